Source: an optimization exercise on an open RTL-to-GDS flow (aim: small area, a short achievable clock period and few clock cycles per item). Production flows keep margins and buffers that such runs may drop. Only simulation tests tie the RTL to the original design; equivalence was not proved. Runs are listed by start time; runs that overlapped did not see each other's results, and the first one shown may already differ from the original design. The series may have gaps, and a smaller design here may also do less where the tests do not look. Power figures rest on the tool's default switching activity, not on a simulated workload.

$ cat flow/constraint.sdc
create_clock -name core_clock -period 25.0 [get_ports {clk}]
set_input_delay 5.0000 -clock core_clock [delete_from_list [all_inputs] [get_ports {clk}]]
set_output_delay 5.0000 -clock core_clock [all_outputs]
set_load 0.01 [all_outputs]
$ cat flow/config.mk
export PLATFORM = sky130hd
export DESIGN_NAME = zone_biquad
export DESIGN_NICKNAME = zone_biquad
export VERILOG_FILES = /design/flow/design.v
export SDC_FILE = /design/flow/constraint.sdc
export NUM_CORES = 4
export LEC_CHECK = 0
export CAP_MARGIN = 20
export CORE_MARGIN = 2
export CORE_UTILIZATION = 30
export PLACE_DENSITY = 0.5
export SLEW_MARGIN = 20
$ cat flow/design.v
module zone_biquad (
    input  wire        clk,
    input  wire        rst,           
    input  wire        cfg_valid,
    output wire        cfg_ready,
    input  wire [3:0]  cfg_sec,       
    input  wire [2:0]  cfg_coef,      
    input  wire [23:0] cfg_data,      
    input  wire        in_valid,
    output wire        in_ready,
    input  wire [23:0] in_data,       
    output wire        out_valid,
    input  wire        out_ready,
    output wire [23:0] out_data,      
    output wire        out_clip       
);
    localparam [23:0] ONE_Q21 = 24'h200000;    
    localparam [1:0] S_IDLE = 2'd0,
                     S_RUN  = 2'd1,
                     S_DONE = 2'd2;
    reg [1:0] state;
    reg [3:0] sec;
    reg signed [23:0] x_cur;      
    reg               clip;
    reg signed [23:0] b0 [0:15];
    reg signed [23:0] b1 [0:15];
    reg signed [23:0] b2 [0:15];
    reg signed [23:0] a1 [0:15];
    reg signed [23:0] a2 [0:15];
    reg signed [23:0] x1 [0:15];
    reg signed [23:0] x2 [0:15];
    reg signed [23:0] y1 [0:15];
    reg signed [23:0] y2 [0:15];
    wire signed [55:0] acc = $signed(b0[sec]) * x_cur
                           + $signed(b1[sec]) * x1[sec]
                           + $signed(b2[sec]) * x2[sec]
                           - $signed(a1[sec]) * y1[sec]
                           - $signed(a2[sec]) * y2[sec];
    wire signed [34:0] q    = acc[55:21];
    wire        [20:0] rem  = acc[20:0];
    wire               up   = rem[20] && ((rem[19:0] != 20'd0) || q[0]);
    wire signed [34:0] qr   = q + {34'd0, up};
    wire pos_sat = !qr[34] && (qr[33:23] != 11'd0);
    wire neg_sat =  qr[34] && (qr[33:23] != 11'h7FF);
    wire signed [23:0] y = pos_sat ? 24'sh7FFFFF :
                           neg_sat ? 24'sh800000 : qr[23:0];
    assign in_ready  = (state == S_IDLE) && !cfg_valid;    
    assign cfg_ready = (state == S_IDLE);
    assign out_valid = (state == S_DONE);
    assign out_data  = x_cur;
    assign out_clip  = clip;
    integer i;
    always @(posedge clk) begin
        if (rst) begin
            state <= S_IDLE;
            sec   <= 4'd0;
            x_cur <= 24'sd0;
            clip  <= 1'b0;
            for (i = 0; i < 16; i = i + 1) begin
                b0[i] <= ONE_Q21;
                b1[i] <= 24'sd0;
                b2[i] <= 24'sd0;
                a1[i] <= 24'sd0;
                a2[i] <= 24'sd0;
                x1[i] <= 24'sd0;
                x2[i] <= 24'sd0;
                y1[i] <= 24'sd0;
                y2[i] <= 24'sd0;
            end
        end else begin
            case (state)
                S_IDLE: begin
                    if (cfg_valid) begin
                        case (cfg_coef)
                            3'd0: b0[cfg_sec] <= cfg_data;
                            3'd1: b1[cfg_sec] <= cfg_data;
                            3'd2: b2[cfg_sec] <= cfg_data;
                            3'd3: a1[cfg_sec] <= cfg_data;
                            3'd4: a2[cfg_sec] <= cfg_data;
                            default: ;
                        endcase
                    end else if (in_valid) begin
                        x_cur <= in_data;
                        clip  <= 1'b0;
                        sec   <= 4'd0;
                        state <= S_RUN;
                    end
                end
                S_RUN: begin
                    x1[sec] <= x_cur;
                    x2[sec] <= x1[sec];
                    y1[sec] <= y;
                    y2[sec] <= y1[sec];
                    x_cur   <= y;
                    clip    <= clip | pos_sat | neg_sat;
                    sec     <= sec + 4'd1;
                    if (sec == 4'd15)
                        state <= S_DONE;
                end
                S_DONE: begin
                    if (out_ready)
                        state <= S_IDLE;
                end
                default: state <= S_IDLE;
            endcase
        end
    end
endmodule
$ cat flow/run.sh
#!/bin/bash
# synth_recipe.tcl (not shown) runs the flow's synth.tcl, then flattens the netlist and writes it again
# the make line also repeats each setting of config.mk as NAME=value (left out here)
make -C /OpenROAD-flow-scripts/flow DESIGN_CONFIG=/design/flow/config.mk WORK_HOME=/design/flow/orfs CLKGATE_MAP_FILE= SYNTH_SCRIPT=/design/flow/synth_recipe.tcl finish
==> impl_metrics.py, run 1 <==
metrics = {
    "outcome": {
        "status": "timing/DRC/antenna clean",
    },
    "finish": {
        "synthToLayoutAreaGrowth_pct": 10.3,
        "multi_input_area_mm2": 0.142,
        "regArea_mm2": 0.105,
        "layout-drive-gt1-share_pct": 11.8,
        "fin_nets": 25349,
        "fillers": 87419,
    },
    "detailed_routing": {
        "drcViolationCount": 0,
        "avgViaCountPerCell": 4.96,
        "num_vias": 165010,
        "drt_pass1_iterations": 6,
        "wirelength_um": 915000,
        "wl_per_cell_um": 27.5,
        "drtIter0Drc": 16506,
        "antenna_left": 0,
    },
    "worst_setup_path": {
        "worstPathBufferInverterCount": 11,
        "path_class": "register to register",
        "cp_common_cell": "fa_1",
        "worstPathMaxFanout": 221,
        "max_stage_delay_ns": 0.91,
        "end_kind": "register",
        "critPathArrivalTime_ns": 18.68,
        "cp_data_required_time_ns": 25.64,
        "cpMaxStageDelayCell": "nor4_1",
        "start_kind": "register",
        "crit_family": "adder cells",
    },
    "clock_network": {
        "clk_latency_ns": 1.04,
        "clockBufferDepth": 4,
        "cts_sinks": 3491,
        "cts_made_buffers": 377,
        "cts_hold_buf": 0,
        "path_clk_slew_ns": 0.06,
        "tritoncts": "done",
        "cts_setup_buffers": 0,
        "htreeDepth": 5,
        "cts-root-buf": "clkbuf_16",
        "ctsResizeCount": 0,
    },
    "sta": {
        "hold_viol": 0,
        "grt_setup_unrepaired": "no",
        "slew_headroom_pct": 8.94,
        "clock_skew_ns": 0.0891,
        "finalMaxSlewViolations": 0,
        "max_freq_ghz": 0.0554,
        "setup_violations": 0,
        "worstMarginPinSlew_ns": 1.37,
        "fin_setup_tns_ns": 0,
        "min_period_ns": 18.04,
        "finalCritPeriodShare_pct": 72.2,
    },
    "synthesis": {
        "synth_area_leaders": "edfxtp_1 (39%), fa_1 (27%), mux4_2 (8.4%)",
        "synth_area_per_cell_um2": 12.2,
        "netlist_area_mm2": 0.265,
        "syn_inst": 21681,
        "synth_ff_type": "edfxtp_1",
        "synth_top_area_share_pct": 39.1,
        "ys_seq_elements": 3491,
        "syn-num-nets": 25860,
        "synth_cell_types": 99,
        "synth_warnings": 1,
        "ys_seq_area_share_pct": 39.4,
        "synth_enable_flop_cells": 3456,
        "synth-async-reset-ratio_pct": 0,
        "synth_top_area_cell": "edfxtp_1",
    },
    "die": {
        "io_pins": 88,
        "initial_core_util_pct": 30.1,
        "fp.dieW_um": 945,
        "die_h_um": 945,
        "rows": 345,
        "core-area_mm2": 0.882,
        "die_area_mm2": 0.892,
    },
    "global_routing": {
        "grt-ovfl-total": 0,
        "grt_max_degree": 222,
        "grt_usage_pct": 20.5,
        "grt_pass1_wl_um": 1310000,
        "grt_pass1_vias": 177063,
        "antenna_found_initial": 64,
    },
    "worst_hold_path": {
        "hold_path.class": "register to register",
    },
    "job": {
        "maxCapViolations": 0,
    },
    "placed_design": {
        "dp_hpwl_um": 651000,
        "place_congestion": 0.935,
        "port_buffers": 87,
    },
}
[kinds of logic after synthesis]
logic type | count (synthesis) | share of synthesized area [%]
buffers and inverters | 5339 | 7.63
and+or+nand+nor | 6655 | 12.2
xor gates and xnor gates | 87 | 0.287
DFF | 3491 | 39.4
AOI/OAI and AO/OA | 813 | 1.89
adders and majority gates | 4119 | 29.5
muxes | 1177 | 9.13
[cell type report]
cell class | instances | share of cell area [%]
Tap cell | 11798 | 5.04
Clock inverter | 184 | 0.550
Multi-Input combinational cell | 12851 | 48.6
Inverter | 3811 | 4.89
Timing Repair Buffer | 638 | 1.79
Sequential cell | 3491 | 35.7
Clock buffer | 480 | 3.40
Antenna cell | 18 | 0.0154
[registers in the layout, summed over array words and instances (netlist names), named ones only]
register  cells
a2          384
clip          1
x2          384
sec           4
state         2
y1          384
a1          384
b1          384
x1          384
b2          384
b0          384
y2          384
x_cur        24
[cell usage in the layout, fill, tap and decap left out, drive strengths merged, types with 68 or more instances in the layout]
cell type / Yosys / routed
inv: 3799 / 3809
fa: 3555 / 3555
edfxtp: 3456 / 3456
and2: 2305 / 2305
nand2: 1959 / 1959
nor2: 1723 / 1723
mux4: 985 / 985
buf: 239 / 576
ha: 564 / 564
clkbuf: 1289 / 480
a21oi: 345 / 345
and3: 272 / 272
o21ai: 222 / 222
clkinv: 12 / 164
nor2b: 97 / 97
mux2i: 97 / 97
mux2: 95 / 95
nand2b: 83 / 83
nor3: 68 / 68
[per-layer routing]
layer	vias up	part of all wire (%)	GRT usage, %
met5	-	0.018	0
met4	24	4.7	7.79
met3	1264	6.5	2.58
met2	6004	48	34.2
met1	89646	41	27.3
li1	68072	-	-
[stage by stage]
step           instance area [µm²]  hold slack (ns)  util (%)  setup slack, ns  instances
6_report                    293000            0.639      33.2             6.96      33271
5_1_grt                     293000            0.653      33.2             6.36      33255
4_1_cts                     292000            0.634      33.2             7.36      33252
3_5_place_dp                281000            0.621      31.9             7.46      32588
3_3_place_gp                281000            0.626      31.8             7.63      32582
2_1_floorplan               265000            0.522         -            11.12      21681
[path summary, 6_finish.rpt]
check / start / to / cells past startpoint / slack [ns]
worst max-delay path: register / y1[2][12] / 38 / 6.96
worst min-delay path: sec[1] / register / 1 / 0.64
worst max register to register: register / y1[2][12] / 38 / 6.96
worst min register to register: sec[1] / register / 1 / 0.64
[Yosys cell counts, drive strengths merged, types with 27 or more instances]
master,n
fa,3555
ha,564
edfxtp,3456
nor2,1723
o21a,66
nand2b,83
clkbuf,1289
nor3,68
nand3,43
mux2i,97
nand2,1959
a22oi,27
and3,272
dfxtp,35
o21ai,222
a21oi,345
xnor2,65
mux4,985
inv,3799
and2,2305
buf,239
nor2b,97
mux2,95
Testbench counts, summed over its fixed seeds: cycles 86,400, items 4,800.
Power of run 1 is left out: the tool's default activity adds up to more than one toggle a clock period on the data nets, which glitch-free logic cannot reach.
==> run 2: too many edits to list; what changed since run 1 <==
flow/design.v: 108 -> 488 lines; modules unchanged: 0
  zone_biquad: edited, 108 -> 235 lines
  zb_rsat: new, 13 lines
  zb_acc: new, 88 lines
  zb_pre: new, 152 lines, shown in part
==> module zone_biquad as of run 2 <==
module zone_biquad (
    input  wire        clk,
    input  wire        rst,           
    input  wire        cfg_valid,
    output wire        cfg_ready,
    input  wire [3:0]  cfg_sec,       
    input  wire [2:0]  cfg_coef,      
    input  wire [23:0] cfg_data,      
    input  wire        in_valid,
    output wire        in_ready,
    input  wire [23:0] in_data,       
    output wire        out_valid,
    input  wire        out_ready,
    output wire [23:0] out_data,      
    output wire        out_clip       
);
    localparam [23:0] ONE_Q21 = 24'h200000;    
    function [34:0] dec;
        input [23:0] v;
        integer i;
        begin
            for (i = 0; i < 11; i = i + 1) begin
                dec[3*i]   = !v[2*i+1] &&  v[2*i];
                dec[3*i+1] =  v[2*i+1] && !v[2*i];
                dec[3*i+2] =  v[2*i+1] &&  v[2*i];
            end
            dec[33] = v[22];
            dec[34] = v[23];
        end
    endfunction
    function [23:0] undec;
        input [34:0] d;
        integer i;
        begin
            for (i = 0; i < 11; i = i + 1) begin
                undec[2*i+1] = d[3*i+1] || d[3*i+2];
                undec[2*i]   = d[3*i]   || d[3*i+2];
            end
            undec[22] = d[33];
            undec[23] = d[34];
        end
    endfunction
    reg  [2:0]  ph;                   
    wire        last = (ph == 3'd7);
    reg         in_rdy;
    reg         cfg_rdy;
    reg  [3:0]  cnt;                  
    reg  [34:0] ib_d;
    reg         ib_v;
    reg         w_pend;
    reg  [3:0]  w_sec;
    reg  [2:0]  w_coef;
    reg  [23:0] w_data;
    wire        w_go  = w_pend && (ph == w_sec[2:0]);
    wire        w_neg = (w_coef == 3'd3) || (w_coef == 3'd4);
    wire [24:0] w_val = w_neg ? -{w_data[23], w_data} : {w_data[23], w_data};
    reg  [34:0] xe [0:1];             
    reg  [1:0]  ve;
    reg  [1:0]  ce;
    wire [23:0] ye [0:1];
    wire [1:0]  se;
    reg  [23:0] oq_d [0:7];
    reg  [7:0]  oq_c;
    reg  [3:0]  oq_n;
    reg  push;                        
    wire in_acc  = in_valid && in_rdy;
    wire cfg_acc = cfg_valid && cfg_rdy;
    wire pop     = (oq_n != 4'd0) && out_ready;
    assign in_ready  = in_rdy;
    assign cfg_ready = cfg_rdy;
    assign out_valid = (oq_n != 4'd0);
    assign out_data  = oq_d[0];
    assign out_clip  = oq_c[0];
    genvar e;
    generate
        for (e = 0; e < 2; e = e + 1) begin : eng
            reg [23:0] rb0 [0:7];
            reg [23:0] rb1 [0:7];
            reg [23:0] rb2 [0:7];
            reg [24:0] rna1 [0:7];            
            reg [24:0] rna2 [0:7];            
            reg [23:0] rx1 [0:7];
            reg [23:0] rx2 [0:7];
            reg [23:0] ry1 [0:7];
            reg [23:0] ry2 [0:7];
            reg [34:0] d2_x1, d2_x2, d2_y1, d2_y2;
            reg [25:0] d2_b1x3, d2_b2x3, d2_na1x3, d2_na2x3;
            reg [25:0] d1_b0x3;
            reg [49:0] d1_q0, d1_q1;
            wire [49:0] pre0, pre1;
            zb_pre u_pre (.b1(rb1[1]), .b2(rb2[1]), .na1(rna1[1]), .na2(rna2[1]),
                          .b1x3(d2_b1x3), .b2x3(d2_b2x3), .na1x3(d2_na1x3), .na2x3(d2_na2x3),
                          .x1(d2_x1), .x2(d2_x2), .y1(d2_y1), .y2(d2_y2),
                          .s0(pre0), .s1(pre1));
            always @(posedge clk) begin
                d2_x1    <= dec(rx1[2]);
                d2_x2    <= dec(rx2[2]);
                d2_y1    <= dec(ry1[2]);
                d2_y2    <= dec(ry2[2]);
                d2_b1x3  <= {{2{rb1[2][23]}}, rb1[2]} + {rb1[2][23], rb1[2], 1'b0};
                d2_b2x3  <= {{2{rb2[2][23]}}, rb2[2]} + {rb2[2][23], rb2[2], 1'b0};
                d2_na1x3 <= {rna1[2][24], rna1[2]} + {rna1[2], 1'b0};
                d2_na2x3 <= {rna2[2][24], rna2[2]} + {rna2[2], 1'b0};
                d1_b0x3  <= {{2{rb0[1][23]}}, rb0[1]} + {rb0[1][23], rb0[1], 1'b0};
                d1_q0    <= pre0;
                d1_q1    <= pre1;
            end
            wire [49:0] acc0, acc1;
            zb_acc u_acc (.b0(rb0[0]), .b0x3(d1_b0x3),
                          .x(xe[e]), .q0(d1_q0), .q1(d1_q1),
                          .s0(acc0), .s1(acc1));
            wire [21:0] lo  = {1'b0, acc0[20:0]} + {1'b0, acc1[20:0]};
            wire        c21 = lo[21];
            wire        tie = ((acc0[20:0] ^ acc1[20:0]) == {acc0[19:0] | acc1[19:0], 1'b0});
            wire [28:0] h0  = acc0[49:21] + acc1[49:21];
            wire [28:0] h1  = acc0[49:21] + acc1[49:21] + 29'd1;
            wire [23:0] r0, r1;
            wire        sat0, sat1;
            zb_rsat u_rs0 (.q(h0), .tie(tie), .y(r0), .sat(sat0));
            zb_rsat u_rs1 (.q(h1), .tie(tie), .y(r1), .sat(sat1));
            assign se[e] = c21 ? sat1 : sat0;
            assign ye[e] = c21 ? r1 : r0;
            wire        upd = ve[e];
            wire        wr  = w_go && (w_sec[3] == e);
            wire [23:0] xin = undec(xe[e]);
            integer i;
            always @(posedge clk) begin
                if (rst) begin
                    for (i = 0; i < 8; i = i + 1) begin
                        rb0[i]  <= ONE_Q21;
                        rb1[i]  <= 24'd0;
                        rb2[i]  <= 24'd0;
                        rna1[i] <= 25'd0;
                        rna2[i] <= 25'd0;
                        rx1[i]  <= 24'd0;
                        rx2[i]  <= 24'd0;
                        ry1[i]  <= 24'd0;
                        ry2[i]  <= 24'd0;
                    end
                end else begin
                    for (i = 0; i < 7; i = i + 1) begin
                        rb0[i]  <= rb0[i+1];
                        rb1[i]  <= rb1[i+1];
                        rb2[i]  <= rb2[i+1];
                        rna1[i] <= rna1[i+1];
                        rna2[i] <= rna2[i+1];
                        rx1[i]  <= rx1[i+1];
                        rx2[i]  <= rx2[i+1];
                        ry1[i]  <= ry1[i+1];
                        ry2[i]  <= ry2[i+1];
                    end
                    rb0[7]  <= (wr && w_coef == 3'd0) ? w_val[23:0] : rb0[0];
                    rb1[7]  <= (wr && w_coef == 3'd1) ? w_val[23:0] : rb1[0];
                    rb2[7]  <= (wr && w_coef == 3'd2) ? w_val[23:0] : rb2[0];
                    rna1[7] <= (wr && w_coef == 3'd3) ? w_val       : rna1[0];
                    rna2[7] <= (wr && w_coef == 3'd4) ? w_val       : rna2[0];
                    rx1[7]  <= upd ? xin    : rx1[0];
                    rx2[7]  <= upd ? rx1[0] : rx2[0];
                    ry1[7]  <= upd ? ye[e]  : ry1[0];
                    ry2[7]  <= upd ? ry1[0] : ry2[0];
                end
            end
            always @(posedge clk) begin
                if (!last) begin
                    xe[e] <= dec(ye[e]);
                    ce[e] <= ce[e] | se[e];
                end else if (e == 0) begin
                    xe[e] <= ib_d;
                    ce[e] <= 1'b0;
                end else begin
                    xe[e] <= dec(ye[e-1]);
                    ce[e] <= ce[e-1] | se[e-1];
                end
            end
        end
    endgenerate
    wire [1:0] ve_n  = rst ? 2'd0 : last ? {ve[0], ib_v} : ve;
    wire       ib_v_n = rst ? 1'b0 : in_acc ? 1'b1 : last ? 1'b0 : ib_v;
    always @(posedge clk) begin
        ve   <= ve_n;
        ib_v <= ib_v_n;
        if (in_acc)
            ib_d <= dec(in_data);
    end
    reg  [23:0] res_d;
    reg         res_c;
    always @(posedge clk) begin
        res_d <= ye[1];
        res_c <= ce[1] | se[1];
        push  <= !rst && last && ve[1];
    end
    integer j;
    always @(posedge clk) begin
        for (j = 0; j < 8; j = j + 1) begin
            if (pop) begin
                if (push && oq_n == j + 1) begin
                    oq_d[j] <= res_d;
                    oq_c[j] <= res_c;
                end else if (j < 7) begin
                    oq_d[j] <= oq_d[j+1];
                    oq_c[j] <= oq_c[j+1];
                end
            end else if (push && oq_n == j) begin
                oq_d[j] <= res_d;
                oq_c[j] <= res_c;
            end
        end
        if (rst)
            oq_n <= 4'd0;
        else
            oq_n <= oq_n + {3'd0, push} - {3'd0, pop};
    end
    wire [3:0] cnt_n    = cnt + {3'd0, in_acc} - {3'd0, pop};
    wire       w_pend_n = cfg_acc || (w_pend && !w_go);
    always @(posedge clk) begin
        if (rst) begin
            ph      <= 3'd0;
            cnt     <= 4'd0;
            in_rdy  <= 1'b1;
            cfg_rdy <= 1'b1;
            w_pend  <= 1'b0;
        end else begin
            ph      <= ph + 3'd1;
            cnt     <= cnt_n;
            in_rdy  <= (!ib_v_n || ph == 3'd6) && (cnt_n < 4'd8) && !w_pend_n;
            cfg_rdy <= !w_pend_n && !ib_v_n && (ve_n == 2'd0);
            w_pend  <= w_pend_n;
        end
        if (cfg_acc) begin
            w_sec  <= cfg_sec;
            w_coef <= cfg_coef;
            w_data <= cfg_data;
        end
    end
endmodule
==> module zb_rsat as of run 2 <==
module zb_rsat (
    input  wire [28:0] q,
    input  wire        tie,
    output wire [23:0] y,
    output wire        sat
);
    wire pos_sat = !q[28] && (q[27:23] != 5'd0);
    wire neg_sat =  q[28] && (q[27:23] != 5'h1F);
    assign sat = pos_sat || neg_sat;
    assign y   = pos_sat ? 24'h7FFFFF :
                 neg_sat ? 24'h800000 :
                 {q[23:1], q[0] && !tie};
endmodule
==> module zb_acc as of run 2 <==
module zb_acc (
    input  wire [23:0] b0,
    input  wire [25:0] b0x3,
    input  wire [34:0] x,
    input  wire [49:0] q0, q1,
    output wire [49:0] s0, s1
);
    wire [25:0] p0_m1 = {{2{b0[23]}}, b0};
    wire [25:0] p0_m2 = {{1{b0[23]}}, b0, 1'b0};
    wire [25:0] p0_r0 = ({26{x[0]}} & p0_m1) | ({26{x[1]}} & p0_m2) | ({26{x[2]}} & b0x3);
    wire [25:0] p0_r1 = ({26{x[3]}} & p0_m1) | ({26{x[4]}} & p0_m2) | ({26{x[5]}} & b0x3);
    wire [25:0] p0_r2 = ({26{x[6]}} & p0_m1) | ({26{x[7]}} & p0_m2) | ({26{x[8]}} & b0x3);
    wire [25:0] p0_r3 = ({26{x[9]}} & p0_m1) | ({26{x[10]}} & p0_m2) | ({26{x[11]}} & b0x3);
    wire [25:0] p0_r4 = ({26{x[12]}} & p0_m1) | ({26{x[13]}} & p0_m2) | ({26{x[14]}} & b0x3);
    wire [25:0] p0_r5 = ({26{x[15]}} & p0_m1) | ({26{x[16]}} & p0_m2) | ({26{x[17]}} & b0x3);
    wire [25:0] p0_r6 = ({26{x[18]}} & p0_m1) | ({26{x[19]}} & p0_m2) | ({26{x[20]}} & b0x3);
    wire [25:0] p0_r7 = ({26{x[21]}} & p0_m1) | ({26{x[22]}} & p0_m2) | ({26{x[23]}} & b0x3);
    wire [25:0] p0_r8 = ({26{x[24]}} & p0_m1) | ({26{x[25]}} & p0_m2) | ({26{x[26]}} & b0x3);
    wire [25:0] p0_r9 = ({26{x[27]}} & p0_m1) | ({26{x[28]}} & p0_m2) | ({26{x[29]}} & b0x3);
    wire [25:0] p0_r10 = ({26{x[30]}} & p0_m1) | ({26{x[31]}} & p0_m2) | ({26{x[32]}} & b0x3);
    wire [23:0] p0_rh = {24{x[33]}} & b0;
    wire [23:0] p0_rs = {24{x[34]}} & ~b0;
    wire [132:0] l1f_i0 = {1'b1, 1'b1, 1'b1, ~p0_r10[25], 1'b1, p0_r10[24], 1'b1, p0_r10[23], q0[43], p0_r9[24], 1'b1, p0_r9[23], q0[41], p0_r8[24], 1'b1, p0_r8[23], q0[39], p0_r10[18], p0_r7[24], 1'b1, p0_r10[17], p0_r7[23], q0[37], p0_r9[18], p0_r6[24], 1'b1, p0_r9[17], p0_r6[23], q0[35], p0_r8[18], p0_r5[24], 1'b1, p0_r8[17], p0_r5[23], q0[33], p0_r10[12], p0_r7[18], p0_r4[24], 1'b1, p0_r10[11], p0_r7[17], p0_r4[23], q0[31], p0_r9[12], p0_r6[18], p0_r3[24], 1'b1, p0_r9[11], p0_r6[17], p0_r3[23], q0[29], p0_r8[12], p0_r5[18], p0_r2[24], 1'b1, p0_r8[11], p0_r5[17], p0_r2[23], q0[27], p0_r10[6], p0_r7[12], p0_r4[18], p0_r1[24], 1'b1, p0_r9[7], p0_r6[13], p0_r3[19], ~p0_r0[25], 1'b1, p0_r10[4], p0_r7[10], p0_r4[16], p0_r1[22], q0[24], p0_r9[5], p0_r6[11], p0_r3[17], p0_r0[23], x[34], p0_r7[8], p0_r4[14], p0_r1[20], q0[22], p0_r7[7], p0_r4[13], p0_r1[19], q0[21], p0_r7[6], p0_r4[12], p0_r1[18], q0[20], p0_r7[5], p0_r4[11], p0_r1[17], q0[19], p0_r7[4], p0_r4[10], p0_r1[16], q0[18], p0_r4[9], p0_r1[15], q0[17], p0_r4[8], p0_r1[14], q0[16], p0_r4[7], p0_r1[13], q0[15], p0_r4[6], p0_r1[12], q0[14], p0_r4[5], p0_r1[11], q0[13], p0_r4[4], p0_r1[10], q0[12], p0_r1[9], q0[11], p0_r1[8], q0[10], p0_r1[7], q0[9], p0_r1[6], q0[8], p0_r1[5], q0[7], p0_r1[4], q0[6], q0[5], q0[4], q0[3], q0[2]};
    wire [132:0] l1f_i1 = {q0[49], q0[48], q0[46], ~p0_rh[23], q0[45], p0_rh[22], q0[44], p0_rh[21], q1[43], p0_r10[22], q0[42], p0_r10[21], q1[41], p0_r9[22], q0[40], p0_r9[21], q1[39], p0_rh[16], p0_r8[22], q0[38], p0_rh[15], p0_r8[21], q1[37], p0_r10[16], p0_r7[22], q0[36], p0_r10[15], p0_r7[21], q1[35], p0_r9[16], p0_r6[22], q0[34], p0_r9[15], p0_r6[21], q1[33], p0_rh[10], p0_r8[16], p0_r5[22], q0[32], p0_rh[9], p0_r8[15], p0_r5[21], q1[31], p0_r10[10], p0_r7[16], p0_r4[22], q0[30], p0_r10[9], p0_r7[15], p0_r4[21], q1[29], p0_r9[10], p0_r6[16], p0_r3[22], q0[28], p0_r9[9], p0_r6[15], p0_r3[21], q1[27], p0_rh[4], p0_r8[10], p0_r5[16], p0_r2[22], q0[26], p0_r10[5], p0_r7[11], p0_r4[17], p0_r1[23], q0[25], p0_rh[2], p0_r8[8], p0_r5[14], p0_r2[20], q1[24], p0_r10[3], p0_r7[9], p0_r4[15], p0_r1[21], q0[23], p0_r8[6], p0_r5[12], p0_r2[18], q1[22], p0_r8[5], p0_r5[11], p0_r2[17], q1[21], p0_r8[4], p0_r5[10], p0_r2[16], q1[20], p0_r8[3], p0_r5[9], p0_r2[15], q1[19], p0_r8[2], p0_r5[8], p0_r2[14], q1[18], p0_r5[7], p0_r2[13], q1[17], p0_r5[6], p0_r2[12], q1[16], p0_r5[5], p0_r2[11], q1[15], p0_r5[4], p0_r2[10], q1[14], p0_r5[3], p0_r2[9], q1[13], p0_r5[2], p0_r2[8], q1[12], p0_r2[7], q1[11], p0_r2[6], q1[10], p0_r2[5], q1[9], p0_r2[4], q1[8], p0_r2[3], q1[7], p0_r2[2], q1[6], q1[5], q1[4], q1[3], q1[2]};
    wire [132:0] l1f_i2 = {q1[49], q1[48], q1[46], p0_rs[22], q1[45], p0_rs[21], q1[44], p0_rs[20], ~p0_r9[25], p0_rh[20], q1[42], p0_rh[19], ~p0_r8[25], p0_r10[20], q1[40], p0_r10[19], ~p0_r7[25], p0_rs[15], p0_r9[20], q1[38], p0_rs[14], p0_r9[19], ~p0_r6[25], p0_rh[14], p0_r8[20], q1[36], p0_rh[13], p0_r8[19], ~p0_r5[25], p0_r10[14], p0_r7[20], q1[34], p0_r10[13], p0_r7[19], ~p0_r4[25], p0_rs[9], p0_r9[14], p0_r6[20], q1[32], p0_rs[8], p0_r9[13], p0_r6[19], ~p0_r3[25], p0_rh[8], p0_r8[14], p0_r5[20], q1[30], p0_rh[7], p0_r8[13], p0_r5[19], ~p0_r2[25], p0_r10[8], p0_r7[14], p0_r4[20], q1[28], p0_r10[7], p0_r7[13], p0_r4[19], ~p0_r1[25], p0_rs[3], p0_r9[8], p0_r6[14], p0_r3[20], q1[26], p0_rh[3], p0_r8[9], p0_r5[15], p0_r2[21], q1[25], p0_rs[1], p0_r9[6], p0_r6[12], p0_r3[18], p0_r0[24], p0_rh[1], p0_r8[7], p0_r5[13], p0_r2[19], q1[23], p0_r9[4], p0_r6[10], p0_r3[16], p0_r0[22], p0_r9[3], p0_r6[9], p0_r3[15], p0_r0[21], p0_r9[2], p0_r6[8], p0_r3[14], p0_r0[20], p0_r9[1], p0_r6[7], p0_r3[13], p0_r0[19], p0_r9[0], p0_r6[6], p0_r3[12], p0_r0[18], p0_r6[5], p0_r3[11], p0_r0[17], p0_r6[4], p0_r3[10], p0_r0[16], p0_r6[3], p0_r3[9], p0_r0[15], p0_r6[2], p0_r3[8], p0_r0[14], p0_r6[1], p0_r3[7], p0_r0[13], p0_r6[0], p0_r3[6], p0_r0[12], p0_r3[5], p0_r0[11], p0_r3[4], p0_r0[10], p0_r3[3], p0_r0[9], p0_r3[2], p0_r0[8], p0_r3[1], p0_r0[7], p0_r3[0], p0_r0[6], p0_r0[5], p0_r0[4], p0_r0[3], p0_r0[2]};
    wire [132:0] l1f_s = l1f_i0 ^ l1f_i1 ^ l1f_i2;
    wire [132:0] l1f_co = (l1f_i0 & l1f_i1) | (l1f_i0 & l1f_i2) | (l1f_i1 & l1f_i2);
    wire [0:0] l1h_i0 = {q0[0]};
    wire [0:0] l1h_i1 = {q1[0]};
    wire [0:0] l1h_s = l1h_i0 ^ l1h_i1;
    wire [0:0] l1h_co = l1h_i0 & l1h_i1;
    wire [84:0] l2f_i0 = {q0[47], ~p0_rs[23], l1f_co[126], l1f_s[126], l1f_co[122], p0_rs[19], p0_rs[18], p0_rh[18], l1f_co[114], p0_rh[17], l1f_co[112], l1f_s[113], l1f_s[110], l1f_co[107], l1f_co[105], p0_rs[13], l1f_co[103], p0_rs[12], l1f_co[98], p0_rh[12], l1f_s[98], l1f_co[95], p0_rh[11], l1f_co[92], l1f_s[94], l1f_co[89], l1f_co[86], l1f_s[87], l1f_co[83], p0_rs[7], l1f_s[83], l1f_co[80], p0_rs[6], l1f_co[74], p0_rh[6], l1f_co[73], l1f_co[70], p0_rh[5], l1f_s[70], l1f_co[66], l1f_co[64], l1f_co[63], l1f_co[60], p0_rs[2], l1f_s[60], l1f_co[57], l1f_co[54], l1f_s[55], l1f_co[51], p0_rs[0], l1f_s[50], l1f_co[47], p0_r10[2], l1f_s[47], l1f_co[44], p0_r10[1], l1f_s[43], l1f_co[40], p0_r10[0], l1f_co[37], l1f_co[34], l1f_s[34], l1f_co[31], l1f_co[29], p0_r7[3], l1f_co[26], p0_r7[2], l1f_co[24], p0_r7[1], l1f_co[21], p0_r7[0], l1f_s[19], l1f_co[16], l1f_co[14], l1f_co[13], p0_r4[3], l1f_co[11], p0_r4[2], p0_r4[1], p0_r4[0], l1f_co[4], l1f_co[3], p0_r1[3], p0_r1[2], q0[1]};
    wire [84:0] l2f_i1 = {q1[47], l1f_co[128], l1f_s[128], l1f_co[124], l1f_co[123], l1f_s[122], l1f_co[118], p0_rs[17], l1f_co[115], p0_rs[16], l1f_s[114], l1f_co[110], l1f_s[111], l1f_co[108], l1f_co[106], l1f_s[107], l1f_s[104], l1f_co[101], l1f_co[99], p0_rs[11], l1f_s[99], l1f_co[96], p0_rs[10], l1f_co[93], l1f_co[90], l1f_s[90], l1f_co[87], l1f_s[88], l1f_co[84], l1f_s[86], l1f_s[84], l1f_co[81], l1f_co[78], l1f_co[75], p0_rs[5], l1f_s[74], l1f_co[71], p0_rs[4], l1f_s[71], l1f_co[67], l1f_s[69], l1f_s[65], l1f_co[61], l1f_s[64], l1f_s[61], l1f_co[58], l1f_co[55], l1f_s[56], l1f_co[52], l1f_s[54], l1f_s[51], l1f_co[48], p0_rh[0], l1f_s[48], l1f_co[45], l1f_co[42], l1f_s[44], l1f_co[41], l1f_co[38], l1f_s[38], l1f_co[35], l1f_s[35], l1f_co[32], l1f_co[30], p0_r8[1], l1f_co[27], p0_r8[0], l1f_s[25], l1f_co[22], l1f_s[22], l1f_co[19], l1f_s[20], l1f_co[17], l1f_co[15], l1f_s[14], p0_r5[1], l1f_s[12], p0_r5[0], l1f_co[8], l1f_co[6], l1f_co[5], l1f_s[4], p0_r2[1], p0_r2[0], q1[1]};
    wire [84:0] l2f_i2 = {l1f_co[130], l1f_s[130], l1f_co[127], l1f_co[125], l1f_s[124], l1f_co[120], l1f_co[119], l1f_s[118], l1f_s[116], l1f_co[113], l1f_s[115], l1f_co[111], l1f_s[112], l1f_co[109], l1f_s[108], l1f_co[104], l1f_s[105], l1f_co[102], l1f_co[100], l1f_s[101], l1f_s[100], l1f_co[97], l1f_co[94], l1f_s[95], l1f_co[91], l1f_s[91], l1f_co[88], l1f_s[89], l1f_co[85], l1f_co[82], l1f_s[85], l1f_s[82], l1f_co[79], l1f_co[76], l1f_s[78], l1f_s[75], l1f_co[72], l1f_co[69], l1f_s[72], l1f_co[68], l1f_co[65], l1f_s[66], l1f_co[62], l1f_co[59], l1f_s[62], l1f_s[59], l1f_co[56], l1f_s[57], l1f_co[53], l1f_co[50], l1f_s[52], l1f_co[49], l1f_co[46], l1f_s[49], l1f_s[46], l1f_co[43], l1f_s[45], l1f_s[42], l1f_co[39], l1f_s[39], l1f_co[36], l1f_s[36], l1f_co[33], l1f_s[31], l1f_co[28], l1f_s[28], l1f_co[25], l1f_s[26], l1f_co[23], l1f_s[23], l1f_co[20], l1f_s[21], l1f_co[18], l1f_s[16], l1f_s[15], l1f_co[12], l1f_s[13], l1f_co[10], l1f_co[9], l1f_co[7], l1f_s[6], l1f_s[5], l1f_co[2], l1f_co[1], l1h_co[0]};
    wire [84:0] l2f_s = l2f_i0 ^ l2f_i1 ^ l2f_i2;
    wire [84:0] l2f_co = (l2f_i0 & l2f_i1) | (l2f_i0 & l2f_i2) | (l2f_i1 & l2f_i2);
    wire [0:0] l2h_i0 = {l1f_co[131]};
    wire [0:0] l2h_i1 = {l1f_s[132]};
    wire [0:0] l2h_s = l2h_i0 ^ l2h_i1;
    wire [0:0] l2h_co = l2h_i0 & l2h_i1;
    wire [57:0] l3f_i0 = {l1f_co[129], l1f_s[129], l1f_s[127], l1f_s[125], l1f_co[121], l1f_s[120], l1f_s[119], l1f_co[116], l1f_s[117], l2f_co[71], l2f_co[69], l1f_s[109], l1f_s[106], l2f_s[65], l2f_co[62], l2f_s[62], l2f_co[59], l1f_s[96], l2f_co[56], l1f_s[92], l2f_s[55], l2f_co[52], l2f_s[52], l2f_co[48], l1f_s[80], l1f_co[77], l2f_co[44], l1f_s[76], l2f_co[43], l1f_s[73], l2f_co[39], l1f_s[67], l2f_co[37], l1f_s[63], l2f_co[34], l1f_s[58], l2f_co[31], l1f_s[53], l2f_s[29], l2f_co[26], l2f_co[24], l2f_co[23], l1f_s[40], l1f_s[37], l2f_co[19], l1f_s[32], l2f_co[17], l1f_s[29], l1f_s[27], l1f_s[24], l2f_co[11], l1f_s[17], l2f_co[7], l2f_co[6], l1f_s[10], l1f_s[8], l1f_s[7], l1f_s[3]};
    wire [57:0] l3f_i1 = {l2f_s[83], l2f_co[81], l2f_co[80], l2f_co[79], l1f_s[123], l1f_s[121], l2f_s[77], l1f_co[117], l2f_s[75], l2f_co[72], l2f_co[70], l2f_co[67], l2f_co[65], l2f_co[63], l1f_s[102], l2f_co[60], l2f_s[60], l1f_s[97], l2f_co[57], l1f_s[93], l2f_s[56], l2f_co[53], l2f_s[53], l2f_co[49], l1f_s[81], l2f_co[47], l2f_co[45], l1f_s[77], l2f_s[44], l2f_co[41], l2f_co[40], l1f_s[68], l2f_s[38], l2f_co[35], l2f_s[35], l2f_co[32], l2f_s[32], l2f_co[29], l2f_s[30], l2f_co[27], l2f_co[25], l2f_s[24], l1f_s[41], l2f_co[20], l2f_s[20], l1f_s[33], l2f_s[18], l1f_s[30], l2f_co[14], l2f_co[12], l2f_s[12], l1f_s[18], l2f_co[8], l2f_s[7], l1f_s[11], l1f_s[9], l2f_co[3], l2f_co[1]};
    wire [57:0] l3f_i2 = {l2f_co[82], l2f_s[82], l2f_s[81], l2f_s[80], l2f_co[78], l2f_co[77], l2f_co[76], l2f_co[75], l2f_co[73], l2f_s[73], l2f_s[71], l2f_co[68], l2f_co[66], l2f_co[64], l1f_s[103], l2f_co[61], l2f_s[61], l2f_co[58], l2f_s[58], l2f_co[55], l2f_s[57], l2f_co[54], l2f_s[54], l2f_s[51], l2f_s[50], l1f_s[79], l2f_co[46], l2f_s[47], l2f_s[45], l2f_co[42], l2f_s[41], l2f_co[38], l2f_s[39], l2f_co[36], l2f_s[36], l2f_co[33], l2f_s[33], l2f_co[30], l2f_s[31], l2f_co[28], l2f_s[26], l2f_s[25], l2f_co[22], l2f_co[21], l2f_s[21], l2f_co[18], l2f_s[19], l2f_co[16], l2f_co[15], l2f_co[13], l2f_s[13], l2f_co[9], l2f_s[9], l2f_s[8], l2f_co[5], l2f_co[4], l2f_s[4], l2f_s[2]};
    wire [57:0] l3f_s = l3f_i0 ^ l3f_i1 ^ l3f_i2;
    wire [57:0] l3f_co = (l3f_i0 & l3f_i1) | (l3f_i0 & l3f_i2) | (l3f_i1 & l3f_i2);
    wire [2:0] l3h_i0 = {l1f_s[131], l2f_co[2], p0_r1[0]};
    wire [2:0] l3h_i1 = {l2f_co[84], l2f_s[3], l2f_co[0]};
    wire [2:0] l3h_s = l3h_i0 ^ l3h_i1;
    wire [2:0] l3h_co = l3h_i0 & l3h_i1;
    wire [34:0] l4f_i0 = {l2f_co[83], l2f_s[79], l3f_co[50], l3f_s[50], l2f_co[74], l2f_s[74], l2f_s[72], l2f_s[69], l3f_co[43], l2f_s[66], l2f_s[63], l3f_co[38], l2f_s[59], l2f_co[50], l3f_co[30], l3f_co[28], l2f_s[48], l2f_s[46], l3f_s[26], l2f_s[42], l2f_s[40], l2f_s[37], l2f_s[34], l3f_co[17], l2f_s[27], l3f_co[14], l2f_s[22], l3f_co[10], l3f_co[9], l2f_s[16], l2f_s[14], l2f_co[10], l2f_s[10], l2f_s[6], p0_r1[1]};
    wire [34:0] l4f_i1 = {l2f_s[84], l3f_co[52], l2f_s[78], l3f_co[49], l2f_s[76], l3f_co[47], l3f_co[46], l2f_s[70], l2f_s[67], l3f_s[43], l2f_s[64], l3f_co[39], l3f_co[36], l2f_co[51], l3f_s[32], l3f_co[29], l2f_s[49], l3f_co[26], l3f_co[25], l2f_s[43], l3f_co[22], l3f_co[20], l3f_co[18], l3f_s[18], l2f_s[28], l3f_s[15], l2f_s[23], l3f_s[12], l3f_s[10], l2f_s[17], l2f_s[15], l2f_s[11], l3f_co[4], l3f_co[2], l1f_co[0]};
    wire [34:0] l4f_i2 = {l3f_co[57], l3f_s[53], l3f_s[52], l3f_s[51], l3f_co[48], l3f_s[48], l3f_s[47], l3f_co[45], l2f_s[68], l3f_co[42], l3f_co[40], l3f_s[40], l3f_s[38], l3f_co[32], l3f_s[33], l3f_s[31], l3f_s[30], l3f_co[27], l3f_s[27], l3f_co[24], l3f_co[23], l3f_co[21], l3f_co[19], l3f_s[19], l3f_co[15], l3f_s[16], l3f_co[12], l3f_co[11], l3f_s[11], l3f_co[8], l3f_co[7], l3f_co[5], l3f_s[5], l3f_s[3], l3h_co[0]};
    wire [34:0] l4f_s = l4f_i0 ^ l4f_i1 ^ l4f_i2;
    wire [34:0] l4f_co = (l4f_i0 & l4f_i1) | (l4f_i0 & l4f_i2) | (l4f_i1 & l4f_i2);
    wire [4:0] l4h_i0 = {l3f_co[56], l3f_co[55], l3f_co[54], l3f_co[3], l2f_s[5]};
    wire [4:0] l4h_i1 = {l3f_s[57], l3f_s[56], l3f_s[55], l3f_s[4], l3f_co[1]};
    wire [4:0] l4h_s = l4h_i0 ^ l4h_i1;
    wire [4:0] l4h_co = l4h_i0 & l4h_i1;
    wire [21:0] l5f_i0 = {l3f_co[53], l3f_co[51], l3f_s[49], l4f_co[26], l3f_co[44], l3f_s[44], l3f_co[41], l3f_s[41], l4f_co[21], l3f_co[33], l3f_co[31], l4f_s[18], l3f_s[28], l4f_co[14], l3f_s[24], l3f_s[22], l3f_s[20], l3f_co[16], l3f_co[13], l3f_s[13], l3f_s[9], l3f_co[6]};
    wire [21:0] l5f_i1 = {l3f_s[54], l4f_s[32], l4f_co[29], l3f_s[46], l3f_s[45], l4f_co[24], l3f_s[42], l4f_co[22], l3f_co[35], l3f_co[34], l3f_s[34], l4f_co[17], l3f_s[29], l4f_s[15], l3f_s[25], l3f_s[23], l3f_s[21], l3f_s[17], l3f_s[14], l4f_co[6], l4f_co[4], l3f_s[7]};
    wire [21:0] l5f_i2 = {l4f_co[33], l4f_co[31], l4f_s[30], l4f_s[27], l4f_s[26], l4f_s[25], l4f_co[23], l4f_s[23], l3f_s[36], l4f_s[21], l4f_co[18], l4f_s[19], l4f_co[15], l4f_s[16], l4f_co[13], l4f_co[12], l4f_co[11], l4f_s[10], l4f_s[8], l4f_s[7], l4f_s[5], l4f_co[3]};
    wire [21:0] l5f_s = l5f_i0 ^ l5f_i1 ^ l5f_i2;
    wire [21:0] l5f_co = (l5f_i0 & l5f_i1) | (l5f_i0 & l5f_i2) | (l5f_i1 & l5f_i2);
    wire [6:0] l5h_i0 = {l4f_co[32], l4f_co[30], l4f_co[28], l4f_co[5], l3f_s[8], l3f_s[6], l1f_s[2]};
    wire [6:0] l5h_i1 = {l4f_s[33], l4f_s[31], l4f_s[29], l4f_s[6], l4f_s[4], l4f_co[2], l4f_co[0]};
    wire [6:0] l5h_s = l5h_i0 ^ l5h_i1;
    wire [6:0] l5h_co = l5h_i0 & l5h_i1;
    wire [11:0] l6f_i0 = {l4f_co[27], l4f_co[25], l4f_s[24], l3f_co[37], l3f_s[37], l3f_s[35], l4f_s[20], l4f_co[16], l4f_s[14], l4f_s[13], l4f_co[10], l4f_co[8]};
    wire [11:0] l6f_i1 = {l4f_s[28], l5f_s[17], l5f_co[14], l3f_s[39], l5f_co[12], l4f_co[20], l4f_co[19], l4f_s[17], l5f_co[6], l5f_co[5], l4f_s[11], l4f_s[9]};
    wire [11:0] l6f_i2 = {l5f_co[18], l5f_co[16], l5f_s[15], l5f_co[13], l5f_s[13], l5f_co[11], l5f_s[11], l5f_s[9], l5f_s[7], l5f_s[6], l5f_co[4], l5f_co[3]};
    wire [11:0] l6f_s = l6f_i0 ^ l6f_i1 ^ l6f_i2;
    wire [11:0] l6f_co = (l6f_i0 & l6f_i1) | (l6f_i0 & l6f_i2) | (l6f_i1 & l6f_i2);
    wire [5:0] l6h_i0 = {l5f_co[17], l5f_co[15], l5f_co[7], l4f_s[12], l4f_co[9], l4f_co[7]};
    wire [5:0] l6h_i1 = {l5f_s[18], l5f_s[16], l5f_s[8], l5f_s[5], l5f_s[4], l5f_s[3]};
    wire [5:0] l6h_s = l6h_i0 ^ l6h_i1;
    wire [5:0] l6h_co = l6h_i0 & l6h_i1;
    wire [2:0] l7f_i0 = {l4f_s[22], l5f_s[12], l5f_co[9]};
    wire [2:0] l7f_i1 = {l6f_co[7], l6f_co[5], l5f_s[10]};
    wire [2:0] l7f_i2 = {l6f_s[8], l6f_s[6], l6f_co[4]};
    wire [2:0] l7f_s = l7f_i0 ^ l7f_i1 ^ l7f_i2;
    wire [2:0] l7f_co = (l7f_i0 & l7f_i1) | (l7f_i0 & l7f_i2) | (l7f_i1 & l7f_i2);
    wire [3:0] l7h_i0 = {l6f_co[8], l6f_co[6], l5f_co[10], l5f_co[8]};
    wire [3:0] l7h_i1 = {l5f_s[14], l6f_s[7], l6f_s[5], l6h_co[3]};
    wire [3:0] l7h_s = l7h_i0 ^ l7h_i1;
    wire [3:0] l7h_co = l7h_i0 & l7h_i1;
    assign s0 = {l3h_co[2], l4f_co[34], l4h_co[4], l4h_co[3], l4h_co[2], l5f_co[21], l5h_co[6], l5f_co[20], l5h_co[5], l5f_co[19], l5h_co[4], l6f_co[11], l6h_co[5], l6f_co[10], l6h_co[4], l6f_co[9], l7h_co[3], l7f_co[2], l7h_co[2], l7f_co[1], l7h_co[1], l7f_co[0], l7h_co[0], l6f_s[4], l6f_co[3], l6f_co[2], l6h_co[2], l6f_co[1], l6h_co[1], l6f_co[0], l6h_co[0], l5f_co[2], l5h_co[3], l5f_co[1], l5h_co[2], l5f_co[0], l5h_co[1], l4f_s[3], l4h_co[1], l4f_co[1], l4h_co[0], l3f_s[2], l3h_co[1], l3f_co[0], l5h_co[0], l2f_s[1], l1f_s[1], l1f_s[0], p0_r0[1], p0_r0[0]};
    assign s1 = {l2h_s[0], l3h_s[2], l4f_s[34], l4h_s[4], l4h_s[3], l4h_s[2], l5f_s[21], l5h_s[6], l5f_s[20], l5h_s[5], l5f_s[19], l5h_s[4], l6f_s[11], l6h_s[5], l6f_s[10], l6h_s[4], l6f_s[9], l7h_s[3], l7f_s[2], l7h_s[2], l7f_s[1], l7h_s[1], l7f_s[0], l7h_s[0], l6h_s[3], l6f_s[3], l6f_s[2], l6h_s[2], l6f_s[1], l6h_s[1], l6f_s[0], l6h_s[0], l5f_s[2], l5h_s[3], l5f_s[1], l5h_s[2], l5f_s[0], l5h_s[1], l4f_s[2], l4h_s[1], l4f_s[1], l4h_s[0], l3f_s[1], l3h_s[1], l3f_s[0], l5h_s[0], l4f_s[0], l3h_s[0], l2f_s[0], l1h_s[0]};
endmodule
==> module zb_pre as of run 2, first 26 of 152 lines <==
module zb_pre (
    input  wire [23:0] b1, b2,
    input  wire [24:0] na1, na2,
    input  wire [25:0] b1x3, b2x3, na1x3, na2x3,
    input  wire [34:0] x1, x2, y1, y2,
    output wire [49:0] s0, s1
);
    wire [25:0] p0_m1 = {{2{b1[23]}}, b1};
    wire [25:0] p0_m2 = {{1{b1[23]}}, b1, 1'b0};
    wire [25:0] p0_r0 = ({26{x1[0]}} & p0_m1) | ({26{x1[1]}} & p0_m2) | ({26{x1[2]}} & b1x3);
    wire [25:0] p0_r1 = ({26{x1[3]}} & p0_m1) | ({26{x1[4]}} & p0_m2) | ({26{x1[5]}} & b1x3);
    wire [25:0] p0_r2 = ({26{x1[6]}} & p0_m1) | ({26{x1[7]}} & p0_m2) | ({26{x1[8]}} & b1x3);
    wire [25:0] p0_r3 = ({26{x1[9]}} & p0_m1) | ({26{x1[10]}} & p0_m2) | ({26{x1[11]}} & b1x3);
    wire [25:0] p0_r4 = ({26{x1[12]}} & p0_m1) | ({26{x1[13]}} & p0_m2) | ({26{x1[14]}} & b1x3);
    wire [25:0] p0_r5 = ({26{x1[15]}} & p0_m1) | ({26{x1[16]}} & p0_m2) | ({26{x1[17]}} & b1x3);
    wire [25:0] p0_r6 = ({26{x1[18]}} & p0_m1) | ({26{x1[19]}} & p0_m2) | ({26{x1[20]}} & b1x3);
    wire [25:0] p0_r7 = ({26{x1[21]}} & p0_m1) | ({26{x1[22]}} & p0_m2) | ({26{x1[23]}} & b1x3);
    wire [25:0] p0_r8 = ({26{x1[24]}} & p0_m1) | ({26{x1[25]}} & p0_m2) | ({26{x1[26]}} & b1x3);
    wire [25:0] p0_r9 = ({26{x1[27]}} & p0_m1) | ({26{x1[28]}} & p0_m2) | ({26{x1[29]}} & b1x3);
    wire [25:0] p0_r10 = ({26{x1[30]}} & p0_m1) | ({26{x1[31]}} & p0_m2) | ({26{x1[32]}} & b1x3);
    wire [23:0] p0_rh = {24{x1[33]}} & b1;
    wire [23:0] p0_rs = {24{x1[34]}} & ~b1;
    wire [25:0] p1_m1 = {{2{b2[23]}}, b2};
    wire [25:0] p1_m2 = {{1{b2[23]}}, b2, 1'b0};
    wire [25:0] p1_r0 = ({26{x2[0]}} & p1_m1) | ({26{x2[1]}} & p1_m2) | ({26{x2[2]}} & b2x3);
    wire [25:0] p1_r1 = ({26{x2[3]}} & p1_m1) | ({26{x2[4]}} & p1_m2) | ({26{x2[5]}} & b2x3);
--- a/flow/config.mk
+++ b/flow/config.mk
@@ -7,6 +7,8 @@
 export LEC_CHECK = 0
-export CAP_MARGIN = 20
+export CAP_MARGIN = 50
+export CELL_PAD_IN_SITES_DETAIL_PLACEMENT = 1
+export CELL_PAD_IN_SITES_GLOBAL_PLACEMENT = 2
 export CORE_MARGIN = 2
 export CORE_UTILIZATION = 30
-export PLACE_DENSITY = 0.5
-export SLEW_MARGIN = 20
+export PLACE_DENSITY = 0.45
+export SLEW_MARGIN = 70
==> run 2 against run 1 <==
  * Fmax rose by 85%
  * Worst setup slack better by 8.3 ns
  * Worst hold slack lost 0.29 ns
==> impl_metrics.py, run 2 <==
metrics = {
    "synthesis": {
        "synth-async-reset-ratio_pct": 0,
        "netlist_area_mm2": 0.266,
        "syn-num-nets": 30219,
        "synth_top_area_cell": "dfxtp_1",
        "synth-simple-area-share_pct": 12.0,
        "syn_inst": 26454,
        "synth_area_leaders": "dfxtp_1 (34%), fa_1 (24%), a222oi_1 (9.7%)",
        "synth.most_common_cell": "inv_1",
        "ys_seq_area_share_pct": 35.1,
        "synth_warnings": 41,
        "synthMuxAreaShare_pct": 0.676,
        "synth_cell_types": 114,
        "synth_xor_area_share_pct": 1.05,
        "synth_ff_type": "dfxtp_1",
        "synth_compound_area_share_pct": 14.2,
        "synth_comb_area_leader": "adder cells",
        "yosys-top-cells-count": "inv_1 (4,993), dfxtp_1 (4,493), nor2b_1 (3,350), fa_1 (3,168), a222oi_1 (2,575)",
        "synth_area_per_cell_um2": 10.1,
        "synth_top_area_share_pct": 33.8,
        "synthAdderAreaFrac_pct": 26.3,
        "ys_seq_elements": 4609,
        "synth_enable_flop_cells": 116,
    },
    "placed_design": {
        "dp_slack_ns": 15.48,
        "place_congestion": 0.926,
        "post-place-cells": 37205,
        "dp_hpwl_um": 1010000,
        "port_buffers": 87,
        "dpl_cell_area_mm2": 0.290,
    },
    "die": {
        "core-area_mm2": 0.887,
        "fp.dieW_um": 946,
        "io_pins": 88,
        "die_area_mm2": 0.896,
        "rows": 346,
        "initial_core_util_pct": 30.1,
        "die_h_um": 946,
    },
    "clock_network": {
        "tritoncts": "done",
        "htreeDepth": 6,
        "cts_setup_buffers": 0,
        "clk_latency_ns": 1.12,
        "cts-root-buf": "clkbuf_16",
        "path_clk_slew_ns": 0.06,
        "clockBufferDepth": 5,
        "cts_hold_buf": 0,
        "cts_sinks": 4609,
        "ctsResizeCount": 0,
        "cts_made_buffers": 580,
    },
    "global_routing": {
        "grt_max_degree": 72,
        "antenna_found_initial": 102,
        "grt_pass1_vias": 215953,
        "grt_pass1_wl_um": 1820000,
        "grt_usage_pct": 28.8,
        "grt-ovfl-total": 0,
    },
    "finish": {
        "top_regs": "eng.rna1 x400, eng.rna2 x400",
        "final-instance-count-excl-fill": 38355,
        "fillers": 97375,
        "fin_area_mm2": 0.310,
        "layout_common_cells": "inv_1 (4,986), dfxtp_1 (4,166), nor2b_1 (3,332)",
        "synthToLayoutAreaGrowth_pct": 16.5,
        "layout-drive-gt1-share_pct": 11.1,
        "final_common_cell": "inv_1",
        "fin_nets": 29797,
    },
    "pwr": {
        "p_per_area_mw_per_mm2": 89.8,
        "p_leak_nw": 136,
        "ir_worst_vdd_mv": 0.140,
    },
    "worst_setup_path": {
        "cpMaxStageDelayCell": "clkdlybuf4s50_1",
        "max_stage_delay_ns": 0.60,
        "crit_family": "adder cells",
        "critPathArrivalTime_ns": 10.71,
        "worstPathMaxFanout": 26,
        "path_class": "register to register",
        "end_kind": "register",
        "start_kind": "register",
        "cp_data_required_time_ns": 25.93,
        "reg2reg_depth": 27,
        "regToRegSetupSlack_ns": 15.22,
        "cp-startpoint": "xe[1][30]",
        "worstPathBufferInverterCount": 6,
        "r2r_end": "xe[1][30]",
        "cp_common_cell": "fa_1",
        "path_depth": 27,
        "r2r-start": "xe[1][30]",
        "endpoint": "xe[1][30]",
    },
    "sta": {
        "max_freq_ghz": 0.102,
        "slew_headroom_pct": 64.9,
        "fin_setup_tns_ns": 0,
        "grt_setup_unrepaired": "no",
        "clock_skew_ns": 0.115,
        "finalCritPeriodShare_pct": 39.1,
        "finalWorstSetupSlack_ns": 15.22,
        "setup_violations": 0,
        "finalMaxSlewViolations": 0,
        "hold_viol": 0,
        "min_period_ns": 9.78,
        "timing.hold.ws_ns": 0.347,
        "worstMarginPinSlew_ns": 0.526,
    },
    "detailed_routing": {
        "num_vias": 205864,
        "drt_pass1_iterations": 15,
        "wl_per_cell_um": 34.5,
        "avgViaCountPerCell": 5.37,
        "drcViolationCount": 0,
        "wirelength_um": 1320000,
        "drtIter0Drc": 31767,
        "antenna_left": 0,
    },
    "outcome": {
        "status": "timing/DRC/antenna clean",
    },
    "job": {
        "maxCapViolations": 0,
    },
    "worst_hold_path": {
        "hold_path.class": "register to register",
    },
}
-- run 2: cell count changes after synthesis, sizes merged, moves of 646 or more --
cell and change:
dfxtp +4458, edfxtp -3340, nor2b +3253, a222oi +2575, and2 -2066, nand2 -1447, clkbuf +1225, inv +1195
mux4 -985, nor2 -646
-- run 2: per-stage QoR --
stage	utilization, %	power, W
2_1_floorplan	-	0.0142
3_3_place_gp	31.6	0.0185
3_5_place_dp	32.7	0.0193
4_1_cts	34.8	0.0279
5_1_grt	35.0	0.0293
6_report	35.0	0.0279
-- run 2: per-layer routing --
| layer | up-vias | routed length, µm | track usage, % |
|---|---|---|---|
| li1 | 86215 | - | - |
| met1 | 106884 | 508000 | 34.7 |
| met2 | 9730 | 626000 | 48.0 |
| met3 | 3005 | 88100 | 4.61 |
| met4 | 30 | 100000 | 18.4 |
| met5 | - | 216 | 0.0106 |
-- run 2: worst min path at each step --
| stage | from | to | depth (start not counted) |
|---|---|---|---|
| 6_report | eng[0].rx2[2][22] | eng[0].d2_x2[33] | 0 |
| 5_1_grt | eng[0].rx2[2][22] | eng[0].d2_x2[33] | 0 |
| 4_1_cts | eng[1].ry2[2][22] | eng[1].d2_y2[33] | 0 |
| 3_5_place_dp | eng[1].ry2[2][22] | eng[1].d2_y2[33] | 0 |
| 3_3_place_gp | eng[0].rx2[2][22] | eng[0].d2_x2[33] | 0 |
| 2_1_floorplan | eng[0].rx1[2][22] | eng[0].d2_x1[33] | 0 |
-- run 2: logic make-up (layout without fill, tap and decap cells) --
family | count (synthesis) | in the layout
flip-flops | 4609 | 4609
multiplexers | 173 | 173
AND/OR/NAND/NOR | 5755 | 5755
AO/OA/AOI/OAI | 4322 | 4322
XOR/XNOR | 314 | 314
adder cells (fa/ha/maj) | 3705 | 3705
buffers and inverters | 7576 | 7564
other | 0 | 81
-- run 2: final cells by class --
cell class	instances	area [µm²]	share of cell area, %
diodes	81	203	0.0653
clock buffers	837	16800	5.41
clock inverters	155	1740	0.560
inverters	4996	18800	6.04
multi-input cells	14269	147000	47.4
flip-flops and latches	4609	94100	30.3
well taps	11832	14800	4.77
repair buffers	1576	16700	5.39
-- run 2: power by group --
group | total [W] | internal [W] | leakage [nW] | switching, W
clock | 0.00827 | 0.00495 | 9.14 | 0.00333
sequential | 0.00792 | 0.00770 | 37.5 | 0.000221
combinational | 0.0117 | 0.00380 | 88.9 | 0.00789
Testbench counts for the RTL of run 2, summed over its fixed seeds: cycles 38,592, items 4,800.
==> run 3, diff against run 2 <==
--- a/flow/design.v
+++ b/flow/design.v
@@ -42,4 +42,4 @@
     endfunction
-    reg  [2:0]  ph;                   
-    wire        last = (ph == 3'd7);
+    reg  [1:0]  ph;                   
+    wire        last = (ph == 2'd3);
     reg         in_rdy;
@@ -53,10 +53,10 @@
     reg  [23:0] w_data;
-    wire        w_go  = w_pend && (ph == w_sec[2:0]);
+    wire        w_go  = w_pend && (ph == w_sec[1:0]);
     wire        w_neg = (w_coef == 3'd3) || (w_coef == 3'd4);
     wire [24:0] w_val = w_neg ? -{w_data[23], w_data} : {w_data[23], w_data};
-    reg  [34:0] xe [0:1];             
-    reg  [1:0]  ve;
-    reg  [1:0]  ce;
-    wire [23:0] ye [0:1];
-    wire [1:0]  se;
+    reg  [34:0] xe [0:3];             
+    reg  [3:0]  ve;
+    reg  [3:0]  ce;
+    wire [23:0] ye [0:3];
+    wire [3:0]  se;
     reg  [23:0] oq_d [0:7];
@@ -75,12 +75,12 @@
     generate
-        for (e = 0; e < 2; e = e + 1) begin : eng
-            reg [23:0] rb0 [0:7];
-            reg [23:0] rb1 [0:7];
-            reg [23:0] rb2 [0:7];
-            reg [24:0] rna1 [0:7];            
-            reg [24:0] rna2 [0:7];            
-            reg [23:0] rx1 [0:7];
-            reg [23:0] rx2 [0:7];
-            reg [23:0] ry1 [0:7];
-            reg [23:0] ry2 [0:7];
+        for (e = 0; e < 4; e = e + 1) begin : eng
+            reg [23:0] rb0 [0:3];
+            reg [23:0] rb1 [0:3];
+            reg [23:0] rb2 [0:3];
+            reg [24:0] rna1 [0:3];            
+            reg [24:0] rna2 [0:3];            
+            reg [23:0] rx1 [0:3];
+            reg [23:0] rx2 [0:3];
+            reg [23:0] ry1 [0:3];
+            reg [23:0] ry2 [0:3];
             reg [34:0] d2_x1, d2_x2, d2_y1, d2_y2;
@@ -123,3 +123,3 @@
             wire        upd = ve[e];
-            wire        wr  = w_go && (w_sec[3] == e);
+            wire        wr  = w_go && (w_sec[3:2] == e);
             wire [23:0] xin = undec(xe[e]);
@@ -128,3 +128,3 @@
                 if (rst) begin
-                    for (i = 0; i < 8; i = i + 1) begin
+                    for (i = 0; i < 4; i = i + 1) begin
                         rb0[i]  <= ONE_Q21;
@@ -140,3 +140,3 @@
                 end else begin
-                    for (i = 0; i < 7; i = i + 1) begin
+                    for (i = 0; i < 3; i = i + 1) begin
                         rb0[i]  <= rb0[i+1];
@@ -151,11 +151,11 @@
                     end
-                    rb0[7]  <= (wr && w_coef == 3'd0) ? w_val[23:0] : rb0[0];
-                    rb1[7]  <= (wr && w_coef == 3'd1) ? w_val[23:0] : rb1[0];
-                    rb2[7]  <= (wr && w_coef == 3'd2) ? w_val[23:0] : rb2[0];
-                    rna1[7] <= (wr && w_coef == 3'd3) ? w_val       : rna1[0];
-                    rna2[7] <= (wr && w_coef == 3'd4) ? w_val       : rna2[0];
-                    rx1[7]  <= upd ? xin    : rx1[0];
-                    rx2[7]  <= upd ? rx1[0] : rx2[0];
-                    ry1[7]  <= upd ? ye[e]  : ry1[0];
-                    ry2[7]  <= upd ? ry1[0] : ry2[0];
+                    rb0[3]  <= (wr && w_coef == 3'd0) ? w_val[23:0] : rb0[0];
+                    rb1[3]  <= (wr && w_coef == 3'd1) ? w_val[23:0] : rb1[0];
+                    rb2[3]  <= (wr && w_coef == 3'd2) ? w_val[23:0] : rb2[0];
+                    rna1[3] <= (wr && w_coef == 3'd3) ? w_val       : rna1[0];
+                    rna2[3] <= (wr && w_coef == 3'd4) ? w_val       : rna2[0];
+                    rx1[3]  <= upd ? xin    : rx1[0];
+                    rx2[3]  <= upd ? rx1[0] : rx2[0];
+                    ry1[3]  <= upd ? ye[e]  : ry1[0];
+                    ry2[3]  <= upd ? ry1[0] : ry2[0];
                 end
@@ -176,3 +176,3 @@
     endgenerate
-    wire [1:0] ve_n  = rst ? 2'd0 : last ? {ve[0], ib_v} : ve;
+    wire [3:0] ve_n  = rst ? 4'd0 : last ? {ve[2:0], ib_v} : ve;
     wire       ib_v_n = rst ? 1'b0 : in_acc ? 1'b1 : last ? 1'b0 : ib_v;
@@ -187,5 +187,5 @@
     always @(posedge clk) begin
-        res_d <= ye[1];
-        res_c <= ce[1] | se[1];
-        push  <= !rst && last && ve[1];
+        res_d <= ye[3];
+        res_c <= ce[3] | se[3];
+        push  <= !rst && last && ve[3];
     end
@@ -216,3 +216,3 @@
         if (rst) begin
-            ph      <= 3'd0;
+            ph      <= 2'd0;
             cnt     <= 4'd0;
@@ -222,6 +222,6 @@
         end else begin
-            ph      <= ph + 3'd1;
+            ph      <= ph + 2'd1;
             cnt     <= cnt_n;
-            in_rdy  <= (!ib_v_n || ph == 3'd6) && (cnt_n < 4'd8) && !w_pend_n;
-            cfg_rdy <= !w_pend_n && !ib_v_n && (ve_n == 2'd0);
+            in_rdy  <= (!ib_v_n || ph == 2'd2) && (cnt_n < 4'd8) && !w_pend_n;
+            cfg_rdy <= !w_pend_n && !ib_v_n && (ve_n == 4'd0);
             w_pend  <= w_pend_n;
--- a/flow/config.mk
+++ b/flow/config.mk
@@ -8,7 +8,7 @@
 export CAP_MARGIN = 50
-export CELL_PAD_IN_SITES_DETAIL_PLACEMENT = 1
-export CELL_PAD_IN_SITES_GLOBAL_PLACEMENT = 2
+export CELL_PAD_IN_SITES_DETAIL_PLACEMENT = 2
+export CELL_PAD_IN_SITES_GLOBAL_PLACEMENT = 4
 export CORE_MARGIN = 2
-export CORE_UTILIZATION = 30
-export PLACE_DENSITY = 0.45
+export CORE_UTILIZATION = 25
+export PLACE_DENSITY = 0.4
 export SLEW_MARGIN = 70
==> run 3 against run 2 <==
  * Still clean on timing, DRC and antenna
  * Wire length grew 110%
  * Die area grew 92%
  * First-iteration DRC count grew 110%
  * Register-to-register slack lost 0.54 ns
  * Worst hold slack lost 0.056 ns
  * Flip-flop and latch count grew 813
  * Final cell count grew 75%
  * Largest power group unchanged
  * Highest routed layer unchanged
==> impl_metrics.py, run 3 <==
metrics = {
    "worst_setup_path": {
        "start_kind": "register",
        "reg2reg_depth": 28,
        "path_class": "register to register",
        "cpMaxStageDelayCell": "or4b_2",
        "r2r-start": "xe[2][24]",
        "r2r_end": "xe[2][9]",
        "cp_data_required_time_ns": 26.06,
        "worstPathMaxFanout": 26,
        "critPathArrivalTime_ns": 11.38,
        "max_stage_delay_ns": 0.84,
        "cp_common_cell": "fa_1",
        "end_kind": "register",
        "regToRegSetupSlack_ns": 14.68,
    },
    "global_routing": {
        "grt-ovfl-total": 0,
        "antenna_found_initial": 290,
        "grt_pass1_wl_um": 3660000,
        "grt_usage_pct": 30.9,
        "grt_max_degree": 70,
        "grt_pass1_vias": 394141,
    },
    "placed_design": {
        "port_buffers": 87,
        "dp_slack_ns": 14.70,
        "dp_hpwl_um": 2140000,
        "dpl_cell_area_mm2": 0.473,
        "place_congestion": 0.910,
        "post-place-cells": 65223,
    },
    "worst_hold_path": {
        "min_to": "eng[2].d2_b2x3[0]",
        "hold_depth": 0,
        "min_from": "eng[2].rb2[2][0]",
        "hold_path.class": "register to register",
    },
    "detailed_routing": {
        "wl_per_cell_um": 41.0,
        "num_vias": 367051,
        "avgViaCountPerCell": 5.48,
        "drcViolationCount": 0,
        "wirelength_um": 2750000,
        "antenna_left": 0,
        "drt_pass1_iterations": 15,
        "drtIter0Drc": 65493,
    },
    "synthesis": {
        "ys_seq_elements": 5422,
        "synth.most_common_cell": "inv_1",
        "synth_top_area_share_pct": 29.7,
        "yosys-top-cells-count": "inv_1 (9,973), fa_1 (6,334), dfxtp_1 (5,306), a222oi_1 (5,148), clkbuf_1 (4,568)",
        "synth_area_leaders": "fa_1 (30%), dfxtp_1 (25%), a222oi_1 (12%)",
        "synth-async-reset-ratio_pct": 0,
        "synth_cell_types": 114,
        "syn-num-nets": 51842,
        "netlist_area_mm2": 0.428,
        "synth_warnings": 77,
        "ys_seq_area_share_pct": 25.7,
        "synth_xor_area_share_pct": 1.23,
        "synth-simple-area-share_pct": 9.35,
        "synth_ff_type": "dfxtp_1",
        "synth_compound_area_share_pct": 17.3,
        "syn_inst": 44390,
        "synth_enable_flop_cells": 116,
        "synth_top_area_cell": "fa_1",
        "synth_comb_area_leader": "adder cells",
        "synth_area_per_cell_um2": 9.63,
        "synthMuxAreaShare_pct": 0.821,
        "synthAdderAreaFrac_pct": 32.8,
    },
    "finish": {
        "synthToLayoutAreaGrowth_pct": 17.2,
        "fin_nets": 50922,
        "layout_common_cells": "inv_1 (9,934), fa_1 (6,199), a222oi_1 (5,148)",
        "final_common_cell": "inv_1",
        "layout-drive-gt1-share_pct": 11.6,
        "fillers": 185667,
        "top_regs": "eng.rna1 x400, eng.rna2 x400",
        "fin_area_mm2": 0.501,
        "post-route-util_pct": 29.4,
        "final-instance-count-excl-fill": 67016,
    },
    "pwr": {
        "p_switching_w": 0.0231,
        "ir_worst_vdd_mv": 0.187,
        "power.share.clock_pct": 22.9,
        "p_per_area_mw_per_mm2": 92.5,
        "p_int_w": 0.0233,
        "p_leak_nw": 223,
        "netSwitchingFraction_pct": 49.8,
        "comb_power_share_pct": 56.9,
        "seqPwrFrac_pct": 20.2,
    },
    "die": {
        "initial_core_util_pct": 25.1,
        "io_pins": 88,
        "die_h_um": 1310,
        "fp.dieW_um": 1310,
        "core-area_mm2": 1.71,
        "die_area_mm2": 1.72,
        "rows": 480,
    },
    "clock_network": {
        "cts_made_buffers": 694,
        "htreeDepth": 6,
        "cts-root-buf": "clkbuf_16",
        "cts_hold_buf": 0,
        "tritoncts": "done",
        "cts_setup_buffers": 0,
        "ctsResizeCount": 0,
        "path_clk_slew_ns": 0.06,
        "clockBufferDepth": 5,
        "clk_latency_ns": 1.29,
        "cts_sinks": 5422,
    },
    "sta": {
        "min_period_ns": 10.32,
        "fin_setup_tns_ns": 0,
        "grt_setup_unrepaired": "no",
        "finalMaxSlewViolations": 0,
        "clock_skew_ns": 0.144,
        "hold_viol": 0,
        "finalWorstSetupSlack_ns": 14.68,
        "max_freq_ghz": 0.0969,
        "slew_headroom_pct": 63.0,
        "finalCritPeriodShare_pct": 41.3,
        "worstMarginPinSlew_ns": 0.555,
        "setup_violations": 0,
    },
    "outcome": {
        "status": "timing/DRC/antenna clean",
    },
    "job": {
        "maxCapViolations": 0,
    },
}
## run 3: cell types whose count changed in the layout (fill, tap and decap cells not counted), moves of 296 or more
cell      change
buf_4       +400
a211oi_1    +296
fa_1       +3063
buf_6       +404
a222oi_1   +2573
nand2_1     +489
nor2_1      +649
dfxtp_1     +587
ha_1        +503
inv_1      +4948
## run 3: how the worst max path moves through the flow
stage	startpoint	end	slack (ns)	cells after the start
final	xe[2][24]	xe[2][9]	14.68	28
after global routing	eng[1].rb0[0][22]	xe[2][16]	14.34	32
after CTS	xe[0][27]	xe[0][13]	14.72	32
after detailed placement	xe[0][27]	xe[0][13]	14.70	32
after global placement	xe[0][27]	xe[0][13]	12.98	28
after floorplan	xe[3][27]	xe[3][17]	16.74	28
## run 3: cells by family (layout without fill, tap and decap cells)
family,Yosys count,in the layout
AOI/OAI and AO/OA,8397,8397
xor gates and xnor gates,600,600
adders and majority gates,7392,7392
buffers and inverters,14708,14358
DFF,5422,5422
muxes,343,343
other,0,322
and+or+nand+nor,7528,7528
## run 3: area by class of cell
cell class                 count  area, µm²  share of cell area [%]
clock buffer                1000      20200                    4.02
multi-input combinational  24260     267000                    53.3
antenna                      322        806                   0.161
inverter                    9974      37500                    7.47
tap                        22654      28300                    5.65
clock inverter               266       3620                   0.723
timing repair buffer        3118      32600                    6.50
sequential                  5422     111000                    22.1
## run 3: power by group through the flow
stage	Combinational [W]	Sequential (W)	Clock [W]
after floorplan	0.0117	0.00936	0
after global placement	0.0223	0.00963	0
after detailed placement	0.0256	0.00957	0
after CTS	0.0258	0.00938	0.0110
after global routing	0.0279	0.00940	0.0113
final	0.0264	0.00938	0.0106
## run 3: stage by stage
step	hold slack, ns	power (W)
floorplan	0.324	0.0211
global placement	0.328	0.0319
detailed placement	0.332	0.0352
CTS	0.245	0.0462
global route	0.264	0.0486
finish	0.291	0.0464
## run 3: critical path, delay by kind of cell (launching register included)
family                   cells  cell delay (ns)
AO/OA/AOI/OAI               11             3.46
adder cells (fa/ha/maj)      8             3.17
buffers and inverters        5             1.08
flip-flops                   1             0.33
AND/OR/NAND/NOR              4             1.94
## run 3: layer usage
layer	track usage, %	wire [µm]	vias to the layer above
li1	-	-	146177
met3	5.75	219000	3791
met1	41.3	1150000	198095
met4	15.5	167000	62
met5	0.0274	451	-
met2	47.7	1210000	18926
Testbench counts for the RTL of run 3, summed over its fixed seeds: cycles 19,360, items 4,800.

re-timing with driven ports:
No port has a modelled driver above. Below, the same layouts with a new extraction and two added sets of constraints. Step 1, drivers: a clkbuf_16 drives clk and a buf_2 each remaining input, both assumed. Step 2, shift: input delay + t, output delay - t, t = (earliest + latest rising clock arrival at the registers) / 2. This alone moves slack from input paths to output paths. Three values: no drivers, after step 1, after step 2; two values: the first two.
| run | t (ns) | setup slack, ns | hold slack, ns | cell pins on the clock port's net |
|---|---|---|---|---|
| run 1 | 1.112 | 6.961 / 6.961 / 6.961 | 0.639 / 0.639 / 0.639 | 1 |
| run 2 | 1.217 | 15.224 / 15.224 / 15.224 | 0.347 / 0.347 / 0.347 | 1 |
| run 3 | 1.398 | 14.684 / 14.684 / 14.684 | 0.291 / 0.291 / 0.291 | 1 |
After both steps setup and hold are still met in every run listed.
